Context: an optimization exercise on an open-source flow, tuned for small area, a short achievable clock period and few clock cycles. The choices shown serve that exercise and are no tape-out recipe. Where RTL was checked, it was by simulation tests only, not by an equivalence proof against the original. The runs stand in the order in which they began. Some may have run side by side, so a run need not build on the results above it, and the first need not be the original design. Some runs may be left out. An edit can pass the tests and still lose a function that they never use. Only the layout flow was run in run 1; the RTL was not checked for function there.

### flow/run.sh
#!/bin/bash
# synth_recipe.tcl (not shown) runs the flow's synth.tcl, then flattens the netlist and writes it again
# the make line also repeats each setting of config.mk as NAME=value (left out here)
make -C /OpenROAD-flow-scripts/flow DESIGN_CONFIG=/design/flow/config.mk WORK_HOME=/design/flow/orfs CLKGATE_MAP_FILE= SYNTH_SCRIPT=/design/flow/synth_recipe.tcl finish
### flow/config.mk
export PLATFORM = sky130hd
export DESIGN_NAME = meas_group
export DESIGN_NICKNAME = meas_group
export VERILOG_FILES = /design/flow/design.v
export SDC_FILE = /design/flow/constraint.sdc
export NUM_CORES = 4
export LEC_CHECK = 0
export CAP_MARGIN = 20
export CORE_MARGIN = 2
export CORE_UTILIZATION = 40
export SLEW_MARGIN = 20
### flow/constraint.sdc
create_clock -name core_clock -period 140.0 [get_ports {clk}]
set_input_delay 28.0000 -clock core_clock [delete_from_list [all_inputs] [get_ports {clk}]]
set_output_delay 28.0000 -clock core_clock [all_outputs]
set_load 0.01 [all_outputs]
### flow/design.v
module meas_group (
    input  wire        clk,
    input  wire        rst,
    input  wire        in_valid,
    output wire        in_ready,
    input  wire [3:0]  in_idx,
    input  wire [11:0] in_code,
    input  wire        in_fault,
    input  wire        in_cond,
    input  wire        in_missing,
    input  wire [47:0] tick_cond,
    input  wire        cfg_we,
    input  wire [3:0]  cfg_idx,
    input  wire [1:0]  cfg_sel,
    input  wire [31:0] cfg_wdata,
    input  wire        cal_we,
    input  wire [2:0]  cal_idx,
    input  wire [15:0] cal_off,
    input  wire [15:0] cal_gain,
    output reg         cfg_error,
    output reg         out_valid,
    output reg  [3:0]  out_idx,
    output reg  [15:0] out_value,
    output reg         out_vld,
    output reg         out_uncal,
    output reg         out_fault,
    output reg         out_cond,
    output reg  [1:0]  out_state,
    output reg         out_fresh,
    output reg         out_irq,
    output reg         out_safety
);
    localparam H_LO   = 0;      
    localparam SUM_LO = 192;    
    localparam CNT_LO = 212;    
    localparam ST_LO  = 217;    
    localparam PC_LO  = 219;    
    localparam DC_LO  = 221;    
    localparam CFG_LO = 237;    
    localparam FC_LO  = 237;    
    localparam OO_B   = 241;    
    localparam CLS_LO = 242;    
    localparam LK_LO  = 244;    
    localparam ACT_LO = 250;    
    localparam DEB_LO = 252;    
    localparam LO_LO  = 268;    
    localparam HI_LO  = 284;    
    localparam RW     = 300;
    localparam CW     = 63;
    localparam [CW-1:0] CFG_DEF = {16'hFFFF, 16'h0000, 16'h0000, 2'd0, 6'd0, 2'd0, 1'b0, 4'd0};
    reg  [3:0] hd;                       
    wire [3:0] hdp1 = (hd == 4'd11) ? 4'd0 : hd + 4'd1;
    wire [3:0] hdp2 = (hd >= 4'd10) ? hd - 4'd10 : hd + 4'd2;
    wire [3:0] hdm1 = (hd == 4'd0) ? 4'd11 : hd - 4'd1;
    always @(posedge clk) begin
        if (rst) hd <= 4'd0;
        else     hd <= hdp1;
    end
    wire [RW*12-1:0] ring_q;
    wire [RW*12-1:0] ring_d;
    genvar j;
    generate
        for (j = 0; j < 12; j = j + 1) begin : slot
            reg [RW-1:0] q;
            always @(posedge clk) q <= ring_d[j*RW +: RW];
            assign ring_q[j*RW +: RW] = q;
        end
    endgenerate
    wire [RW-1:0] r9  = ring_q[9*RW  +: RW];
    wire [RW-1:0] r10 = ring_q[10*RW +: RW];
    wire [RW-1:0] r11 = ring_q[11*RW +: RW];
    wire [RW-1:0] r0  = ring_q[0*RW  +: RW];
    reg [11:0] fr;    
    reg [11:0] lr;    
    reg [11:0] cr;    
    reg        cq_we;
    reg [3:0]  cq_idx;
    reg [1:0]  cq_sel;
    reg [31:0] cq_d;
    reg        lq_we;
    reg [2:0]  lq_idx;
    reg [15:0] lq_off;
    reg [15:0] lq_gain;
    function filt_ok_f(input [2:0] f, input [3:0] p);
        case (f)
            3'd0:    filt_ok_f = (p == 4'd0);
            3'd1:    filt_ok_f = (p >= 4'd1) && (p <= 4'd8);
            3'd2:    filt_ok_f = (p >= 4'd1) && (p <= 4'd4);
            3'd3:    filt_ok_f = (p == 4'd0);
            default: filt_ok_f = 1'b0;
        endcase
    endfunction
    wire in_sense_w = (cfg_idx < 4'd6);
    wire e_filt = !filt_ok_f(cfg_wdata[6:4], cfg_wdata[3:0]);
    wire e_act  = (cfg_wdata[15:14] == 2'd3);
    wire e_link = (cfg_wdata[13:8] != 6'd0) && (in_sense_w || cfg_wdata[13:8] > 6'd48);
    wire e_oo   = cfg_wdata[7] && !in_sense_w;
    wire e_lim  = (cfg_wdata[15:0] > cfg_wdata[31:16]);
    wire e_cls  = !in_sense_w || (cfg_wdata[1:0] == 2'd3);
    reg  wr_err;
    always @(*) begin
        case (cfg_sel)
            2'd0:    wr_err = e_filt | e_act | e_link | e_oo;
            2'd1:    wr_err = e_lim;
            2'd2:    wr_err = e_cls;
            default: wr_err = 1'b1;
        endcase
    end
    always @(posedge clk) begin
        if (rst) begin
            cq_we     <= 1'b0;
            lq_we     <= 1'b0;
            cfg_error <= 1'b0;
        end else begin
            cq_we     <= cfg_we;
            lq_we     <= cal_we;
            cfg_error <= cfg_we & wr_err;
        end
        cq_idx  <= cfg_idx;
        cq_sel  <= cfg_sel;
        cq_d    <= cfg_wdata;
        lq_idx  <= cal_idx;
        lq_off  <= cal_off;
        lq_gain <= cal_gain;
    end
    wire [7:0]   calv;              
    wire [79:0]  cal_o;
    wire [119:0] cal_g;
    wire lq_ok = ($signed(lq_off) >= -16'sd512) && ($signed(lq_off) <= 16'sd511) &&
                 (lq_gain >= 16'd8192) && (lq_gain <= 16'd32767);
    genvar ce;
    generate
        for (ce = 0; ce < 8; ce = ce + 1) begin : cal
            reg        ok;
            reg [9:0]  o;
            reg [14:0] g;
            always @(posedge clk) begin
                if (rst)
                    ok <= 1'b0;
                else if (lq_we && lq_idx == ce)
                    ok <= lq_ok;
                if (lq_we && lq_idx == ce && lq_ok) begin
                    o <= lq_off[9:0];
                    g <= lq_gain[14:0];
                end
            end
            assign calv[ce]          = ok;
            assign cal_o[ce*10 +: 10] = o;
            assign cal_g[ce*15 +: 15] = g;
        end
    endgenerate
    wire       wa = cq_we && (cq_idx < 4'd12);
    wire [4:0] wt = {1'b0, hd} + 5'd11 - {1'b0, cq_idx};
    wire [3:0] wj = (wt >= 5'd12) ? wt[3:0] - 4'd12 : wt[3:0];    
    wire [11:0] wsel = wa ? (12'd1 << wj) : 12'd0;
    reg [CW-1:0] rd_cfg;
    integer rk;
    always @(*) begin
        rd_cfg = {CW{1'b0}};
        for (rk = 0; rk < 12; rk = rk + 1)
            rd_cfg = rd_cfg | ({CW{wsel[rk]}} & ring_q[rk*RW + CFG_LO +: CW]);
    end
    wire [CW-1:0] old_cfg = cr[cq_idx] ? CFG_DEF : rd_cfg;
    wire        w_sense = (cq_idx < 4'd6);
    wire [2:0]  w_filt  = cq_d[6:4];
    wire [3:0]  w_par   = cq_d[3:0];
    wire        w_fok   = filt_ok_f(w_filt, w_par);
    wire [3:0]  w_fc    = (w_filt == 3'd1) ? {1'b1, w_par[2:0] - 3'd1} :
                          (w_filt == 3'd2) ? {2'b01, w_par[1:0] - 2'd1} :
                          (w_filt == 3'd3) ? 4'b0001 : 4'b0000;
    wire        w_aok   = (cq_d[15:14] != 2'd3);
    wire        w_lok   = (cq_d[13:8] == 6'd0) || (!w_sense && cq_d[13:8] <= 6'd48);
    wire        w_ook   = !cq_d[7] || w_sense;
    reg [CW-1:0] new_cfg;
    always @(*) begin
        new_cfg = old_cfg;
        case (cq_sel)
            2'd0: begin
                new_cfg[DEB_LO-CFG_LO +: 16] = cq_d[31:16];
                if (w_fok) new_cfg[FC_LO-CFG_LO +: 4]  = w_fc;
                if (w_aok) new_cfg[ACT_LO-CFG_LO +: 2] = cq_d[15:14];
                if (w_lok) new_cfg[LK_LO-CFG_LO +: 6]  = cq_d[13:8];
                if (w_ook) new_cfg[OO_B-CFG_LO]        = cq_d[7];
            end
            2'd1: begin
                if (!cfg_error) begin
                    new_cfg[LO_LO-CFG_LO +: 16] = cq_d[15:0];
                    new_cfg[HI_LO-CFG_LO +: 16] = cq_d[31:16];
                end
            end
            2'd2: begin
                if (!cfg_error) new_cfg[CLS_LO-CFG_LO +: 2] = cq_d[1:0];
            end
            default: ;
        endcase
    end
    wire w_frs = (new_cfg[FC_LO-CFG_LO +: 4] != old_cfg[FC_LO-CFG_LO +: 4]) ||
                 (new_cfg[CLS_LO-CFG_LO +: 2] != old_cfg[CLS_LO-CFG_LO +: 2]);
    wire w_lrs = (new_cfg[ACT_LO-CFG_LO +: 48] != old_cfg[ACT_LO-CFG_LO +: 48]) ||
                 (new_cfg[LK_LO-CFG_LO +: 6] != old_cfg[LK_LO-CFG_LO +: 6]);
    reg        rdy;
    reg        bv;
    reg [3:0]  bidx;
    reg [11:0] bcode;
    reg        bfault, bcond, bmiss;
    reg [47:0] btc;
    assign in_ready = rdy;
    wire acc = in_valid & rdy;
    wire mv  = bv & (bidx == hdp1);    
    always @(posedge clk) begin
        if (rst) begin
            bv  <= 1'b0;
            rdy <= 1'b1;
        end else begin
            bv  <= acc | (bv & !mv);
            rdy <= acc ? (in_idx == hdp2) : (!(bv & !mv) | (bidx == hdp2));
        end
        if (acc) begin
            bidx   <= in_idx;
            bcode  <= in_code;
            bfault <= in_fault;
            bcond  <= in_cond;
            bmiss  <= in_missing;
            btc    <= tick_cond;
        end
    end
    wire b_sense = (bidx < 4'd6);
    wire b_ain   = (bidx >= 4'd6) && (bidx < 4'd10);
    wire [1:0] cls10 = r10[CLS_LO +: 2];
    wire       oo10  = r10[OO_B];
    wire [5:0] lk10  = r10[LK_LO +: 6];
    wire [2:0] b_ks = b_sense ? ((cls10 == 2'd0) ? 3'd0 : (cls10 == 2'd1) ? 3'd1 : 3'd2) :
                      (b_ain ? 3'd3 : 3'd4);
    wire b_flt   = b_sense & bfault & !bmiss;
    wire b_cnd   = b_sense & bcond & !bmiss;
    wire b_fresh = !bmiss & !b_flt & !(b_sense & oo10 & !bcond);
    wire b_lkok  = (lk10 == 6'd0) || btc[lk10 - 6'd1];
    wire [2:0]  b_cs  = b_sense ? bidx[2:0] : (b_ain ? 3'd6 : 3'd7);
    wire        b_cv  = calv[b_cs];
    wire [9:0]  b_off = b_cv ? cal_o[b_cs*10 +: 10] : 10'd0;
    wire [14:0] b_gn  = b_cv ? cal_g[b_cs*15 +: 15] : 15'd16384;
    wire [15:0] b_v;
    mg_conv conv1 (.c(bcode), .off(b_off), .g(b_gn), .ks(b_ks), .v(b_v));
    reg        pv;
    reg [11:0] pcode;
    reg [15:0] pval;
    reg        pfresh, pflt, pcnd, peval, puncal;
    reg [9:0]  poff;
    reg [14:0] pgn;
    reg [2:0]  pks;
    always @(posedge clk) begin
        if (rst) pv <= 1'b0;
        else     pv <= mv;
        pcode  <= bcode;
        pval   <= b_v;
        pfresh <= b_fresh;
        pflt   <= b_flt;
        pcnd   <= b_cnd;
        peval  <= b_fresh & b_lkok;
        puncal <= !b_cv;
        poff   <= b_off;
        pgn    <= b_gn;
        pks    <= b_ks;
    end
    wire [3:0]  fc    = r11[FC_LO +: 4];
    wire        f_iir = fc[3];
    wire        f_mean = (fc[3:2] == 2'b01);
    wire        f_med  = (fc == 4'b0001);
    wire [3:0]  f_k    = {1'b0, fc[2:0]} + 4'd1;
    wire [1:0]  f_p    = fc[1:0];
    wire [4:0]  cnt0 = fr[hd] ? 5'd0 : r11[CNT_LO +: 5];
    wire        upd  = pv & pfresh;
    wire [4:0]  cnt1 = (cnt0 == 5'd16) ? 5'd16 : cnt0 + 5'd1;
    wire [4:0]  cntn = upd ? cnt1 : cnt0;
    wire [11:0] h0  = r11[H_LO +: 12];
    wire [11:0] h1  = r11[H_LO + 12 +: 12];
    wire [11:0] h2  = r11[H_LO + 24 +: 12];
    wire [11:0] h3  = r11[H_LO + 36 +: 12];
    wire [11:0] h7  = r11[H_LO + 84 +: 12];
    wire [11:0] h15 = r11[H_LO + 180 +: 12];
    wire [23:0] S   = {h1, h0};
    wire signed [25:0] iir_step = ($signed({2'b00, pval, 8'd0}) - $signed({2'b00, S})) >>> f_k;
    wire [23:0] s_new = (cnt0 == 5'd0) ? {pval, 8'd0} : S + iir_step[23:0];
    wire [23:0] s_cur = upd ? s_new : S;
    wire [24:0] s_rnd = {1'b0, s_cur} + 25'd128;
    wire [4:0]  wwin  = 5'd2 << f_p;
    wire [11:0] hold  = (f_p == 2'd0) ? h1 : (f_p == 2'd1) ? h3 : (f_p == 2'd2) ? h7 : h15;
    wire [19:0] sum0  = (cnt0 == 5'd0) ? 20'd0 : r11[SUM_LO +: 20];
    wire        wfull = (cnt0 >= wwin);
    wire [11:0] ma = upd ? pcode : h0;
    wire [11:0] mb = upd ? h0 : h1;
    wire [11:0] mc = upd ? h1 : h2;
    wire        ab = (ma >= mb);
    wire        bc = (mb >= mc);
    wire        ac = (ma >= mc);
    wire [11:0] mmed = (ab == bc) ? mb : ((ab == ac) ? mc : ma);
    wire        m3   = (cntn >= 5'd3);
    wire [11:0] mcode = m3 ? mmed : ma;
    wire [11:0] c2 = f_mean ? hold : (f_med ? mcode : h0);
    wire [15:0] v2;
    mg_conv conv2 (.c(c2), .off(poff), .g(pgn), .ks(pks), .v(v2));
    wire [20:0] sum_a = {1'b0, sum0} + {5'd0, pval} - (wfull ? {5'd0, v2} : 21'd0);
    wire [19:0] sum1  = sum_a[19:0];
    wire [4:0]  nf    = (cnt1 < wwin) ? cnt1 : wwin;
    wire [4:0]  ns    = (cnt0 < wwin) ? cnt0 : wwin;
    reg [19:0] ys;
    reg [4:0]  yn;
    always @(*) begin
        yn = 5'd1;
        if (cntn == 5'd0)
            ys = 20'd0;
        else if (f_iir)
            ys = {4'd0, s_rnd[23:8]};
        else if (f_mean) begin
            ys = upd ? sum1 : sum0;
            yn = upd ? nf : ns;
        end else if (f_med)
            ys = {4'd0, v2};
        else
            ys = {4'd0, upd ? pval : v2};
    end
    wire [191:0] hist_sh  = {r11[H_LO + 12 +: 168], (f_iir ? s_new : {h0, pcode})};
    wire [191:0] hist_n   = upd ? hist_sh : r11[H_LO +: 192];
    wire [19:0]  sum_n    = upd ? sum1 : r11[SUM_LO +: 20];
    reg        cv;
    reg [19:0] cys;
    reg [4:0]  cn;
    reg        cvld, cfresh, cflt, ccnd, ceval, cuncal;
    always @(posedge clk) begin
        if (rst) cv <= 1'b0;
        else     cv <= pv;
        cys    <= ys;
        cn     <= yn;
        cvld   <= (cntn != 5'd0);
        cfresh <= pfresh;
        cflt   <= pflt;
        ccnd   <= pcnd;
        ceval  <= peval;
        cuncal <= puncal;
    end
    wire [15:0] y;
    mg_div div (.s(cys), .n(cn), .y(y));
    wire        lrs  = lr[hdm1];
    wire [1:0]  st0  = lrs ? 2'd0  : r0[ST_LO +: 2];
    wire [1:0]  pc0  = lrs ? 2'd0  : r0[PC_LO +: 2];
    wire [15:0] dc0  = lrs ? 16'd0 : r0[DC_LO +: 16];
    wire [1:0]  act  = r0[ACT_LO +: 2];
    wire [15:0] deb  = r0[DEB_LO +: 16];
    wire [15:0] lo   = r0[LO_LO +: 16];
    wire [15:0] hi   = r0[HI_LO +: 16];
    wire [1:0] cand = ((lo != 16'd0) && (y < lo))     ? 2'd1 :
                      ((hi != 16'hFFFF) && (y > hi))  ? 2'd2 : 2'd0;
    wire [15:0] deb_min = (deb == 16'd0) ? 16'd1 : deb;
    wire [15:0] dinc    = (cand == pc0) ? dc0 + 16'd1 : 16'd1;
    reg [1:0]  st_n;
    reg [15:0] dc_n;
    reg [1:0]  pc_n;
    always @(*) begin
        st_n = st0;
        dc_n = dc0;
        pc_n = pc0;
        if (cv && ceval) begin
            pc_n = cand;
            if (cand == st0) begin
                dc_n = 16'd0;
            end else if (dinc >= deb_min) begin
                st_n = cand;
                dc_n = 16'd0;
            end else begin
                dc_n = dinc;
            end
        end
    end
    wire chg = (st_n != st0);
    always @(posedge clk) begin
        if (rst) out_valid <= 1'b0;
        else     out_valid <= cv;
        out_idx    <= hdm1;
        out_value  <= y;
        out_vld    <= cvld;
        out_uncal  <= cuncal;
        out_fault  <= cflt;
        out_cond   <= ccnd;
        out_state  <= st_n;
        out_fresh  <= cfresh;
        out_irq    <= chg && (act != 2'd0);
        out_safety <= chg && (act == 2'd2) && (st_n != 2'd0);
    end
    wire [RW-1:0] n0;    
    wire [RW-1:0] n1;    
    wire [RW-1:0] n10;   
    assign n0  = {r11[RW-1:CFG_LO], r11[DC_LO +: 16], r11[PC_LO +: 2], r11[ST_LO +: 2],
                  cntn, sum_n, hist_n};
    assign n1  = {r0[RW-1:CFG_LO], dc_n, pc_n, st_n, r0[CNT_LO +: 5], r0[CNT_LO-1:0]};
    assign n10 = {(cr[hdp2] ? CFG_DEF : r9[RW-1:CFG_LO]), r9[CFG_LO-1:0]};
    generate
        for (j = 0; j < 12; j = j + 1) begin : nxt
            wire [RW-1:0] base;
            if (j == 0)       assign base = n0;
            else if (j == 1)  assign base = n1;
            else if (j == 10) assign base = n10;
            else              assign base = ring_q[(j-1)*RW +: RW];
            wire wr_here = wsel[(j + 11) % 12];
            assign ring_d[j*RW +: RW] = wr_here ? {new_cfg, base[CFG_LO-1:0]} : base;
        end
    endgenerate
    integer fi;
    always @(posedge clk) begin
        for (fi = 0; fi < 12; fi = fi + 1) begin
            if (rst) begin
                fr[fi] <= 1'b1;
                lr[fi] <= 1'b1;
                cr[fi] <= 1'b1;
            end else begin
                if (lq_we || (wa && cq_idx == fi && w_frs))
                    fr[fi] <= 1'b1;
                else if (hd == fi)
                    fr[fi] <= 1'b0;
                if (wa && cq_idx == fi && w_lrs)
                    lr[fi] <= 1'b1;
                else if (hdm1 == fi)
                    lr[fi] <= 1'b0;
                if ((wa && cq_idx == fi) || hdp2 == fi)
                    cr[fi] <= 1'b0;
            end
        end
    end
endmodule
module mg_conv (
    input  wire [11:0] c,
    input  wire [9:0]  off,
    input  wire [14:0] g,
    input  wire [2:0]  ks,
    output wire [15:0] v
);
    wire [13:0] d   = {2'b00, c} - {{4{off[9]}}, off};
    wire        neg = d[13];
    wire [27:0] x   = d[12:0] * g;
    wire [30:0] x5   = {x, 2'b00} + {3'd0, x};
    wire [32:0] x25  = {x5, 2'b00} + {2'd0, x5};
    wire [36:0] x375 = {x25, 4'b0000} - {4'd0, x25};
    wire [36:0] u = (ks == 3'd0) ? {6'd0, x5} :
                    (ks >= 3'd3) ? x375 : {9'd0, x};
    reg [15:0] qs;
    reg        rb;
    reg        hi;
    always @(*) begin
        case (ks)
            3'd0:    begin qs = u[29:14]; rb = u[13]; hi = |u[36:30]; end
            3'd1:    begin qs = u[28:13]; rb = u[12]; hi = |u[36:29]; end
            3'd2:    begin qs = u[30:15]; rb = u[14]; hi = |u[36:31]; end
            3'd3:    begin qs = u[36:23]; rb = u[22]; hi = 1'b0;      end
            default: begin qs = u[34:19]; rb = u[18]; hi = |u[36:35]; end
        endcase
    end
    wire [16:0] q = {1'b0, qs} + {16'd0, rb};
    assign v = neg ? 16'd0 : ((hi | q[16]) ? 16'hFFFF : q[15:0]);
endmodule
module mg_div (
    input  wire [19:0] s,
    input  wire [4:0]  n,
    output reg  [15:0] y
);
    wire [20:0] a = {1'b0, s} + {17'd0, n[4:1]};
    reg [4:0] r;
    reg [5:0] t;
    integer i;
    always @(*) begin
        r = a[20:16];
        for (i = 15; i >= 0; i = i - 1) begin
            t = {r, a[i]};
            if (t >= {1'b0, n}) begin
                y[i] = 1'b1;
                r = t[4:0] - n;
            end else begin
                y[i] = 1'b0;
                r = t[4:0];
            end
        end
    end
endmodule
==> results of run 1 <==
-- sequential cells by signal, indices dropped and copies added (netlist names), 5 cells and up --
signal     cells
bcode         12
btc           48
cal.g        120
cal.o         80
cal.ok         8
cn             5
cq_d          32
cr            12
cys           20
fr            12
lq_gain       16
lq_off        16
lr            12
out_value     16
pcode         12
pgn           15
poff          10
pval          16
slot.q      3599
-- cells in the mapped netlist, drive strengths merged (115+ instances only) --
| cell | count |
|---|---|
| a21o | 151 |
| a21oi | 576 |
| clkbuf | 542 |
| dfxtp | 3848 |
| edfxtp | 267 |
| fa | 326 |
| ha | 625 |
| inv | 791 |
| mux2i | 207 |
| mux4 | 115 |
| nand2 | 2129 |
| nor2 | 525 |
| nor3 | 137 |
| o21ai | 1128 |
| xnor2 | 276 |
| xor2 | 143 |
-- logic make-up after synthesis --
kind of cell	after synthesis
adders and majority gates	951
buffers and inverters	1395
DFF	4115
xor gates and xnor gates	421
AOI/OAI and AO/OA	2634
and+or+nand+nor	3433
muxes	405
-- layout make-up --
type / instances / area [sq um] / share of cell area (%)
diodes: 11 / 27.5 / 0.0166
clock buffers: 563 / 11500 / 6.97
clock inverters: 150 / 1980 / 1.20
inverters: 796 / 3000 / 1.81
multi-input cells: 7844 / 54800 / 33.2
flip-flops and latches: 4115 / 85100 / 51.4
well taps: 4773 / 5970 / 3.61
repair buffers: 336 / 2970 / 1.79
-- final timing paths --
path	startpoint	endpoint	slack, ns	cells after the start
worst min-delay path	slot[9].q[184]$_DFF_P_	slot[10].q[184]$_DFF_P_	0.27	0
worst min register to register	slot[9].q[184]$_DFF_P_	slot[10].q[184]$_DFF_P_	0.27	0
worst max register to register	cn[2]$_SDFF_PP0_	slot[1].q[226]$_DFF_P_	98.36	193
worst max-delay path	cn[2]$_SDFF_PP0_	slot[1].q[226]$_DFF_P_	98.36	193
-- critical path, delay by kind of cell (launching register included) --
kind                     cells  cell delay (ns)
AND/OR/NAND/NOR             60             7.88
AO/OA/AOI/OAI               87            19.58
XOR/XNOR                     1             0.14
flip-flops                   1             0.34
multiplexers                15             5.69
buffers and inverters       11             1.59
adder cells (fa/ha/maj)     19             6.35
-- cell usage in the layout, fill, tap and decap left out, drive strengths merged, types with 267 or more instances in the layout --
cell type / instances
a21oi: 576
dfxtp: 3848
xnor2: 276
nand2: 2129
fa: 326
ha: 625
inv: 811
o21ai: 1128
edfxtp: 267
nor2: 525
clkbuf: 563
-- per-stage QoR --
stage / setup WS (ns) / std cells / util [%] / hold slack [ns]
floorplan: 104.90 / 13400 / - / 0.310
global placement: 97.95 / 17900 / 42.2 / 0.310
finish: 98.36 / 18600 / 46.0 / 0.270
CTS: 98.22 / 18600 / 46.0 / 0.259
detailed placement: 98.36 / 17900 / 42.2 / 0.312
global route: 94.81 / 18600 / 46.0 / 0.272
-- per-layer routing --
layer | global-route usage, % | wire, microns | vias to the layer above
met5 | 0 | 46 | -
met4 | 6.34 | 11500 | 6
met3 | 3.13 | 22800 | 618
met2 | 29.4 | 154000 | 2693
met1 | 26.9 | 166000 | 44600
li1 | - | - | 45200
==> summary.txt, run 1 <==
=====================================================================================
FP Rows ................................................................          220
YS warnings ............................................................            3
# Max-Cap Violations ...................................................            0
Proportion of layout cells with a drive suffix above 1 .................        8.29%
Setup violation total in the final timing report .......................            0
Type of the worst setup path ...........................................   reg -> reg
Number of distinct library cells after synthesis .......................          112
Final min period .......................................................     41.64 ns
Number of buffers added by the clock tree synthesis step ...............          387
Clock tree from TritonCTS ..............................................         done
1st-pass router iterations .............................................            9
Clock-pin slew of the registers on the worst-case setup and hold paths .      0.07 ns
Final routed wire length divided by cell count ......................... 19.1 microns
Largest family of logic cells by synthesized area ...................... compound AO/OA/AOI/OAI gates
Hold Crit Class ........................................................   reg -> reg
Most used DFF post-synth ............................................... sky130_fd_sc_hd__dfxtp_1
Proportion of synthesized area in mux cells ............................        3.88%
Slew margin rel. .......................................................        22.4%
Count of input and output buffers ......................................          176
Worst endpoint required time ...........................................    140.84 ns
Fin Clk Skew ...........................................................     0.113 ns
Sort of element at the end of the critical path ........................    flip-flop
Synthesized netlist cell count .........................................        13.4k
Number of remaining DRC errors .........................................            0
Placed cell areas ......................................................  0.152 sq mm
Max-slew violation total from the final report .........................            0
Worst path most repeated cell .......................................... sky130_fd_sc_hd__o21ai_0
Largest area contributor in the netlist ................................ sky130_fd_sc_hd__dfxtp_1
Via density ............................................................         5.01
Area of the die ........................................................  0.367 sq mm
Number of DRC markers after the initial detailed-route iteration .......         7587
Overflow left after global routing .....................................            0
Number of global-route vias before repair ..............................        90.0k
Number of enable flip-flop cells after synthesis .......................          267
Number of antenna violations at the first check in global routing ......           12
Netlist area before placement ..........................................  0.145 sq mm
Avg Synthesized Cell Area ..............................................   10.8 sq um
Setup TNS ..............................................................         0 ns
Final hold violation count .............................................            0
Layout-stage area growth over the synthesis result .....................        14.3%
Via count ..............................................................        93.1k
Kind of start point of the critical path ...............................    flip-flop
Number of H-tree branching levels ......................................            5
Half-perimeter wire length of the detailed placement result ............ 238000 microns
Overall fraction of global-route tracks in use .........................        19.0%
Number of primary I/O pins .............................................          177
CTS root buf ........................................................... sky130_fd_sc_hd__clkbuf_16
Later-pin clock latency in the skew report .............................      0.96 ns
Outcome ................................................................ complete, no violations
Core Box Area ..........................................................  0.360 sq mm
Final weighted congestion in routability-driven placement ..............        0.902
Final-stage net count ..................................................        14.6k
Share of synthesized registers carrying an async set or reset ..........           0%
Compound-cell area share of the yosys netlist ..........................        11.1%
RSZ-0062 raised after global routing ...................................        false
Post-synthesis share of cell area spent on and, or, nand and nor gates .        10.2%
Effective utilization at floorplan .....................................        40.2%
Cell type of the slowest stage on the worst timing path ................ sky130_fd_sc_hd__a21oi_1
Number of storage elements in the synthesis netlist ....................         4115
Ratio of final minimum period to clock period ..........................        29.7%
Number of buffers inserted for hold repair after clock tree synthesis ..            0
Post-Layout Inst Area ..................................................  0.165 sq mm
Synth top area cells ................................................... sky130_fd_sc_hd__dfxtp_1 (53%), sky130_fd_sc_hd__edfxtp_1 (5.5%), sky130_fd_sc_hd__nand2_1 (5.5%), sky130_fd_sc_hd__ha_1 (5.4%), sky130_fd_sc_hd__fa_1 (4.5%)
Slowest stage delay, CP ................................................      0.64 ns
Width of the chip ......................................................  606 microns
Fillers ................................................................        33.2k
Antenna Violating Nets Remaining .......................................            0
Largest net degree at the start of global routing ......................          125
Area share of the leading cell type in the synthesized netlist .........        53.2%
Post-cts gate resize count .............................................            0
Adder and majority gate portion of the synthesized area ................        9.91%
Sequential fraction of the synthesis area ..............................        58.8%
Clock Path Buffers .....................................................            4
Achievable clock frequency .............................................   0.0240 GHz
Sink Count .............................................................         4115
XOR/XNOR share of the synthesized area .................................        2.57%
Aggregate routed wire length ........................................... 354000 microns
DIE HEIGHT .............................................................  606 microns
Wire length of the first global-routing pass ........................... 541000 microns
Transition at the pin with the smallest max-transition slack ...........      1.16 ns
Maximum fanout count along the critical path ...........................           19
Post-CTS setup repair buffer count .....................................            0
Arrival time at the worst endpoint .....................................     42.48 ns
=====================================================================================
Power of run 1 is not shown: default switching activity piles up to over one toggle a cycle in this logic, so the estimate is an artifact.
==> inputs of run 2 (changes only) <==
--- a/flow/design.v
+++ b/flow/design.v
@@ -50,10 +50,14 @@
     localparam [CW-1:0] CFG_DEF = {16'hFFFF, 16'h0000, 16'h0000, 2'd0, 6'd0, 2'd0, 1'b0, 4'd0};
     reg  [3:0] hd;                       
-    wire [3:0] hdp1 = (hd == 4'd11) ? 4'd0 : hd + 4'd1;
-    wire [3:0] hdp2 = (hd >= 4'd10) ? hd - 4'd10 : hd + 4'd2;
-    wire [3:0] hdm1 = (hd == 4'd0) ? 4'd11 : hd - 4'd1;
+    function [3:0] m12(input [4:0] a);   
+        m12 = (a >= 5'd12) ? a[3:0] - 4'd12 : a[3:0];
+    endfunction
+    wire [3:0] e8  = m12({1'b0, hd} + 5'd3);     
+    wire [3:0] e7  = m12({1'b0, hd} + 5'd4);     
+    wire [3:0] e10 = m12({1'b0, hd} + 5'd1);     
+    wire [3:0] e0  = m12({1'b0, hd} + 5'd11);    
     always @(posedge clk) begin
         if (rst) hd <= 4'd0;
-        else     hd <= hdp1;
+        else     hd <= m12({1'b0, hd} + 5'd1);
     end
     wire [RW*12-1:0] ring_q;
@@ -67,7 +71,7 @@
         end
     endgenerate
-    wire [RW-1:0] r9  = ring_q[9*RW  +: RW];
+    wire [RW-1:0] r7  = ring_q[7*RW  +: RW];
+    wire [RW-1:0] r8  = ring_q[8*RW  +: RW];
     wire [RW-1:0] r10 = ring_q[10*RW +: RW];
-    wire [RW-1:0] r11 = ring_q[11*RW +: RW];
     wire [RW-1:0] r0  = ring_q[0*RW  +: RW];
     reg [11:0] fr;    
@@ -206,6 +210,5 @@
     reg [47:0] btc;
     assign in_ready = rdy;
-    wire acc = in_valid & rdy;
-    wire mv  = bv & (bidx == hdp1);    
+    wire mv = bv & (bidx == e8);
     always @(posedge clk) begin
         if (rst) begin
@@ -213,8 +216,8 @@
             rdy <= 1'b1;
         end else begin
-            bv  <= acc | (bv & !mv);
-            rdy <= acc ? (in_idx == hdp2) : (!(bv & !mv) | (bidx == hdp2));
+            bv  <= !rdy | in_valid;
+            rdy <= rdy ? (!in_valid | (in_idx == e7)) : (bidx == e7);
         end
-        if (acc) begin
+        if (rdy) begin
             bidx   <= in_idx;
             bcode  <= in_code;
@@ -227,56 +230,88 @@
     wire b_sense = (bidx < 4'd6);
     wire b_ain   = (bidx >= 4'd6) && (bidx < 4'd10);
-    wire [1:0] cls10 = r10[CLS_LO +: 2];
-    wire       oo10  = r10[OO_B];
-    wire [5:0] lk10  = r10[LK_LO +: 6];
-    wire [2:0] b_ks = b_sense ? ((cls10 == 2'd0) ? 3'd0 : (cls10 == 2'd1) ? 3'd1 : 3'd2) :
+    wire [1:0] a_cls = r8[CLS_LO +: 2];
+    wire       a_oo  = r8[OO_B];
+    wire [5:0] a_lk  = r8[LK_LO +: 6];
+    wire [3:0] a_fc  = r8[FC_LO +: 4];
+    wire [2:0] a_ks = b_sense ? ((a_cls == 2'd0) ? 3'd0 : (a_cls == 2'd1) ? 3'd1 : 3'd2) :
                       (b_ain ? 3'd3 : 3'd4);
-    wire b_flt   = b_sense & bfault & !bmiss;
-    wire b_cnd   = b_sense & bcond & !bmiss;
-    wire b_fresh = !bmiss & !b_flt & !(b_sense & oo10 & !bcond);
-    wire b_lkok  = (lk10 == 6'd0) || btc[lk10 - 6'd1];
-    wire [2:0]  b_cs  = b_sense ? bidx[2:0] : (b_ain ? 3'd6 : 3'd7);
-    wire        b_cv  = calv[b_cs];
-    wire [9:0]  b_off = b_cv ? cal_o[b_cs*10 +: 10] : 10'd0;
-    wire [14:0] b_gn  = b_cv ? cal_g[b_cs*15 +: 15] : 15'd16384;
-    wire [15:0] b_v;
-    mg_conv conv1 (.c(bcode), .off(b_off), .g(b_gn), .ks(b_ks), .v(b_v));
-    reg        pv;
-    reg [11:0] pcode;
-    reg [15:0] pval;
-    reg        pfresh, pflt, pcnd, peval, puncal;
-    reg [9:0]  poff;
-    reg [14:0] pgn;
-    reg [2:0]  pks;
+    wire a_flt   = b_sense & bfault & !bmiss;
+    wire a_cnd   = b_sense & bcond & !bmiss;
+    wire a_fresh = !bmiss & !a_flt & !(b_sense & a_oo & !bcond);
+    wire a_lkok  = (a_lk == 6'd0) || btc[a_lk - 6'd1];
+    wire [2:0]  a_cs  = b_sense ? bidx[2:0] : (b_ain ? 3'd6 : 3'd7);
+    wire        a_cv  = calv[a_cs];
+    wire [9:0]  a_off = a_cv ? cal_o[a_cs*10 +: 10] : 10'd0;
+    wire [14:0] a_gn  = a_cv ? cal_g[a_cs*15 +: 15] : 15'd16384;
+    wire        a_mean = (a_fc[3:2] == 2'b01);
+    wire        a_med  = (a_fc == 4'b0001);
+    wire [4:0]  a_cnt0 = fr[e8] ? 5'd0 : r8[CNT_LO +: 5];
+    wire [4:0]  a_cntn = a_fresh ? a_cnt0 + 5'd1 : a_cnt0;
+    wire [11:0] a_h0   = r8[H_LO +: 12];
+    wire [11:0] a_h1   = r8[H_LO + 12 +: 12];
+    wire [11:0] a_h2   = r8[H_LO + 24 +: 12];
+    wire [11:0] a_hold = (a_fc[1:0] == 2'd0) ? a_h1 :
+                         (a_fc[1:0] == 2'd1) ? r8[H_LO + 36 +: 12] :
+                         (a_fc[1:0] == 2'd2) ? r8[H_LO + 84 +: 12] : r8[H_LO + 180 +: 12];
+    wire [11:0] ma = a_fresh ? bcode : a_h0;
+    wire [11:0] mb = a_fresh ? a_h0 : a_h1;
+    wire [11:0] mc = a_fresh ? a_h1 : a_h2;
+    wire        ab = (ma >= mb);
+    wire        bc = (mb >= mc);
+    wire        ac = (ma >= mc);
+    wire [11:0] mmed = (ab == bc) ? mb : ((ab == ac) ? mc : ma);
+    wire [11:0] a_c2 = a_mean ? a_hold : (a_med ? ((a_cntn >= 5'd3) ? mmed : ma) : a_h0);
+    wire [27:0] a_x1, a_x2;
+    mg_mul mul1 (.c(bcode), .off(a_off), .g(a_gn), .x(a_x1));
+    mg_mul mul2 (.c(a_c2),  .off(a_off), .g(a_gn), .x(a_x2));
+    reg        av;
+    reg [27:0] ax1, ax2;
+    reg [2:0]  aks;
+    reg [11:0] acode;
+    reg        afresh, aflt, acnd, aeval, auncal;
+    always @(posedge clk) begin
+        if (rst) av <= 1'b0;
+        else     av <= mv;
+        ax1    <= a_x1;
+        ax2    <= a_x2;
+        aks    <= a_ks;
+        acode  <= bcode;
+        afresh <= a_fresh;
+        aflt   <= a_flt;
+        acnd   <= a_cnd;
+        aeval  <= a_fresh & a_lkok;
+        auncal <= !a_cv;
+    end
+    wire [15:0] q_v1, q_v2;
+    mg_scale sc1 (.x(ax1), .ks(aks), .v(q_v1));
+    mg_scale sc2 (.x(ax2), .ks(aks), .v(q_v2));
+    reg        qv;
+    reg [15:0] pval, v2;
+    reg [11:0] qcode;
+    reg        qfresh, qflt, qcnd, qeval, quncal;
     always @(posedge clk) begin
-        if (rst) pv <= 1'b0;
-        else     pv <= mv;
-        pcode  <= bcode;
-        pval   <= b_v;
-        pfresh <= b_fresh;
-        pflt   <= b_flt;
-        pcnd   <= b_cnd;
-        peval  <= b_fresh & b_lkok;
-        puncal <= !b_cv;
-        poff   <= b_off;
-        pgn    <= b_gn;
-        pks    <= b_ks;
+        if (rst) qv <= 1'b0;
+        else     qv <= av;
+        pval   <= q_v1;
+        v2     <= q_v2;
+        qcode  <= acode;
+        qfresh <= afresh;
+        qflt   <= aflt;
+        qcnd   <= acnd;
+        qeval  <= aeval;
+        quncal <= auncal;
     end
-    wire [3:0]  fc    = r11[FC_LO +: 4];
-    wire        f_iir = fc[3];
+    wire [3:0]  fc     = r10[FC_LO +: 4];
+    wire        f_iir  = fc[3];
     wire        f_mean = (fc[3:2] == 2'b01);
     wire        f_med  = (fc == 4'b0001);
     wire [3:0]  f_k    = {1'b0, fc[2:0]} + 4'd1;
     wire [1:0]  f_p    = fc[1:0];
-    wire [4:0]  cnt0 = fr[hd] ? 5'd0 : r11[CNT_LO +: 5];
-    wire        upd  = pv & pfresh;
+    wire [4:0]  cnt0 = fr[e10] ? 5'd0 : r10[CNT_LO +: 5];
+    wire        upd  = qv & qfresh;
     wire [4:0]  cnt1 = (cnt0 == 5'd16) ? 5'd16 : cnt0 + 5'd1;
     wire [4:0]  cntn = upd ? cnt1 : cnt0;
-    wire [11:0] h0  = r11[H_LO +: 12];
-    wire [11:0] h1  = r11[H_LO + 12 +: 12];
-    wire [11:0] h2  = r11[H_LO + 24 +: 12];
-    wire [11:0] h3  = r11[H_LO + 36 +: 12];
-    wire [11:0] h7  = r11[H_LO + 84 +: 12];
-    wire [11:0] h15 = r11[H_LO + 180 +: 12];
+    wire [11:0] h0  = r10[H_LO +: 12];
+    wire [11:0] h1  = r10[H_LO + 12 +: 12];
     wire [23:0] S   = {h1, h0};
     wire signed [25:0] iir_step = ($signed({2'b00, pval, 8'd0}) - $signed({2'b00, S})) >>> f_k;
@@ -285,19 +320,6 @@
     wire [24:0] s_rnd = {1'b0, s_cur} + 25'd128;
     wire [4:0]  wwin  = 5'd2 << f_p;
-    wire [11:0] hold  = (f_p == 2'd0) ? h1 : (f_p == 2'd1) ? h3 : (f_p == 2'd2) ? h7 : h15;
-    wire [19:0] sum0  = (cnt0 == 5'd0) ? 20'd0 : r11[SUM_LO +: 20];
+    wire [19:0] sum0  = (cnt0 == 5'd0) ? 20'd0 : r10[SUM_LO +: 20];
     wire        wfull = (cnt0 >= wwin);
-    wire [11:0] ma = upd ? pcode : h0;
-    wire [11:0] mb = upd ? h0 : h1;
-    wire [11:0] mc = upd ? h1 : h2;
-    wire        ab = (ma >= mb);
-    wire        bc = (mb >= mc);
-    wire        ac = (ma >= mc);
-    wire [11:0] mmed = (ab == bc) ? mb : ((ab == ac) ? mc : ma);
-    wire        m3   = (cntn >= 5'd3);
-    wire [11:0] mcode = m3 ? mmed : ma;
-    wire [11:0] c2 = f_mean ? hold : (f_med ? mcode : h0);
-    wire [15:0] v2;
-    mg_conv conv2 (.c(c2), .off(poff), .g(pgn), .ks(pks), .v(v2));
     wire [20:0] sum_a = {1'b0, sum0} + {5'd0, pval} - (wfull ? {5'd0, v2} : 21'd0);
     wire [19:0] sum1  = sum_a[19:0];
@@ -320,26 +342,49 @@
             ys = {4'd0, upd ? pval : v2};
     end
-    wire [191:0] hist_sh  = {r11[H_LO + 12 +: 168], (f_iir ? s_new : {h0, pcode})};
-    wire [191:0] hist_n   = upd ? hist_sh : r11[H_LO +: 192];
-    wire [19:0]  sum_n    = upd ? sum1 : r11[SUM_LO +: 20];
+    wire [191:0] hist_sh = {r10[H_LO + 12 +: 168], (f_iir ? s_new : {h0, qcode})};
+    wire [191:0] hist_n  = upd ? hist_sh : r10[H_LO +: 192];
+    wire [19:0]  sum_n   = upd ? sum1 : r10[SUM_LO +: 20];
     reg        cv;
-    reg [19:0] cys;
+    reg [20:0] ca;
     reg [4:0]  cn;
     reg        cvld, cfresh, cflt, ccnd, ceval, cuncal;
     always @(posedge clk) begin
         if (rst) cv <= 1'b0;
-        else     cv <= pv;
-        cys    <= ys;
+        else     cv <= qv;
+        ca     <= {1'b0, ys} + {17'd0, yn[4:1]};
         cn     <= yn;
         cvld   <= (cntn != 5'd0);
-        cfresh <= pfresh;
-        cflt   <= pflt;
-        ccnd   <= pcnd;
-        ceval  <= peval;
-        cuncal <= puncal;
-    end
-    wire [15:0] y;
-    mg_div div (.s(cys), .n(cn), .y(y));
-    wire        lrs  = lr[hdm1];
+        cfresh <= qfresh;
+        cflt   <= qflt;
+        ccnd   <= qcnd;
+        ceval  <= qeval;
+        cuncal <= quncal;
+    end
+    wire [7:0] d_qh;
+    wire [4:0] d_r;
+    mg_div8 dv1 (.r_in(ca[20:16]), .a(ca[15:8]), .n(cn), .q(d_qh), .r(d_r));
+    reg        dv;
+    reg [7:0]  dqh, dal;
+    reg [4:0]  dr, dn;
+    reg        dvld, dfresh, dflt, dcnd, deval, duncal;
+    always @(posedge clk) begin
+        if (rst) dv <= 1'b0;
+        else     dv <= cv;
+        dqh    <= d_qh;
+        dr     <= d_r;
+        dal    <= ca[7:0];
+        dn     <= cn;
+        dvld   <= cvld;
+        dfresh <= cfresh;
+        dflt   <= cflt;
+        dcnd   <= ccnd;
+        deval  <= ceval;
+        duncal <= cuncal;
+    end
+    wire [7:0] y_lo;
+    wire [4:0] y_r;
+    mg_div8 dv2 (.r_in(dr), .a(dal), .n(dn), .q(y_lo), .r(y_r));
+    wire [15:0] y = {dqh, y_lo};
+    wire        lrs  = lr[e0];
     wire [1:0]  st0  = lrs ? 2'd0  : r0[ST_LO +: 2];
     wire [1:0]  pc0  = lrs ? 2'd0  : r0[PC_LO +: 2];
@@ -360,5 +405,5 @@
         dc_n = dc0;
         pc_n = pc0;
-        if (cv && ceval) begin
+        if (dv && deval) begin
             pc_n = cand;
             if (cand == st0) begin
@@ -375,29 +420,29 @@
     always @(posedge clk) begin
         if (rst) out_valid <= 1'b0;
-        else     out_valid <= cv;
-        out_idx    <= hdm1;
+        else     out_valid <= dv;
+        out_idx    <= e0;
         out_value  <= y;
-        out_vld    <= cvld;
-        out_uncal  <= cuncal;
-        out_fault  <= cflt;
-        out_cond   <= ccnd;
+        out_vld    <= dvld;
+        out_uncal  <= duncal;
+        out_fault  <= dflt;
+        out_cond   <= dcnd;
         out_state  <= st_n;
-        out_fresh  <= cfresh;
+        out_fresh  <= dfresh;
         out_irq    <= chg && (act != 2'd0);
         out_safety <= chg && (act == 2'd2) && (st_n != 2'd0);
     end
-    wire [RW-1:0] n0;    
+    wire [RW-1:0] n11;   
     wire [RW-1:0] n1;    
-    wire [RW-1:0] n10;   
-    assign n0  = {r11[RW-1:CFG_LO], r11[DC_LO +: 16], r11[PC_LO +: 2], r11[ST_LO +: 2],
-                  cntn, sum_n, hist_n};
-    assign n1  = {r0[RW-1:CFG_LO], dc_n, pc_n, st_n, r0[CNT_LO +: 5], r0[CNT_LO-1:0]};
-    assign n10 = {(cr[hdp2] ? CFG_DEF : r9[RW-1:CFG_LO]), r9[CFG_LO-1:0]};
+    wire [RW-1:0] n8;    
+    assign n11 = {r10[RW-1:CNT_LO+5], cntn, sum_n, hist_n};
+    assign n1  = {r0[RW-1:CFG_LO], dc_n, pc_n, st_n, r0[ST_LO-1:0]};
+    assign n8  = {(cr[e7] ? CFG_DEF : r7[RW-1:CFG_LO]), r7[CFG_LO-1:0]};
     generate
         for (j = 0; j < 12; j = j + 1) begin : nxt
             wire [RW-1:0] base;
-            if (j == 0)       assign base = n0;
+            if (j == 11)      assign base = n11;
             else if (j == 1)  assign base = n1;
-            else if (j == 10) assign base = n10;
+            else if (j == 8)  assign base = n8;
+            else if (j == 0)  assign base = ring_q[11*RW +: RW];
             else              assign base = ring_q[(j-1)*RW +: RW];
             wire wr_here = wsel[(j + 11) % 12];
@@ -415,11 +460,11 @@
                 if (lq_we || (wa && cq_idx == fi && w_frs))
                     fr[fi] <= 1'b1;
-                else if (hd == fi)
+                else if (e10 == fi)
                     fr[fi] <= 1'b0;
                 if (wa && cq_idx == fi && w_lrs)
                     lr[fi] <= 1'b1;
-                else if (hdm1 == fi)
+                else if (e0 == fi)
                     lr[fi] <= 1'b0;
-                if ((wa && cq_idx == fi) || hdp2 == fi)
+                if ((wa && cq_idx == fi) || e7 == fi)
                     cr[fi] <= 1'b0;
             end
@@ -427,19 +472,64 @@
     end
 endmodule
-module mg_conv (
+module mg_add #(parameter W = 8) (
+    input  wire [W-1:0] a,
+    input  wire [W-1:0] b,
+    input  wire         ci,
+    output wire [W-1:0] s,
+    output wire         co
+);
+    wire [W:0] c;
+    assign c[0] = ci;
+    genvar i;
+    generate
+        for (i = 0; i < W; i = i + 1) begin : bit_
+            assign s[i]   = a[i] ^ b[i] ^ c[i];
+            assign c[i+1] = (a[i] & b[i]) | (a[i] & c[i]) | (b[i] & c[i]);
+        end
+    endgenerate
+    assign co = c[W];
+endmodule
+module mg_mul (
     input  wire [11:0] c,
     input  wire [9:0]  off,
     input  wire [14:0] g,
+    output wire [27:0] x
+);
+    wire [13:0] d;
+    wire        dco;
+    mg_add #(14) ad (.a({2'b00, c}), .b(~{{4{off[9]}}, off}), .ci(1'b1), .s(d), .co(dco));
+    wire [12:0] dd = d[13] ? 13'd0 : d[12:0];
+    reg [27:0] ps, pc, pp, t;
+    integer i;
+    always @(*) begin
+        ps = 28'd0;
+        pc = 28'd0;
+        for (i = 0; i < 13; i = i + 1) begin
+            pp = dd[i] ? ({13'd0, g} << i) : 28'd0;
+            t  = ps ^ pc ^ pp;
+            pc = ((ps & pc) | (ps & pp) | (pc & pp)) << 1;
+            ps = t;
+        end
+    end
+    assign x = ps + pc;
+endmodule
+module mg_scale (
+    input  wire [27:0] x,
     input  wire [2:0]  ks,
     output wire [15:0] v
 );
-    wire [13:0] d   = {2'b00, c} - {{4{off[9]}}, off};
-    wire        neg = d[13];
-    wire [27:0] x   = d[12:0] * g;
-    wire [30:0] x5   = {x, 2'b00} + {3'd0, x};
-    wire [32:0] x25  = {x5, 2'b00} + {2'd0, x5};
-    wire [36:0] x375 = {x25, 4'b0000} - {4'd0, x25};
-    wire [36:0] u = (ks == 3'd0) ? {6'd0, x5} :
-                    (ks >= 3'd3) ? x375 : {9'd0, x};
+    wire m375 = (ks >= 3'd3);
+    wire m5   = (ks == 3'd0);
+    wire [36:0] r1 = m375 ? {1'b0, x, 8'd0} : {9'd0, x};
+    wire [36:0] r2 = m375 ? {2'b0, x, 7'd0} : (m5 ? {7'd0, x, 2'd0} : 37'd0);
+    wire [36:0] r3 = m375 ? ~{6'd0, x, 3'd0} : 37'd0;
+    wire [36:0] r4 = m375 ? ~{9'd0, x} : 37'd0;
+    wire [36:0] s1 = r1 ^ r2 ^ r3;
+    wire [36:0] c1 = ((r1 & r2) | (r1 & r3) | (r2 & r3)) << 1;
+    wire [36:0] s2 = s1 ^ c1 ^ r4;
+    wire [36:0] c2 = (((s1 & c1) | (s1 & r4) | (c1 & r4)) << 1) | {36'd0, m375};
+    wire [36:0] u;
+    wire        uco;
+    mg_add #(37) au (.a(s2), .b(c2), .ci(m375), .s(u), .co(uco));
     reg [15:0] qs;
     reg        rb;
@@ -450,29 +540,31 @@
             3'd1:    begin qs = u[28:13]; rb = u[12]; hi = |u[36:29]; end
             3'd2:    begin qs = u[30:15]; rb = u[14]; hi = |u[36:31]; end
-            3'd3:    begin qs = u[36:23]; rb = u[22]; hi = 1'b0;      end
+            3'd3:    begin qs = {2'b00, u[36:23]}; rb = u[22]; hi = 1'b0; end
             default: begin qs = u[34:19]; rb = u[18]; hi = |u[36:35]; end
         endcase
     end
-    wire [16:0] q = {1'b0, qs} + {16'd0, rb};
-    assign v = neg ? 16'd0 : ((hi | q[16]) ? 16'hFFFF : q[15:0]);
+    wire [15:0] q;
+    wire        qco;
+    mg_add #(16) aq (.a(qs), .b(16'd0), .ci(rb), .s(q), .co(qco));
+    assign v = (hi | qco) ? 16'hFFFF : q;
 endmodule
-module mg_div (
-    input  wire [19:0] s,
-    input  wire [4:0]  n,
-    output reg  [15:0] y
+module mg_div8 (
+    input  wire [4:0] r_in,
+    input  wire [7:0] a,
+    input  wire [4:0] n,
+    output reg  [7:0] q,
+    output reg  [4:0] r
 );
-    wire [20:0] a = {1'b0, s} + {17'd0, n[4:1]};
-    reg [4:0] r;
     reg [5:0] t;
     integer i;
     always @(*) begin
-        r = a[20:16];
-        for (i = 15; i >= 0; i = i - 1) begin
+        r = r_in;
+        for (i = 7; i >= 0; i = i - 1) begin
             t = {r, a[i]};
             if (t >= {1'b0, n}) begin
-                y[i] = 1'b1;
+                q[i] = 1'b1;
                 r = t[4:0] - n;
             end else begin
-                y[i] = 1'b0;
+                q[i] = 1'b0;
                 r = t[4:0];
             end
==> run 2 against run 1 <==
Net effect:
- still clean on timing, DRC and antenna
- final cell count decreased by 5.1%
- critical path depth decreased by 192
- global-route usage about the same
- flip-flop and latch count increased by 99
- clock skew increased by 0.0095 ns
- cell area decreased by 1.2%
- hold slack got worse by 0.036 ns
- sequential share of layout area increased by 1.9 points
- count of clock-buffer cells in the layout decreased by 6
- worst setup slack improved by 12 ns
- critical endpoint is now in_ready
- largest cell class unchanged
==> summary.txt, run 2 <==
=====================================================================================
Slowest stage delay, CP ................................................      0.56 ns
Later-pin clock latency in the skew report .............................      0.96 ns
Crit path setup slack, layout ..........................................    110.13 ns
CP Buf/Inv Count .......................................................            1
Number of storage elements in the synthesis netlist ....................         4214
Ratio of final minimum period to clock period ..........................        21.3%
Area of the die ........................................................  0.361 sq mm
Effective utilization at floorplan .....................................        40.1%
Most used DFF post-synth ............................................... sky130_fd_sc_hd__dfxtp_1
Final-stage net count ..................................................        13.6k
Final routed wire length divided by cell count ......................... 19.9 microns
Avg Synthesized Cell Area ..............................................   11.4 sq um
Layout-stage area growth over the synthesis result .....................        14.5%
Core Box Area ..........................................................  0.355 sq mm
Final cell count without fillers .......................................        17.6k
Number of primary I/O pins .............................................          177
Number of H-tree branching levels ......................................            5
Count of input and output buffers ......................................          176
Overall fraction of global-route tracks in use .........................        19.0%
Number of cell instances on the worst register-to-register path ........           90
Outcome ................................................................ complete, no violations
Clock Path Buffers .....................................................            4
Area share of the leading cell type in the synthesized netlist .........        55.4%
Sort of element at the end of the critical path ........................   output pin
Fillers ................................................................        32.5k
Post-placement cell count ..............................................        16.9k
Slew margin rel. .......................................................        19.5%
Post-CTS setup repair buffer count .....................................            0
Adder and majority gate portion of the synthesized area ................        10.8%
Most used standard cells in the synthesized netlist .................... sky130_fd_sc_hd__dfxtp_1 (3947), sky130_fd_sc_hd__nand2_1 (2070), sky130_fd_sc_hd__o21ai_0 (965), sky130_fd_sc_hd__inv_1 (580), sky130_fd_sc_hd__clkbuf_1 (557)
Half-perimeter wire length of the detailed placement result ............ 228000 microns
Final hold violation count .............................................            0
RSZ-0062 raised after global routing ...................................        false
Number of distinct library cells after synthesis .......................          112
Largest reg by FF count ................................................       slot.q
Synth top area cells ................................................... sky130_fd_sc_hd__dfxtp_1 (55%), sky130_fd_sc_hd__fa_1 (7.4%), sky130_fd_sc_hd__edfxtp_1 (5.6%), sky130_fd_sc_hd__nand2_1 (5.4%), sky130_fd_sc_hd__o21ai_0 (3.4%)
Post-cts gate resize count .............................................            0
Clock tree from TritonCTS ..............................................         done
Number of DRC markers after the initial detailed-route iteration .......         7560
Regs by FF count ....................................................... slot.q: 3599 flops, cal.g: 120 flops, cal.o: 80 flops
Largest net degree at the start of global routing ......................          125
FP Rows ................................................................          219
Setup TNS ..............................................................         0 ns
Final weighted congestion in routability-driven placement ..............        0.890
DIE HEIGHT .............................................................  601 microns
Number of buffers inserted for hold repair after clock tree synthesis ..            0
Cell type of the slowest stage on the worst timing path ................ sky130_fd_sc_hd__clkdlybuf4s50_1
Cells on Worst Hold Path ...............................................            0
Proportion of layout cells with a drive suffix above 1 .................        9.51%
Clock-pin slew of the registers on the worst-case setup and hold paths .      0.06 ns
Final min period .......................................................     29.87 ns
Antenna Violating Nets Remaining .......................................            0
Largest area contributor in the netlist ................................ sky130_fd_sc_hd__dfxtp_1
Proportion of synthesized area in mux cells ............................        3.67%
Ordered cell list for the critical path ................................ clkdlybuf4s50_1
Most common cell in the synthesized netlist ............................ sky130_fd_sc_hd__dfxtp_1
Number of enable flip-flop cells after synthesis .......................          267
Most common cell after layout, fill and taps aside ..................... sky130_fd_sc_hd__dfxtp_1
Number of buffers added by the clock tree synthesis step ...............          402
Setup violation total in the final timing report .......................            0
Synthesized netlist cell count .........................................        12.5k
Largest family of logic cells by synthesized area ......................  adder cells
1st-pass router iterations .............................................            9
# Max-Cap Violations ...................................................            0
Wire length of the first global-routing pass ........................... 535000 microns
Max-slew violation total from the final report .........................            0
Sink Count .............................................................         4214
Via count ..............................................................        88.9k
Sequential fraction of the synthesis area ..............................        61.0%
Hold Crit Class ........................................................   reg -> reg
Maximum fanout count along the critical path ...........................            2
Worst endpoint required time ...........................................    112.00 ns
Type of the worst setup path ...........................................   reg -> out
Achievable clock frequency .............................................   0.0335 GHz
Aggregate routed wire length ........................................... 351000 microns
Flip-flop count of the largest register after layout ...................         3599
Kind of cell with the highest combined delay on the critical path ...... buffers and inverters
XOR/XNOR share of the synthesized area .................................        1.27%
Kind of start point of the critical path ...............................    flip-flop
Transition at the pin with the smallest max-transition slack ...........      1.21 ns
Top library cells by usage in the layout, fill and taps aside .......... sky130_fd_sc_hd__dfxtp_1 (3942), sky130_fd_sc_hd__nand2_1 (2061), sky130_fd_sc_hd__o21ai_0 (957)
Compound-cell area share of the yosys netlist ..........................        10.1%
Post-synthesis share of cell area spent on and, or, nand and nor gates .        9.81%
Number of antenna violations at the first check in global routing ......           10
Share of synthesized registers carrying an async set or reset ..........           0%
Number of global-route vias before repair ..............................        87.7k
Overflow left after global routing .....................................            0
Fin Clk Skew ...........................................................     0.122 ns
Width of the chip ......................................................  601 microns
YS warnings ............................................................            4
CTS root buf ........................................................... sky130_fd_sc_hd__clkbuf_16
DP Worst Slack .........................................................    109.49 ns
Arrival time at the worst endpoint .....................................      1.87 ns
Via density ............................................................         5.04
Number of remaining DRC errors .........................................            0
Netlist area before placement ..........................................  0.143 sq mm
Crit. path cell count ..................................................            1
=====================================================================================
-- run 2: final timing paths --
check,start,to,slack (ns)
max,rdy$_SDFF_PP1_,in_ready,110.13
min,slot[6].q[223]$_DFF_P_,slot[7].q[223]$_DFF_P_,0.23
max reg2reg,dn[1]$_DFF_P_,slot[1].q[232]$_DFF_P_,119.31
min reg2reg,slot[6].q[223]$_DFF_P_,slot[7].q[223]$_DFF_P_,0.23
-- run 2: logic make-up after synthesis --
| family | count (synthesis) |
|---|---|
| adder cells (fa/ha/maj) | 919 |
| AO/OA/AOI/OAI | 2284 |
| AND/OR/NAND/NOR | 3257 |
| flip-flops | 4214 |
| other | 1 |
| buffers and inverters | 1221 |
| XOR/XNOR | 206 |
| multiplexers | 372 |
-- run 2: layer usage --
layer	track usage, %	vias to the layer above	part of all wire, %
met1	25.9	43200	45
met3	2.89	722	6.2
li1	-	42200	-
met4	7.12	4	3.8
met5	0	-	0.0080
met2	30.6	2792	45
-- run 2: final cells by class --
type,instances,area (sq um),area share (%)
Clock inverter,171,2140,1.31
Timing Repair Buffer,323,2880,1.76
Sequential cell,4214,87000,53.3
Multi-Input combinational cell,7040,51400,31.5
Inverter,582,2190,1.34
Antenna cell,7,17.5,0.0107
Tap cell,4751,5940,3.64
Clock buffer,557,11700,7.16
-- run 2: through the flow --
step	util, %	hold WS [ns]	cell area [sq um]
2_1_floorplan	-	0.310	143000
3_3_place_gp	42.1	0.310	149000
3_5_place_dp	42.1	0.312	149000
4_1_cts	45.9	0.254	163000
5_1_grt	46.0	0.248	163000
6_report	46.0	0.234	163000
Testbench counts for the RTL of run 2, summed over its fixed seeds: cycles 43,320.
Power of run 2 is left out for the same reason.
==> inputs of run 3 (changes only) <==
--- a/flow/design.v
+++ b/flow/design.v
@@ -39,14 +39,12 @@
     localparam CFG_LO = 237;    
     localparam FC_LO  = 237;    
-    localparam OO_B   = 241;    
-    localparam CLS_LO = 242;    
-    localparam LK_LO  = 244;    
-    localparam ACT_LO = 250;    
-    localparam DEB_LO = 252;    
-    localparam LO_LO  = 268;    
-    localparam HI_LO  = 284;    
-    localparam RW     = 300;
-    localparam CW     = 63;
-    localparam [CW-1:0] CFG_DEF = {16'hFFFF, 16'h0000, 16'h0000, 2'd0, 6'd0, 2'd0, 1'b0, 4'd0};
+    localparam X_LO   = 241;    
+    localparam ACT_LO = 247;    
+    localparam DEB_LO = 249;    
+    localparam LO_LO  = 265;    
+    localparam HI_LO  = 281;    
+    localparam RW     = 297;
+    localparam CW     = 60;
+    localparam [CW-1:0] CFG_DEF = {16'hFFFF, 16'h0000, 16'h0000, 2'd0, 6'd0, 4'd0};
     reg  [3:0] hd;                       
     function [3:0] m12(input [4:0] a);   
@@ -82,8 +80,11 @@
     reg [1:0]  cq_sel;
     reg [31:0] cq_d;
+    reg        cq_elim;    
+    reg        cq_ecls;    
     reg        lq_we;
-    reg [2:0]  lq_idx;
-    reg [15:0] lq_off;
-    reg [15:0] lq_gain;
+    reg        lq_ok;     
+    wire [2:0] lq_idx  = cq_idx[2:0];
+    wire [9:0] lq_off  = cq_d[9:0];
+    wire [14:0] lq_gain = cq_d[24:10];
     function filt_ok_f(input [2:0] f, input [3:0] p);
         case (f)
@@ -121,16 +122,15 @@
             cfg_error <= cfg_we & wr_err;
         end
-        cq_idx  <= cfg_idx;
+        cq_idx  <= cal_we ? {1'b0, cal_idx} : cfg_idx;
         cq_sel  <= cfg_sel;
-        cq_d    <= cfg_wdata;
-        lq_idx  <= cal_idx;
-        lq_off  <= cal_off;
-        lq_gain <= cal_gain;
+        cq_d    <= cal_we ? {cfg_wdata[31:25], cal_gain[14:0], cal_off[9:0]} : cfg_wdata;
+        cq_elim <= e_lim;
+        cq_ecls <= e_cls;
+        lq_ok   <= ($signed(cal_off) >= -16'sd512) && ($signed(cal_off) <= 16'sd511) &&
+                   (cal_gain >= 16'd8192) && (cal_gain <= 16'd32767);
     end
     wire [7:0]   calv;              
     wire [79:0]  cal_o;
     wire [119:0] cal_g;
-    wire lq_ok = ($signed(lq_off) >= -16'sd512) && ($signed(lq_off) <= 16'sd511) &&
-                 (lq_gain >= 16'd8192) && (lq_gain <= 16'd32767);
     genvar ce;
     generate
@@ -145,6 +145,6 @@
                     ok <= lq_ok;
                 if (lq_we && lq_idx == ce && lq_ok) begin
-                    o <= lq_off[9:0];
-                    g <= lq_gain[14:0];
+                    o <= lq_off;
+                    g <= lq_gain;
                 end
             end
@@ -184,9 +184,11 @@
                 if (w_fok) new_cfg[FC_LO-CFG_LO +: 4]  = w_fc;
                 if (w_aok) new_cfg[ACT_LO-CFG_LO +: 2] = cq_d[15:14];
-                if (w_lok) new_cfg[LK_LO-CFG_LO +: 6]  = cq_d[13:8];
-                if (w_ook) new_cfg[OO_B-CFG_LO]        = cq_d[7];
+                if (w_sense)
+                    new_cfg[X_LO-CFG_LO + 2] = cq_d[7];
+                else if (w_lok)
+                    new_cfg[X_LO-CFG_LO +: 6] = cq_d[13:8];
             end
             2'd1: begin
-                if (!cfg_error) begin
+                if (!cq_elim) begin
                     new_cfg[LO_LO-CFG_LO +: 16] = cq_d[15:0];
                     new_cfg[HI_LO-CFG_LO +: 16] = cq_d[31:16];
@@ -194,5 +196,5 @@
             end
             2'd2: begin
-                if (!cfg_error) new_cfg[CLS_LO-CFG_LO +: 2] = cq_d[1:0];
+                if (!cq_ecls) new_cfg[X_LO-CFG_LO +: 2] = cq_d[1:0];
             end
             default: ;
@@ -200,7 +202,7 @@
     end
     wire w_frs = (new_cfg[FC_LO-CFG_LO +: 4] != old_cfg[FC_LO-CFG_LO +: 4]) ||
-                 (new_cfg[CLS_LO-CFG_LO +: 2] != old_cfg[CLS_LO-CFG_LO +: 2]);
-    wire w_lrs = (new_cfg[ACT_LO-CFG_LO +: 48] != old_cfg[ACT_LO-CFG_LO +: 48]) ||
-                 (new_cfg[LK_LO-CFG_LO +: 6] != old_cfg[LK_LO-CFG_LO +: 6]);
+                 (w_sense && (new_cfg[X_LO-CFG_LO +: 2] != old_cfg[X_LO-CFG_LO +: 2]));
+    wire w_lrs = (new_cfg[ACT_LO-CFG_LO +: 50] != old_cfg[ACT_LO-CFG_LO +: 50]) ||
+                 (!w_sense && (new_cfg[X_LO-CFG_LO +: 6] != old_cfg[X_LO-CFG_LO +: 6]));
     reg        rdy;
     reg        bv;
@@ -219,5 +221,5 @@
             rdy <= rdy ? (!in_valid | (in_idx == e7)) : (bidx == e7);
         end
-        if (rdy) begin
+        if (!(bv & !mv)) begin
             bidx   <= in_idx;
             bcode  <= in_code;
@@ -230,7 +232,7 @@
     wire b_sense = (bidx < 4'd6);
     wire b_ain   = (bidx >= 4'd6) && (bidx < 4'd10);
-    wire [1:0] a_cls = r8[CLS_LO +: 2];
-    wire       a_oo  = r8[OO_B];
-    wire [5:0] a_lk  = r8[LK_LO +: 6];
+    wire [1:0] a_cls = r8[X_LO +: 2];
+    wire       a_oo  = r8[X_LO + 2];
+    wire [5:0] a_lk  = b_sense ? 6'd0 : r8[X_LO +: 6];
     wire [3:0] a_fc  = r8[FC_LO +: 4];
     wire [2:0] a_ks = b_sense ? ((a_cls == 2'd0) ? 3'd0 : (a_cls == 2'd1) ? 3'd1 : 3'd2) :
@@ -268,5 +270,4 @@
     reg [27:0] ax1, ax2;
     reg [2:0]  aks;
-    reg [11:0] acode;
     reg        afresh, aflt, acnd, aeval, auncal;
     always @(posedge clk) begin
@@ -276,5 +277,4 @@
         ax2    <= a_x2;
         aks    <= a_ks;
-        acode  <= bcode;
         afresh <= a_fresh;
         aflt   <= a_flt;
@@ -288,5 +288,4 @@
     reg        qv;
     reg [15:0] pval, v2;
-    reg [11:0] qcode;
     reg        qfresh, qflt, qcnd, qeval, quncal;
     always @(posedge clk) begin
@@ -295,5 +294,4 @@
         pval   <= q_v1;
         v2     <= q_v2;
-        qcode  <= acode;
         qfresh <= afresh;
         qflt   <= aflt;
@@ -322,5 +320,8 @@
     wire [19:0] sum0  = (cnt0 == 5'd0) ? 20'd0 : r10[SUM_LO +: 20];
     wire        wfull = (cnt0 >= wwin);
-    wire [20:0] sum_a = {1'b0, sum0} + {5'd0, pval} - (wfull ? {5'd0, v2} : 21'd0);
+    wire [20:0] sum_p, sum_a;
+    wire        sum_pc, sum_ac;
+    mg_add #(21) asp (.a({1'b0, sum0}), .b({5'd0, pval}), .ci(1'b0), .s(sum_p), .co(sum_pc));
+    mg_add #(21) asa (.a(sum_p), .b(~(wfull ? {5'd0, v2} : 21'd0)), .ci(1'b1), .s(sum_a), .co(sum_ac));
     wire [19:0] sum1  = sum_a[19:0];
     wire [4:0]  nf    = (cnt1 < wwin) ? cnt1 : wwin;
@@ -342,7 +343,9 @@
             ys = {4'd0, upd ? pval : v2};
     end
-    wire [191:0] hist_sh = {r10[H_LO + 12 +: 168], (f_iir ? s_new : {h0, qcode})};
-    wire [191:0] hist_n  = upd ? hist_sh : r10[H_LO +: 192];
+    wire [191:0] hist_n  = {r10[H_LO + 24 +: 168], ((upd & f_iir) ? s_new : S)};
     wire [19:0]  sum_n   = upd ? sum1 : r10[SUM_LO +: 20];
+    wire [20:0] c_a;
+    wire        c_ac;
+    mg_add #(21) aca (.a({1'b0, ys}), .b({17'd0, yn[4:1]}), .ci(1'b0), .s(c_a), .co(c_ac));
     reg        cv;
     reg [20:0] ca;
@@ -352,5 +355,5 @@
         if (rst) cv <= 1'b0;
         else     cv <= qv;
-        ca     <= {1'b0, ys} + {17'd0, yn[4:1]};
+        ca     <= c_a;
         cn     <= yn;
         cvld   <= (cntn != 5'd0);
@@ -394,8 +397,14 @@
     wire [15:0] lo   = r0[LO_LO +: 16];
     wire [15:0] hi   = r0[HI_LO +: 16];
-    wire [1:0] cand = ((lo != 16'd0) && (y < lo))     ? 2'd1 :
-                      ((hi != 16'hFFFF) && (y > hi))  ? 2'd2 : 2'd0;
+    wire [15:0] t_lo, t_hi, dc1, t_db;
+    wire        y_ge_lo, hi_ge_y, dc1c, dinc_ge;
+    mg_add #(16) alo (.a(y),  .b(~lo), .ci(1'b1), .s(t_lo), .co(y_ge_lo));
+    mg_add #(16) ahi (.a(hi), .b(~y),  .ci(1'b1), .s(t_hi), .co(hi_ge_y));
+    mg_add #(16) adc (.a(dc0), .b(16'd0), .ci(1'b1), .s(dc1), .co(dc1c));
+    wire [1:0] cand = ((lo != 16'd0) && !y_ge_lo)     ? 2'd1 :
+                      ((hi != 16'hFFFF) && !hi_ge_y)  ? 2'd2 : 2'd0;
     wire [15:0] deb_min = (deb == 16'd0) ? 16'd1 : deb;
-    wire [15:0] dinc    = (cand == pc0) ? dc0 + 16'd1 : 16'd1;
+    wire [15:0] dinc    = (cand == pc0) ? dc1 : 16'd1;
+    mg_add #(16) adb (.a(dinc), .b(~deb_min), .ci(1'b1), .s(t_db), .co(dinc_ge));
     reg [1:0]  st_n;
     reg [15:0] dc_n;
@@ -409,5 +418,5 @@
             if (cand == st0) begin
                 dc_n = 16'd0;
-            end else if (dinc >= deb_min) begin
+            end else if (dinc_ge) begin
                 st_n = cand;
                 dc_n = 16'd0;
@@ -435,7 +444,10 @@
     wire [RW-1:0] n1;    
     wire [RW-1:0] n8;    
+    wire [RW-1:0] n9;    
     assign n11 = {r10[RW-1:CNT_LO+5], cntn, sum_n, hist_n};
     assign n1  = {r0[RW-1:CFG_LO], dc_n, pc_n, st_n, r0[ST_LO-1:0]};
     assign n8  = {(cr[e7] ? CFG_DEF : r7[RW-1:CFG_LO]), r7[CFG_LO-1:0]};
+    wire a_shift = mv & a_fresh & !a_fc[3];
+    assign n9  = {r8[RW-1:H_LO+192], (a_shift ? {r8[H_LO +: 180], bcode} : r8[H_LO +: 192])};
     generate
         for (j = 0; j < 12; j = j + 1) begin : nxt
@@ -444,4 +456,5 @@
             else if (j == 1)  assign base = n1;
             else if (j == 8)  assign base = n8;
+            else if (j == 9)  assign base = n9;
             else if (j == 0)  assign base = ring_q[11*RW +: RW];
             else              assign base = ring_q[(j-1)*RW +: RW];
==> flow/flow/run.sh (new file) <==
#!/bin/bash
# The standard layout, with the port buffers made from a plain buffer cell
# instead of the one buffer_ports picks by default.
set -e
export BUFFER_PORTS_ARGS="-buffer_cell sky130_fd_sc_hd__buf_2"
bash standard.sh > standard.log 2>&1
==> flow/standard.sh (new file) <==
#!/bin/bash
# synth_recipe.tcl (not shown) runs the flow's synth.tcl, then flattens the netlist and writes it again
# the make line also repeats each setting of config.mk as NAME=value (left out here)
make -C /OpenROAD-flow-scripts/flow DESIGN_CONFIG=/design/flow/config.mk WORK_HOME=/design/flow/orfs CLKGATE_MAP_FILE= SYNTH_SCRIPT=/design/flow/synth_recipe.tcl "${@:-finish}"
--- a/flow/config.mk
+++ b/flow/config.mk
@@ -6,6 +6,9 @@
 export NUM_CORES = 4
 export LEC_CHECK = 0
+export ABC_AREA = 1
 export CAP_MARGIN = 20
 export CORE_MARGIN = 2
-export CORE_UTILIZATION = 40
+export CORE_UTILIZATION = 65
+export CTS_CLUSTER_DIAMETER = 60
+export CTS_CLUSTER_SIZE = 25
 export SLEW_MARGIN = 20
removed: flow/run.sh
==> run 3 against run 2 <==
Net effect:
- worst setup slack improved by 0.46 ns
- cell area decreased by 9.6%
- count of clock-buffer cells in the layout fell by 331
- sequential share of layout area increased by 4.4 points
==> summary.txt, run 3 <==
=====================================================================================
Outcome ................................................................ complete, no violations
Share of synthesized registers carrying an async set or reset ..........           0%
Setup violation total in the final timing report .......................            0
# Max-Cap Violations ...................................................            0
Sink Count .............................................................         4122
Most common cell in the synthesized netlist ............................ sky130_fd_sc_hd__dfxtp_1
Final hold violation count .............................................            0
Netlist area before placement ..........................................  0.137 sq mm
Largest net degree at the start of global routing ......................           95
Via density ............................................................         5.66
Maximum fanout count along the critical path ...........................            3
Post-CTS setup repair buffer count .....................................            0
Core Box Area ..........................................................  0.210 sq mm
Largest area contributor in the netlist ................................ sky130_fd_sc_hd__dfxtp_1
1st-pass router iterations .............................................            8
Number of H-tree branching levels ......................................            4
Half-perimeter wire length of the detailed placement result ............ 228000 microns
Final weighted congestion in routability-driven placement ..............        0.927
Number of distinct library cells after synthesis .......................           74
Post-synthesis share of cell area spent on and, or, nand and nor gates .        10.6%
Area share of the leading cell type in the synthesized netlist .........        56.1%
Worst endpoint required time ...........................................    140.73 ns
Arrival time at the worst endpoint .....................................     30.14 ns
Most common cell after layout, fill and taps aside ..................... sky130_fd_sc_hd__dfxtp_1
Final cell count without fillers .......................................        15.9k
Number of buffers inserted for hold repair after clock tree synthesis ..            0
FP Rows ................................................................          168
Adder and majority gate portion of the synthesized area ................        11.0%
First element of the critical path ..................................... cfg_wdata[5]
Flip-flop count of the largest register after layout ...................         3563
GRT met1 Usage .........................................................        45.1%
Setup TNS ..............................................................         0 ns
Via count ..............................................................        89.9k
Count of input and output buffers ......................................          176
Transition at the pin with the smallest max-transition slack ...........      1.18 ns
Final min period .......................................................     29.41 ns
Overflow left after global routing .....................................            0
Largest reg by FF count ................................................       slot.q
Ratio of final minimum period to clock period ..........................        21.0%
Effective utilization at floorplan .....................................        65.5%
DIE HEIGHT .............................................................  464 microns
Achievable clock frequency .............................................   0.0340 GHz
Later-pin clock latency in the skew report .............................      0.93 ns
Layout-stage area growth over the synthesis result .....................        7.44%
Most used DFF post-synth ............................................... sky130_fd_sc_hd__dfxtp_1
Slew margin rel. .......................................................        21.1%
Proportion of layout cells with a drive suffix above 1 .................        5.79%
Wire length of the first global-routing pass ........................... 519000 microns
Post-placement cell count ..............................................        15.6k
RSZ-0062 raised after global routing ...................................        false
Number of storage elements in the synthesis netlist ....................         4122
Number of enable flip-flop cells after synthesis .......................          267
Number of global-route vias before repair ..............................        88.2k
Clock-pin slew of the registers on the worst-case setup and hold paths .      0.09 ns
Sequential fraction of the synthesis area ..............................        62.0%
Global routing's busiest layer .........................................         met2
Aggregate routed wire length ........................................... 340000 microns
Startpoint of the tightest hold check path ............................. slot[7].q[228]$_DFF_P_
Most used standard cells in the synthesized netlist .................... sky130_fd_sc_hd__dfxtp_1 (3855), sky130_fd_sc_hd__nand2_1 (2637), sky130_fd_sc_hd__o21ai_0 (1377), sky130_fd_sc_hd__inv_1 (1124), sky130_fd_sc_hd__nor2_1 (570)
Kind of start point of the critical path ...............................    input pin
Fin Clk Skew ...........................................................     0.105 ns
Number of DRC markers after the initial detailed-route iteration .......         9637
XOR/XNOR share of the synthesized area .................................        1.10%
Number of remaining DRC errors .........................................            0
Regs by FF count ....................................................... slot.q: 3563 flops, cal.g: 120 flops, cal.o: 80 flops
CTS root buf ........................................................... sky130_fd_sc_hd__clkbuf_16
Antenna Violating Nets Remaining .......................................            0
Synthesized netlist cell count .........................................        13.0k
Compound-cell area share of the yosys netlist ..........................        10.2%
Avg Synthesized Cell Area ..............................................   10.6 sq um
Number of antenna violations at the first check in global routing ......           32
Largest family of logic cells by synthesized area ......................  adder cells
Width of the chip ......................................................  464 microns
Hold Crit Class ........................................................   reg -> reg
Top library cells by usage in the layout, fill and taps aside .......... sky130_fd_sc_hd__dfxtp_1 (3855), sky130_fd_sc_hd__nand2_1 (2635), sky130_fd_sc_hd__o21ai_0 (1355)
YS warnings ............................................................            4
Overall fraction of global-route tracks in use .........................        31.3%
Final-stage net count ..................................................        14.0k
Final routed wire length divided by cell count ......................... 21.4 microns
Clock tree from TritonCTS ..............................................         done
Clock Path Buffers .....................................................            3
Type of the worst setup path ...........................................    in -> reg
Fraction of met3 tracks used by global routing .........................        6.51%
Post-cts gate resize count .............................................            0
Area of the die ........................................................  0.215 sq mm
Sort of element at the end of the critical path ........................    flip-flop
Met2 usage .............................................................        47.1%
Synth top area cells ................................................... sky130_fd_sc_hd__dfxtp_1 (56%), sky130_fd_sc_hd__fa_1 (8.0%), sky130_fd_sc_hd__nand2_1 (7.2%), sky130_fd_sc_hd__edfxtp_1 (5.8%), sky130_fd_sc_hd__o21ai_0 (5.0%)
Number of primary I/O pins .............................................          177
Number of buffers added by the clock tree synthesis step ...............          212
Proportion of synthesized area in mux cells ............................       0.230%
Reg-to-reg critical path startpoint .................................... bidx[3]$_DFFE_PN_
Max-slew violation total from the final report .........................            0
=====================================================================================
-- run 3: cell count changes in the layout (fill, tap and decap cells not counted), moves of 143 or more --
cell                              before   now
sky130_fd_sc_hd__nand2_1            2061  2635
sky130_fd_sc_hd__inv_1               579  1110
sky130_fd_sc_hd__o21ai_0             957  1355
sky130_fd_sc_hd__clkbuf_16           412   217
sky130_fd_sc_hd__buf_2                 1   178
sky130_fd_sc_hd__clkdlybuf4s50_1     175     0
sky130_fd_sc_hd__mux2i_1             188    17
sky130_fd_sc_hd__nor2_1              397   542
sky130_fd_sc_hd__a22oi_1             177    34
-- run 3: path summary, 6_finish.rpt --
check / endpoint / slack, ns / depth (start not counted)
worst max register to register: ax2[27]$_DFF_P_ / 119.44 / 75
worst max-delay path: cfg_error$_SDFF_PP0_ / 110.59 / 10
worst min register to register: slot[8].q[228]$_DFF_P_ / 0.27 / 0
worst min-delay path: slot[8].q[228]$_DFF_P_ / 0.27 / 0
-- run 3: layout make-up --
type,count,area [sq um]
diodes,8,20.0
clock inverters,86,1400
fillers,15000,62300
inverters,1147,4330
multi-input cells,7165,45900
repair buffers,312,1900
clock buffers,226,5460
flip-flops and latches,4122,85200
well taps,2805,3510
-- run 3: cell families after synthesis --
group | after synthesis
mux | 30
flops | 4122
compound gates | 2415
fa+ha+maj | 886
other cells | 1
simple gates | 3659
buf+inv | 1740
xor+xnor | 173
-- run 3: worst max-delay path: stages --
cell	delay, ns
sky130_fd_sc_hd__buf_2	0.11
sky130_fd_sc_hd__inv_1	0.05
sky130_fd_sc_hd__nor2_1	0.60
sky130_fd_sc_hd__nor2_1	0.30
sky130_fd_sc_hd__inv_1	0.21
sky130_fd_sc_hd__o21ai_0	0.10
sky130_fd_sc_hd__a211oi_1	0.24
sky130_fd_sc_hd__o31ai_1	0.10
sky130_fd_sc_hd__a21oi_1	0.35
sky130_fd_sc_hd__nor3_1	0.08
-- run 3: stage by stage --
| stage | hold slack, ns | utilization, % | setup WS [ns] | area (sq um) |
|---|---|---|---|---|
| finish | 0.272 | 70.3 | 110.59 | 148000 |
| global route | 0.269 | 70.3 | 110.53 | 148000 |
| CTS | 0.278 | 70.3 | 110.56 | 148000 |
| detailed placement | 0.312 | 67.0 | 109.82 | 141000 |
| global placement | 0.310 | 67.0 | 109.79 | 141000 |
| floorplan | 0.310 | - | 110.80 | 137000 |
-- run 3: per-layer routing --
| layer | share of wire (%) | up-vias | routed length [microns] |
|---|---|---|---|
| li1 | - | 42000 | - |
| met1 | 43 | 43300 | 146000 |
| met2 | 43 | 3880 | 147000 |
| met3 | 9.6 | 740 | 32700 |
| met4 | 4.0 | 12 | 13700 |
| met5 | 0.024 | - | 80 |
Testbench counts for the RTL of run 3, summed over its fixed seeds: cycles 43,320.
Power of run 3 is left out for the same reason.
==> inputs of run 4 (changes only) <==
==> flow/run.sh (new file) <==
#!/bin/bash
# synth_recipe.tcl (not shown) runs the flow's synth.tcl, then flattens the netlist and writes it again
# the make line also repeats each setting of config.mk as NAME=value (left out here)
make -C /OpenROAD-flow-scripts/flow DESIGN_CONFIG=/design/flow/config.mk WORK_HOME=/design/flow/orfs CLKGATE_MAP_FILE= SYNTH_SCRIPT=/design/flow/synth_recipe.tcl finish
removed: flow/flow/run.sh
removed: flow/standard.sh
==> run 4 against run 3 <==
Net effect:
- register-to-register slack better by 0.34 ns
- non-clock buffer count stayed put
- final cell count hardly changed
- first-iteration DRC count is 5.4% higher
- worst setup slack worse by 0.48 ns
- wire length is 3.4% higher
- synthesized area stayed put
- critical path depth is 7 lower
- hold slack better by 0.0092 ns
- utilization is 0.36 points higher
- critical path type unchanged
- highest routed layer unchanged
==> summary.txt, run 4 <==
=====================================================================================
Half-perimeter wire length of the detailed placement result ............ 234000 microns
Synthesized netlist cell count .........................................        13.0k
Slew margin rel. .......................................................        16.9%
Fin Clk Skew ...........................................................    0.0730 ns
RSZ-0062 raised after global routing ...................................        false
Hold Crit Class ........................................................   reg -> reg
Later-pin clock latency in the skew report .............................      0.90 ns
Number of antenna violations at the first check in global routing ......           30
Largest net degree at the start of global routing ......................          109
Number of buffers added by the clock tree synthesis step ...............          211
Worst endpoint required time ...........................................    140.73 ns
Setup TNS ..............................................................         0 ns
Sequential fraction of the synthesis area ..............................        62.0%
Regs by FF count ....................................................... slot.q: 3563 flops, cal.g: 120 flops, cal.o: 80 flops
Most common cell after layout, fill and taps aside ..................... sky130_fd_sc_hd__dfxtp_1
Kind of cell with the highest combined delay on the critical path ...... buffers and inverters
Final routed wire length divided by cell count ......................... 22.1 microns
Final weighted congestion in routability-driven placement ..............        0.944
Reg-to-reg critical path startpoint .................................... bidx[3]$_DFFE_PN_
Layout-stage area growth over the synthesis result .....................        7.98%
Largest reg by FF count ................................................       slot.q
Count of input and output buffers ......................................          176
Final hold violation count .............................................            0
Number of distinct library cells after synthesis .......................           74
Number of H-tree branching levels ......................................            4
Core Box Area ..........................................................  0.210 sq mm
Max-slew violation total from the final report .........................            0
Achievable clock frequency .............................................   0.0335 GHz
Synth top area cells ................................................... sky130_fd_sc_hd__dfxtp_1 (56%), sky130_fd_sc_hd__fa_1 (8.0%), sky130_fd_sc_hd__nand2_1 (7.2%), sky130_fd_sc_hd__edfxtp_1 (5.8%), sky130_fd_sc_hd__o21ai_0 (5.0%)
Number of DRC markers after the initial detailed-route iteration .......        10.2k
Area used by multi-input combinational logic ........................... 0.0459 sq mm
Overflow left after global routing .....................................            0
Startpoint of the tightest hold check path ............................. slot[3].q[195]$_DFF_P_
Via density ............................................................         5.72
Slowest stage delay, CP ................................................      1.12 ns
YS warnings ............................................................            4
Maximum fanout count along the critical path ...........................           36
First element of the critical path .....................................          rst
Fillers ................................................................        14.8k
Sink Count .............................................................         4122
Arrival time at the worst endpoint .....................................     30.63 ns
Most used standard cells in the synthesized netlist .................... sky130_fd_sc_hd__dfxtp_1 (3855), sky130_fd_sc_hd__nand2_1 (2637), sky130_fd_sc_hd__o21ai_0 (1377), sky130_fd_sc_hd__inv_1 (1124), sky130_fd_sc_hd__nor2_1 (570)
Outcome ................................................................ complete, no violations
CTS root buf ........................................................... sky130_fd_sc_hd__clkbuf_16
Width of the chip ......................................................  464 microns
Transition at the pin with the smallest max-transition slack ...........      1.22 ns
Sequential standard cell area .......................................... 0.0852 sq mm
Number of global-route vias before repair ..............................        89.4k
Number of buffers inserted for hold repair after clock tree synthesis ..            0
Kind of start point of the critical path ...............................    input pin
Ordered cell list for the critical path ................................ clkdlybuf4s50_1 > clkinv_1 > o2111ai_1
1st-pass router iterations .............................................            7
Netlist area before placement ..........................................  0.137 sq mm
Clock tree from TritonCTS ..............................................         done
Antenna Violating Nets Remaining .......................................            0
Largest area contributor in the netlist ................................ sky130_fd_sc_hd__dfxtp_1
Flip-flop count of the largest register after layout ...................         3563
Final-stage net count ..................................................        14.0k
Clock-pin slew of the registers on the worst-case setup and hold paths .      0.08 ns
Clock Path Buffers .....................................................            3
Setup violation total in the final timing report .......................            0
Ratio of final minimum period to clock period ..........................        21.4%
Via count ..............................................................        90.8k
Type of the worst setup path ...........................................    in -> reg
Area of the die ........................................................  0.215 sq mm
Most used DFF post-synth ............................................... sky130_fd_sc_hd__dfxtp_1
Area share of the leading cell type in the synthesized netlist .........        56.1%
Share of synthesized registers carrying an async set or reset ..........           0%
Proportion of layout cells with a drive suffix above 1 .................        4.41%
Cell type of the slowest stage on the worst timing path ................ sky130_fd_sc_hd__clkdlybuf4s50_1
Effective utilization at floorplan .....................................        65.5%
Number of enable flip-flop cells after synthesis .......................          267
Post-cts gate resize count .............................................            0
Most common cell in the synthesized netlist ............................ sky130_fd_sc_hd__dfxtp_1
Overall fraction of global-route tracks in use .........................        32.2%
Post-CTS setup repair buffer count .....................................            0
Avg Synthesized Cell Area ..............................................   10.6 sq um
FP Rows ................................................................          168
Aggregate routed wire length ........................................... 351000 microns
Number of storage elements in the synthesis netlist ....................         4122
Wire length of the first global-routing pass ........................... 532000 microns
Sort of element at the end of the critical path ........................    flip-flop
Number of primary I/O pins .............................................          177
Top library cells by usage in the layout, fill and taps aside .......... sky130_fd_sc_hd__dfxtp_1 (3855), sky130_fd_sc_hd__nand2_1 (2635), sky130_fd_sc_hd__o21ai_0 (1353)
CP Buf/Inv Count .......................................................            2
Number of remaining DRC errors .........................................            0
Final min period .......................................................     29.89 ns
# Max-Cap Violations ...................................................            0
DIE HEIGHT .............................................................  464 microns
=====================================================================================
[run 4: changes by cell type in the layout (fill, tap and decap cells not counted), moves of 3 or more]
cell	delta
sky130_fd_sc_hd__clkinv_8	+3
sky130_fd_sc_hd__clkinv_16	-9
sky130_fd_sc_hd__clkbuf_8	+5
sky130_fd_sc_hd__clkdlybuf4s50_1	+175
sky130_fd_sc_hd__diode_2	+3
sky130_fd_sc_hd__inv_12	+3
sky130_fd_sc_hd__clkbuf_16	-3
sky130_fd_sc_hd__buf_2	-177
sky130_fd_sc_hd__inv_8	-3
[run 4: cells by family after synthesis]
kind of cell             count (synthesis)  share of synthesized area, %
flip-flops                            4122                          62.0
other                                    1                       0.00273
AO/OA/AOI/OAI                         2415                          10.2
adder cells (fa/ha/maj)                886                          11.0
buffers and inverters                 1740                          4.80
multiplexers                            30                         0.230
XOR/XNOR                               173                          1.10
AND/OR/NAND/NOR                       3659                          10.6
[run 4: final cells by class]
class	count	area share [%]
Clock buffer	228	3.68
Tap cell	2805	2.36
Multi-Input combinational cell	7165	30.9
Clock inverter	78	0.840
Sequential cell	4122	57.4
Inverter	1147	2.91
Timing Repair Buffer	312	1.88
Antenna cell	11	0.0185
[run 4: worst paths after layout]
path / end / cells past startpoint / slack [ns]
setup / recovery: fr[9]$_SDFFE_PP1N_ / 3 / 110.11
hold / removal: slot[4].q[195]$_DFF_P_ / 0 / 0.28
setup reg to reg: ax2[27]$_DFF_P_ / 77 / 119.78
hold reg to reg: slot[4].q[195]$_DFF_P_ / 0 / 0.28
[run 4: through the flow]
stage	cell area (sq um)	setup WS, ns	utilization [%]	instances	hold WS [ns]
floorplan	137000	110.80	-	13000	0.310
global placement	142000	109.37	67.5	15600	0.310
detailed placement	142000	109.27	67.5	15600	0.312
CTS	148000	110.15	70.7	15900	0.278
global route	148000	109.91	70.7	15900	0.293
finish	148000	110.11	70.7	15900	0.281
[run 4: per-layer routing]
layer	up-vias	global-route usage (%)	wire length, microns
li1	42000	-	-
met4	16	10.3	11200
met2	4221	50.0	157000
met5	-	0	155
met3	695	6.67	33400
met1	43900	45.5	149000
Power of run 4 is left out for the same reason.

static timing again, ports no longer ideal:
In the flow no input, the clock included, has a driving cell. The finished layouts below were timed again as built, in two steps.
Step 1 (the two cells are an assumption about what drives the block):
set clk [get_ports {clk}]
set_driving_cell -lib_cell sky130_fd_sc_hd__clkbuf_16 $clk
set_driving_cell -lib_cell sky130_fd_sc_hd__buf_2 [delete_from_list [all_inputs] $clk]
Step 2 moves the port delays by t, midway between the first and last clock arrival at a register: inputs arrive t later, outputs are due t later. That takes back most of the time a late clock gives input paths.
Slacks: no drivers / after step 1 / after step 2; pairs: no drivers / after step 1.
| run | shift t [ns] | slack for setup (ns) | worst data-port slew with drivers (ns) | cell pins on the clock port's net |
|---|---|---|---|---|
| run 1 | 1.024 | 98.357 / 98.357 / 98.357 | 0.09 | 1 |
| run 2 | 1.010 | 110.130 / 110.023 / 109.470 | 0.06 | 1 |
| run 3 | 0.966 | 110.586 / 110.511 / 109.684 | 0.09 | 1 |
| run 4 | 0.955 | 110.109 / 110.114 / 109.220 | 0.10 | 1 |
After both steps setup and hold are still met in every run listed. The setup slack of run 3, which loses most, moves by -0.075 ns with the drivers and by -0.902 ns with both steps.
